Background: an optimization exercise with open tools, aiming at small area and a short achievable clock period. Do not read the settings as production practice. Where RTL was checked, it was by simulation tests only, not by an equivalence proof against the original. Order is by start time. A run may have started before the one above it ended, and the first run may already hold edits. Not every run is shown, and edits may drop behaviour that the tests do not exercise. For runs 2 to 4, only the layout was checked, not whether the RTL still works. Power is estimated from default activity; no workload was simulated.

==> design/flow/design.v <==
module ae3240_ic (
    input  wire        clk,
    input  wire        rst,           
    input  wire [63:0] src_line,      
    input  wire        tick_us,       
    input  wire [4:0]  core_wfi,      
    input  wire [4:0]  core_entry,    
    input  wire        bus_en,
    input  wire        bus_we,
    input  wire [15:0] bus_addr,      
    input  wire [31:0] bus_wdata,
    output reg  [31:0] bus_rdata,
    output reg  [4:0]  irq,
    output reg  [4:0]  stk_fault
);
    localparam NSRC  = 64;
    localparam NCORE = 5;
    reg [3:0]  prio   [0:NSRC-1];
    reg [2:0]  target [0:NSRC-1];
    reg [7:0]  modv   [0:NSRC-1];
    reg [10:0] age    [0:NSRC-1];    
    reg [63:0] pend;
    reg [63:0] en;
    reg [63:0] line_q;
    reg [3:0]  thresh  [0:NCORE-1];
    reg [3:0]  curlvl  [0:NCORE-1];
    reg [3:0]  depth   [0:NCORE-1];
    reg [3:0]  entlvl  [0:NCORE-1];
    reg        nullf   [0:NCORE-1];
    reg [15:0] stkerr  [0:NCORE-1];
    reg [15:0] nullent [0:NCORE-1];
    reg [3:0]  stack   [0:NCORE-1][0:14];
    wire        wr = bus_en & bus_we;
    wire        rd = bus_en & ~bus_we;
    wire [3:0]  page = bus_addr[15:12];
    wire [9:0]  widx = bus_addr[11:2];
    wire        sel_src   = (page == 4'h0) && (widx < NSRC);
    wire        sel_pend0 = (page == 4'h1) && (widx == 10'd0);
    wire        sel_pend1 = (page == 4'h1) && (widx == 10'd1);
    wire        sel_en0   = (page == 4'h2) && (widx == 10'd0);
    wire        sel_en1   = (page == 4'h2) && (widx == 10'd1);
    wire        sel_line0 = (page == 4'h2) && (widx == 10'd8);
    wire        sel_line1 = (page == 4'h2) && (widx == 10'd9);
    wire        sel_core  = (page >= 4'h4) && (page <= 4'h8);
    wire [2:0]  core_idx  = page[2:0] - 3'd4;
    wire [5:0]  src_idx   = widx[5:0];
    wire [11:0] coff      = {widx, 2'b00};    
    reg        modok [0:NSRC-1];
    reg        elig  [0:NCORE-1][0:NSRC-1];
    reg [3:0]  node  [0:NCORE-1][0:2*NSRC-2];
    reg [3:0]  best  [0:NCORE-1];
    reg        any   [0:NCORE-1];
    integer s, c, m;
    always @* begin
        for (s = 0; s < NSRC; s = s + 1) begin
            if (modv[s] == 8'd0)
                modok[s] = 1'b1;
            else if (target[s] < NCORE && core_wfi[target[s]])
                modok[s] = 1'b1;
            else
                modok[s] = ({1'b0, age[s]} >= ({1'b0, modv[s], 3'b000} + 12'd1));
        end
        for (c = 0; c < NCORE; c = c + 1) begin
            for (s = 0; s < NSRC; s = s + 1) begin
                elig[c][s] = pend[s] && en[s] && (target[s] == c) &&
                             (prio[s] > thresh[c]) && (prio[s] > curlvl[c]) &&
                             modok[s];
                node[c][NSRC-1+s] = elig[c][s] ? prio[s] : 4'd0;
            end
            for (m = NSRC - 2; m >= 0; m = m - 1)
                node[c][m] = (node[c][2*m+1] > node[c][2*m+2]) ? node[c][2*m+1]
                                                                : node[c][2*m+2];
            best[c] = node[c][0];
            any[c]  = (node[c][0] != 4'd0);    
        end
    end
    reg [31:0] rdata_next;
    integer    k;
    always @* begin
        rdata_next = 32'd0;
        k = 0;
        if (sel_src)
            rdata_next = {16'd0, modv[src_idx], 1'b0, target[src_idx], prio[src_idx]};
        else if (sel_pend0) rdata_next = pend[31:0];
        else if (sel_pend1) rdata_next = pend[63:32];
        else if (sel_en0)   rdata_next = en[31:0];
        else if (sel_en1)   rdata_next = en[63:32];
        else if (sel_line0) rdata_next = src_line[31:0];
        else if (sel_line1) rdata_next = src_line[63:32];
        else if (sel_core) begin
            case (coff)
                12'h000: rdata_next = {28'd0, thresh[core_idx]};
                12'h004: rdata_next = {15'd0, nullf[core_idx], entlvl[core_idx], 3'd0,
                                       core_wfi[core_idx], depth[core_idx], curlvl[core_idx]};
                12'h00C: for (k = 0; k < 8; k = k + 1)
                             if (k < depth[core_idx]) rdata_next[4*k +: 4] = stack[core_idx][k];
                12'h010: for (k = 0; k < 7; k = k + 1)
                             if (k + 8 < depth[core_idx]) rdata_next[4*k +: 4] = stack[core_idx][k+8];
                12'h01C: rdata_next = {stkerr[core_idx], nullent[core_idx]};
                default: rdata_next = 32'd0;
            endcase
        end
    end
    wire [63:0] edges = src_line & ~line_q;
    reg  [63:0] pend_next;
    always @* begin
        pend_next = pend;
        if (wr && sel_pend0) pend_next[31:0]  = bus_wdata;
        if (wr && sel_pend1) pend_next[63:32] = bus_wdata;
        pend_next = pend_next | edges;
        pend_next[0] = 1'b0;             
    end
    integer i, j, n;
    always @(posedge clk) begin
        if (rst) begin
            pend      <= 64'd0;
            en        <= 64'd0;
            line_q    <= 64'd0;
            bus_rdata <= 32'd0;
            irq       <= 5'd0;
            stk_fault <= 5'd0;
            for (i = 0; i < NSRC; i = i + 1) begin
                prio[i]   <= 4'd0;
                target[i] <= 3'd0;
                modv[i]   <= 8'd0;
                age[i]    <= 11'd0;
            end
            for (j = 0; j < NCORE; j = j + 1) begin
                thresh[j]  <= 4'd0;
                curlvl[j]  <= 4'd0;
                depth[j]   <= 4'd0;
                entlvl[j]  <= 4'd0;
                nullf[j]   <= 1'b0;
                stkerr[j]  <= 16'd0;
                nullent[j] <= 16'd0;
                for (n = 0; n < 15; n = n + 1)
                    stack[j][n] <= 4'd0;
            end
        end else begin
            line_q <= src_line;
            pend   <= pend_next;
            if (rd)
                bus_rdata <= rdata_next;
            if (wr && sel_en0) en[31:0]  <= bus_wdata;
            if (wr && sel_en1) en[63:32] <= bus_wdata;
            for (i = 0; i < NSRC; i = i + 1) begin
                if (!pend[i])
                    age[i] <= 11'd0;
                else if (tick_us && age[i] != 11'h7FF)
                    age[i] <= age[i] + 11'd1;
                if (wr && sel_src && src_idx == i) begin
                    modv[i]   <= bus_wdata[15:8];
                    target[i] <= bus_wdata[6:4];
                    prio[i]   <= (i == 0) ? 4'd0 : bus_wdata[3:0];
                end
            end
            for (j = 0; j < NCORE; j = j + 1) begin
                irq[j]       <= any[j];
                stk_fault[j] <= 1'b0;
                if (wr && sel_core && core_idx == j && coff == 12'h000)
                    thresh[j] <= bus_wdata[3:0];
                if (core_entry[j]) begin
                    if (any[j]) begin
                        stack[j][depth[j]] <= curlvl[j];
                        depth[j]  <= depth[j] + 4'd1;
                        curlvl[j] <= best[j];
                        entlvl[j] <= best[j];
                        nullf[j]  <= 1'b0;
                    end else begin
                        nullf[j]   <= 1'b1;
                        nullent[j] <= nullent[j] + 16'd1;
                    end
                end else if (wr && sel_core && core_idx == j && coff == 12'h008) begin
                    if (depth[j] != 4'd0 && bus_wdata[3:0] == curlvl[j]) begin
                        curlvl[j] <= stack[j][depth[j] - 4'd1];
                        depth[j]  <= depth[j] - 4'd1;
                    end else begin
                        stkerr[j]    <= stkerr[j] + 16'd1;
                        stk_fault[j] <= 1'b1;
                    end
                end
                if (wr && sel_core && core_idx == j && coff == 12'h01C) begin
                    stkerr[j]  <= bus_wdata[31:16];
                    nullent[j] <= bus_wdata[15:0];
                end
            end
        end
    end
endmodule
==> design/flow/run.sh <==
#!/bin/bash
# synth_recipe.tcl (not shown) runs the flow's synth.tcl, then flattens the netlist and writes it again
# the make line also repeats each setting of config.mk as NAME=value (left out here)
make -C /OpenROAD-flow-scripts/flow DESIGN_CONFIG=/design/flow/config.mk WORK_HOME=/design/flow/orfs CLKGATE_MAP_FILE= SYNTH_SCRIPT=/design/flow/synth_recipe.tcl finish
==> design/flow/config.mk <==
export PLATFORM = sky130hd
export DESIGN_NAME = ae3240_ic
export DESIGN_NICKNAME = ae3240_ic
export VERILOG_FILES = /design/flow/design.v
export SDC_FILE = /design/flow/constraint.sdc
export NUM_CORES = 8
export LEC_CHECK = 0
export CAP_MARGIN = 20
export CORE_MARGIN = 2
export CORE_UTILIZATION = 25
export PLACE_DENSITY = 0.4
export SLEW_MARGIN = 20
==> design/flow/constraint.sdc <==
create_clock -name core_clock -period 17.0 [get_ports {clk}]
set_input_delay 3.4000 -clock core_clock [delete_from_list [all_inputs] [get_ports {clk}]]
set_output_delay 3.4000 -clock core_clock [all_outputs]
set_load 0.01 [all_outputs]
==> summary.txt, run 1 <==
Run status
  – Status: complete, no violations

Timing
  – Final hold vios: 0
  – Final Max Slew Viols: 0
  – Max-slew headroom: 7.15%
  – PnR worst setup slack: 712 ps
  – Final hold slack: 456 ps
  – Final setup fails: 0
  – Crit path time final: 16290 ps
  – Period utilisation layout: 95.8%
  – RSZ-0062 raised after global routing: no
  – Slew @ Worst Pin: 1390 ps
  – Setup Skew: 130 ps
  – Fmax: 61.4 MHz

Clock tree
  – Clk sink count: 2510
  – CTS Buf Count: 338
  – Maximum clock insertion buffer count: 4
  – Root Buffer: clkbuf_16
  – H-tree Lvls: 5
  – Clk pin slew, worst setup/hold paths: 50 ps
  – Hold buffer count at CTS: 0
  – TritonCTS clock tree: built
  – Clock Latency Late Sink: 1130 ps

GRT
  – Antenna violations before repair: 314
  – Pin count of the biggest net entering global routing: 184
  – Vias in the first global route: 267017
  – GRT Resource Usage Total: 31.3%
  – First-pass GRT wire length: 2340000 um
  – GRT overflow: 0

Final layout
  – Core Util, Final: 29.7%
  – Commonest non-fill, non-tap cell in the layout: nand2_1
  – Fillers: 113429
  – Fin nets: 39718
  – Most frequent cells in the layout: 4684 x nand2_1, 4285 x ha_1, 2748 x a21oi_1, 2637 x buf_4, 2190 x nor2_1
  – Area Growth Syn to Fin: 18.7%
  – Share of layout cells above drive strength 1: 14.0%
  – Final instance area: 318000 um^2

Die
  – Die extent in y: 1040 um
  – Top Ports: 169
  – # rows: 380
  – Die outline width: 1040 um
  – Core area: 1070000 um^2
  – Die area: 1080000 um^2
  – Initial Util: 25.0%

Placed design
  – DP HPWL: 1430000 um
  – Dpl ws: -664 ps
  – IO Port Bufs: 166
  – Final GP Congestion: 1.08
  – Dpl cell area: 306000 um^2

Power and ir drop
  – Pwr Total: 17.2 mW
  – Leakage: 126 nW
  – VDD IR max: 0.0853 mV
  – PwrDens: 54.3 nW/um^2

Critical path
  – Critical Path Fanout Max: 19
  – CP peak stage delay: 970 ps
  – Top cell by count, worst path: buf_4
  – Worst-path cell with the longest stage delay: a211oi_1
  – WP buf/inv: 10
  – Crit path arrival time: 17200 ps
  – WS Path Type: input port to flip-flop
  – Crit-path leading delay family: compound AO/OA/AOI/OAI gates
  – Critical path endpoint category: flip-flop
  – CP startpoint kind: input port
  – Req. time, crit path: 17910 ps

Job
  – Max-cap violations: 0

Logic synthesis
  – Register area share after synthesis: 20.2%
  – Async S/R FF share, synth: 0%
  – Top_reg_cell synth: dfxtp_1
  – Syn_area_per_cell: 8.00 um^2
  – Yosys warnings: 17
  – #FFs+latches synth: 2510
  – Number of synthesized flops with an enable pin: 384
  – Cell Area, Synth: 268000 um^2
  – Post-synth cell types: 137
  – Cells after synthesis: 33447

Route
  – Vias per cell: 5.84
  – Drt pass-1 iters: 7
  – Routed wire length: 1780000 um
  – WL/cell: 35.6 um
  – Drt initial violations: 34628
  – DRC viols: 0
  – Routed vias: 291180
  – Antenna-violating nets left: 0

Min path
  – Worst Hold Class: flip-flop to flip-flop
[where the power goes]
group          internal, mW  switching (mW)
logic                  1.10            2.38
clock network          4.23            3.31
registers              6.09           0.141
[routing by layer]
layer  routed length [um]  up-vias  GRT usage, %
li1                     -   128440             -
met1               723000   144576          40.0
met2               740000    14712          46.6
met3               161000     3336          7.05
met4               150000      116          22.2
met5                  783        -             0
[logic make-up after synthesis]
group	after synthesis	synth area share, %
and+or+nand+nor	12665	23.1
AOI/OAI and AO/OA	8217	20.0
adders and majority gates	4320	20.2
buffers and inverters	3436	4.87
DFF	2510	20.2
muxes	1680	9.63
xor gates and xnor gates	618	2.02
other	1	0.00140
[tightest hold or removal path, cell delays in order, from the launching register on]
cell	delay, ps
dfxtp_1	310
nand2_1	50
a21oi_1	50
[final timing paths]
path	from	end	slack, ps	cells past startpoint
max reg2reg	curlvl[0][3]	stack[13][1]	1840	61
min	entlvl[2][0]	entlvl[2][0]	460	2
min reg2reg	entlvl[2][0]	entlvl[2][0]	460	2
max	core_wfi[4]	stack[38][2]	710	61
[cell type report]
cell class,instances,area (um^2),area share [%]
sequential,2510,54200,17.1
tap,14134,17700,5.57
clock buffer,472,9560,3.01
inverter,1963,7520,2.37
clock inverter,142,1630,0.514
antenna,156,390,0.123
multi-input combinational,27532,202000,63.7
timing repair buffer,2946,24400,7.68
[synth_stat cells, types with 143 or more instances]
library cell / n / area (um^2)
a22oi_1: 401 / 3010
ha_1: 4292 / 53700
or3_1: 260 / 1630
dfxtp_1: 2126 / 42600
a221oi_1: 190 / 1660
xnor2_1: 214 / 1870
nor2b_1: 708 / 4430
nand2b_1: 384 / 2400
a31oi_1: 367 / 2300
edfxtp_1: 384 / 11500
nand4_1: 921 / 5760
nor2_1: 2268 / 8510
o21a_1: 509 / 3820
o211ai_1: 225 / 1690
a41oi_1: 143 / 1250
a21oi_1: 2754 / 13800
a211oi_1: 299 / 2240
and3_1: 378 / 2360
mux4_2: 686 / 15400
mux2_2: 265 / 2980
o21ai_0: 1332 / 6670
and2_1: 380 / 2380
xor2_1: 404 / 3540
nor4_1: 331 / 2070
inv_1: 1950 / 7320
nand3_1: 993 / 4970
mux2i_1: 722 / 7230
nand2_1: 4688 / 17600
a21o_1: 255 / 1910
buf_1: 171 / 642
nor3_1: 525 / 2630
clkbuf_1: 1235 / 4640
o22ai_1: 214 / 1340
[state kept, by name, summed over array words and instances, names as in the netlist]
signal / cells
thresh: 20
nullent: 80
pend: 63
stk_fault: 5
nullf: 5
age: 693
curlvl: 20
stack: 384
modv: 512
en: 64
irq: 5
line_q: 63
prio: 252
depth: 20
target: 192
stkerr: 80
bus_rdata: 32
entlvl: 20
[per-stage QoR]
stage	std cells	setup TNS, ps
2_1_floorplan	33478	0
5_1_grt	49733	0
3_3_place_gp	49065	-157390
4_1_cts	49687	0
3_5_place_dp	49073	-91910
6_report	49855	0
[what timing repair did]
item                       4_1_cts  5_1_grt
setup buffers                    0        1
setup endpoints to repair        0      381
resized for setup                0       13
==> inputs of run 2 (changes only) <==
==> design/flow/design.v (replaced) <==
module ae3240_ic (
    input  wire        clk,
    input  wire        rst,           
    input  wire [63:0] src_line,      
    input  wire        tick_us,       
    input  wire [4:0]  core_wfi,      
    input  wire [4:0]  core_entry,    
    input  wire        bus_en,
    input  wire        bus_we,
    input  wire [15:0] bus_addr,      
    input  wire [31:0] bus_wdata,
    output reg  [31:0] bus_rdata,
    output reg  [4:0]  irq,
    output reg  [4:0]  stk_fault
);
    localparam NSRC  = 64;
    localparam NCORE = 5;
    genvar s, c, k;
    wire        wr = bus_en & bus_we;
    wire        rd = bus_en & ~bus_we;
    wire [3:0]  page = bus_addr[15:12];
    wire [9:0]  widx = bus_addr[11:2];
    wire        sel_src   = (page == 4'h0) && (widx[9:6] == 4'd0);
    wire        sel_pend  = (page == 4'h1) && (widx[9:1] == 9'd0);
    wire        sel_en    = (page == 4'h2) && (widx[9:1] == 9'd0);
    wire        sel_line  = (page == 4'h2) && (widx[9:1] == 9'd4);
    wire        hi_word   = widx[0];
    wire [5:0]  src_idx   = widx[5:0];
    wire [4:0]  sel_pg;                       
    generate for (c = 0; c < NCORE; c = c + 1) begin : g_pg
        assign sel_pg[c] = (page == 4 + c);
    end endgenerate
    wire        sel_core  = |sel_pg;
    wire        o_thresh  = (widx == 10'h000);
    wire        o_lvl     = (widx == 10'h001);
    wire        o_cpl     = (widx == 10'h002);
    wire        o_stk0    = (widx == 10'h003);
    wire        o_stk1    = (widx == 10'h004);
    wire        o_cnt     = (widx == 10'h007);
    wire [31:0] wd = rst ? 32'd0 : bus_wdata;
    reg  [63:0] pend;
    reg  [63:0] en;
    reg  [63:0] line_q;
    wire [4*NSRC-1:0]  prio_v;
    wire [3*NSRC-1:0]  tgt_v;
    wire [8*NSRC-1:0]  mod_v;
    wire [63:1]        rdy;
    wire [63:1]        base = pend[63:1] & en[63:1];
    generate for (s = 0; s < NSRC; s = s + 1) begin : g_src
        reg [3:0]  prio;
        reg [2:0]  target;
        reg [7:0]  modv;
        wire we = rst | (wr & sel_src & (src_idx == s));
        always @(posedge clk)
            if (we) begin
                modv   <= wd[15:8];
                target <= wd[6:4];
            end
        if (s != 0) begin : g_p
            always @(posedge clk)
                if (we) prio <= wd[3:0];
            assign prio_v[4*s +: 4] = prio;
        end else begin : g_p0
            assign prio_v[4*s +: 4] = 4'd0;     
        end
        assign tgt_v[3*s +: 3]  = target;
        assign mod_v[8*s +: 8]  = modv;
        if (s != 0) begin : g_age
            reg [10:0] age;
            always @(posedge clk)
                if (!pend[s])
                    age <= 11'd0;
                else if (tick_us && age != 11'h7FF)
                    age <= age + 11'd1;
            assign rdy[s] = (modv == 8'd0) || (age > {modv, 3'b000});
        end
    end endgenerate
    wire [63:0] edges = src_line & ~line_q;
    always @(posedge clk) begin
        if (rst) begin
            line_q <= 64'd0;
            pend   <= 64'd0;
        end else begin
            line_q <= src_line;
            pend[31:1]  <= ((wr && sel_pend && !hi_word) ? bus_wdata[31:1] : pend[31:1]) | edges[31:1];
            pend[63:32] <= ((wr && sel_pend &&  hi_word) ? bus_wdata : pend[63:32]) | edges[63:32];
            pend[0] <= 1'b0;
        end
        if (rst || (wr && sel_en && !hi_word)) en[31:0]  <= wd;
        if (rst || (wr && sel_en &&  hi_word)) en[63:32] <= wd;
    end
    wire [15:1] lvl_oh;
    generate for (k = 1; k < 16; k = k + 1) begin : g_lvl
        assign lvl_oh[k] = (bus_wdata[3:0] == k);
    end endgenerate
    wire [15*NCORE-1:0] lvset_v;
    wire [4*NCORE-1:0]  thresh_v, entlvl_v;
    wire [NCORE-1:0]    nullf_v;
    wire [32*NCORE-1:0] cnt_v;
    generate for (c = 0; c < NCORE; c = c + 1) begin : g_core
        reg  [3:0]  thresh;
        reg  [15:1] lvset;
        reg  [3:0]  entlvl;
        reg         nullf;
        reg  [15:0] stkerr;
        reg  [15:0] nullent;
        wire [63:1] cand;
        wire [63:1] c3, c2, c1, c0;
        wire [3:0]  best;
        for (s = 1; s < NSRC; s = s + 1) begin : g_cand
            assign cand[s] = base[s] & (tgt_v[3*s +: 3] == c) & (rdy[s] | core_wfi[c]);
            assign c3[s] = cand[s];
            assign c2[s] = c3[s] & (prio_v[4*s+3] | ~best[3]);
            assign c1[s] = c2[s] & (prio_v[4*s+2] | ~best[2]);
            assign c0[s] = c1[s] & (prio_v[4*s+1] | ~best[1]);
        end
        wire [63:1] p3, p2, p1, p0;
        for (s = 1; s < NSRC; s = s + 1) begin : g_pb
            assign p3[s] = prio_v[4*s+3];
            assign p2[s] = prio_v[4*s+2];
            assign p1[s] = prio_v[4*s+1];
            assign p0[s] = prio_v[4*s+0];
        end
        assign best[3] = |(c3 & p3);
        assign best[2] = |(c2 & p2);
        assign best[1] = |(c1 & p1);
        assign best[0] = |(c0 & p0);
        reg [3:0] curlvl;
        integer b;
        always @* begin
            curlvl = 4'd0;
            for (b = 1; b < 16; b = b + 1)
                if (lvset[b]) curlvl = b;
        end
        wire any = (best > thresh) && (best > curlvl);
        wire [15:1] best_oh;
        for (k = 1; k < 16; k = k + 1) begin : g_boh
            assign best_oh[k] = (best == k);
        end
        wire cpl    = wr & sel_pg[c] & o_cpl & ~core_entry[c];
        wire cpl_ok = (lvset != 15'd0) && (bus_wdata[3:0] == curlvl);
        always @(posedge clk) begin
            if (rst) begin
                irq[c]       <= 1'b0;
                stk_fault[c] <= 1'b0;
                lvset        <= 15'd0;
                entlvl       <= 4'd0;
                nullf        <= 1'b0;
            end else begin
                irq[c]       <= any;
                stk_fault[c] <= cpl & ~cpl_ok;
                if (core_entry[c]) begin
                    if (any) begin
                        lvset  <= lvset | best_oh;
                        entlvl <= best;
                        nullf  <= 1'b0;
                    end else
                        nullf  <= 1'b1;
                end else if (cpl && cpl_ok)
                    lvset <= lvset & ~lvl_oh;
            end
            if (rst || (wr && sel_pg[c] && o_thresh))
                thresh <= wd[3:0];
            if (rst || (wr && sel_pg[c] && o_cnt)) begin
                stkerr  <= wd[31:16];
                nullent <= wd[15:0];
            end else begin
                if (core_entry[c] && !any)
                    nullent <= nullent + 16'd1;
                if (cpl && !cpl_ok)
                    stkerr <= stkerr + 16'd1;
            end
        end
        assign lvset_v[15*c +: 15] = lvset;
        assign thresh_v[4*c +: 4]  = thresh;
        assign entlvl_v[4*c +: 4]  = entlvl;
        assign nullf_v[c]          = nullf;
        assign cnt_v[32*c +: 32]   = {stkerr, nullent};
    end endgenerate
    reg  [15:1] rset;
    reg  [3:0]  rthr, rent;
    reg         rnull, rwfi;
    reg  [31:0] rcnt;
    integer i;
    always @* begin
        rset = 15'd0; rthr = 4'd0; rent = 4'd0; rnull = 1'b0; rwfi = 1'b0; rcnt = 32'd0;
        for (i = 0; i < NCORE; i = i + 1)
            if (sel_pg[i]) begin
                rset  = rset  | lvset_v[15*i +: 15];
                rthr  = rthr  | thresh_v[4*i +: 4];
                rent  = rent  | entlvl_v[4*i +: 4];
                rnull = rnull | nullf_v[i];
                rwfi  = rwfi  | core_wfi[i];
                rcnt  = rcnt  | cnt_v[32*i +: 32];
            end
    end
    wire [16*16-1:0] ge;
    assign ge[15:0] = 16'b1;
    generate for (k = 1; k < 16; k = k + 1) begin : g_ge
        assign ge[16*k +: 16] = ge[16*(k-1) +: 16] | ({16{rset[k]}} & {ge[16*(k-1) +: 15], 1'b0});
    end endgenerate
    wire [15:0] rge = ge[16*15 +: 16];        
    reg  [3:0]  pos [1:14];
    reg  [3:0]  rdepth, rcur;
    integer j, bb;
    always @* begin
        for (j = 1; j < 15; j = j + 1) begin
            pos[j] = 4'd0;
            for (bb = j; bb < 16; bb = bb + 1)
                if (rset[bb] && ge[16*(bb-1)+j-1] && !ge[16*(bb-1)+j]) pos[j] = pos[j] | bb;
        end
        rdepth = 4'd0;
        for (j = 1; j < 16; j = j + 1)
            if (rge[j]) rdepth = j;
        rcur = 4'd0;
        for (j = 1; j < 16; j = j + 1)
            if (rset[j]) rcur = j;
    end
    reg  [31:0] rstk0, rstk1;
    always @* begin
        rstk0 = 32'd0;
        rstk1 = 32'd0;
        for (j = 1; j < 8; j = j + 1)
            if (rge[j+1]) rstk0[4*j +: 4] = pos[j];
        for (j = 0; j < 7; j = j + 1)
            if (rge[j+9]) rstk1[4*j +: 4] = pos[j+8];
    end
    reg  [31:0] rdata_next;
    always @* begin
        rdata_next = 32'd0;
        if (sel_src)
            rdata_next = {16'd0, mod_v[8*src_idx +: 8], 1'b0, tgt_v[3*src_idx +: 3], prio_v[4*src_idx +: 4]};
        else if (sel_pend) rdata_next = hi_word ? pend[63:32] : pend[31:0];
        else if (sel_en)   rdata_next = hi_word ? en[63:32]   : en[31:0];
        else if (sel_line) rdata_next = hi_word ? src_line[63:32] : src_line[31:0];
        else if (sel_core) begin
            if (o_thresh)    rdata_next = {28'd0, rthr};
            else if (o_lvl)  rdata_next = {15'd0, rnull, rent, 3'd0, rwfi, rdepth, rcur};
            else if (o_stk0) rdata_next = rstk0;
            else if (o_stk1) rdata_next = rstk1;
            else if (o_cnt)  rdata_next = rcnt;
        end
    end
    always @(posedge clk) begin
        if (rst)
            bus_rdata <= 32'd0;
        else if (rd)
            bus_rdata <= rdata_next;
    end
endmodule
==> run 2 against run 1 <==
  * The layout now fails its checks (capacitance limit, slew limit)
  * Critical endpoint is now g_core[0].lvset[8]
  * Combinational power rose by 31%
  * Final cell count fell by 50%
  * Clock power fell by 17%
  * Highest routed layer unchanged
  * Core utilization rose by 1.2 points
  * Sequential power rose by 0.6%
  * Flip-flop and latch count fell by 349
  * Worst hold slack got worse by 5.3 ps
  * Synthesized cell count fell by 54%
  * Die area fell by 47%
  * Clock skew fell by 55 ps
  * Count of clock-buffer cells in the layout fell by 71
  * Setup slack improved by 1800 ps
==> summary.txt, run 2 <==
Final layout
  – Register area: 55300 um^2
  – Largest reg by FF count: g_src.g_age.age
  – Commonest non-fill, non-tap cell in the layout: buf_4
  – Top Registers: g_src.g_age.age: 693 flops, g_src.modv: 512 flops, g_src.prio: 252 flops
  – Max reg flops: 693
  – Fin nets: 17211
  – Core Util, Final: 30.9%
  – Most frequent cells in the layout: 1238 x buf_4, 1208 x nand2_1, 1200 x edfxtp_1, 1166 x nor2_1, 961 x dfxtp_1
  – Share of layout cells above drive strength 1: 15.6%
  – Fillers: 59753
  – Multi-input combinational cell area: 83300 um^2
  – Area Growth Syn to Fin: 23.2%

Placed design
  – Dpl ws: 2530 ps
  – DP HPWL: 1210000 um
  – Final GP Congestion: 1.30
  – IO Port Bufs: 166

Critical path
  – Critical Path Fanout Max: 31
  – WS Path Type: input port to flip-flop
  – CP peak stage delay: 1040 ps
  – Worst-path cell with the longest stage delay: a41o_1
  – CP endpoint: g_core[0].lvset[8]
  – Req. time, crit path: 17970 ps
  – CP startpoint kind: input port
  – Critical path endpoint category: flip-flop
  – Crit path launch: core_wfi[0]
  – Crit path arrival time: 15480 ps
  – Worst flop-to-flop path endpoint: g_core[2].lvset[6]
  – Reg2Reg Setup Slack: 4240 ps
  – Reg-to-Reg Start: en[22]
  – R2R depth: 30
  – Top cell by count, worst path: buf_4

Logic synthesis
  – Top_reg_cell synth: edfxtp_1
  – Register area share after synthesis: 38.7%
  – Post-synth cell types: 102
  – Top cells by count, synth: 1226 x nand2_1, 1204 x nor2_1, 1200 x edfxtp_1
  – Yosys warnings: 2
  – Count leader, synth: nand2_1
  – Post-synth top area share: 25.3%
  – Async S/R FF share, synth: 0%
  – Number of synthesized flops with an enable pin: 1200
  – #FFs+latches synth: 2161
  – Largest area contributor in the netlist: edfxtp_1
  – Syn_area_per_cell: 9.20 um^2
  – Synth area leaders: edfxtp_1 25%, dfxtp_1 13%, ha_1 6.0%
  – Cell Area, Synth: 143000 um^2
  – Cells after synthesis: 15507

Die
  – Die area: 577000 um^2
  – # rows: 277
  – Die extent in y: 759 um
  – Top Ports: 169
  – Initial Util: 25.1%
  – Die outline width: 759 um
  – Core area: 569000 um^2

Run status
  – Blocking Checks: capacitance limit, slew limit
  – Status: finished with violations

Timing
  – PnR worst setup slack: 2490 ps
  – RSZ-0062 raised after global routing: no
  – Setup TNS: 0 ps
  – Fmax: 68.9 MHz
  – Slew @ Worst Pin: 1890 ps
  – Final Max Slew Viols: 18
  – Max-slew headroom: -25.8%
  – Period utilisation layout: 85.4%
  – Setup Skew: 75.6 ps
  – Crit path time final: 14510 ps
  – Final hold vios: 0
  – Final setup fails: 0

Power and ir drop
  – PwrDens: 97.5 nW/um^2
  – Leakage: 63.5 nW
  – VDD IR max: 0.0803 mV

Job
  – Max-cap violations: 6

GRT
  – Antenna violations before repair: 580
  – Vias in the first global route: 141927
  – Pin count of the biggest net entering global routing: 111
  – GRT Resource Usage Total: 51.9%
  – GRT overflow: 0
  – First-pass GRT wire length: 1880000 um

Route
  – WL/cell: 61.8 um
  – Routed vias: 169156
  – Routed wire length: 1540000 um
  – DRC viols: 0
  – Vias per cell: 6.77
  – Drt pass-1 iters: 10
  – Drt initial violations: 30872
  – Antenna-violating nets left: 0

Clock tree
  – Root Buffer: clkbuf_16
  – Post-CTS Setup Inserts: 0
  – TritonCTS clock tree: built
  – Clk pin slew, worst setup/hold paths: 60 ps
  – CTS Buf Count: 289
  – Hold buffer count at CTS: 0
  – H-tree Lvls: 5
  – Clock Latency Late Sink: 1070 ps
  – Clk sink count: 2161
  – Maximum clock insertion buffer count: 4
  – Post-CTS sizing: 0

Min path
  – Worst Hold Class: flip-flop to flip-flop
[run 2: cell count changes in the layout (fill, tap and decap cells not counted), sizes merged, moves of 731 or more]
cell    previous run  this run
buf             2805      1323
dfxtp           2126       961
edfxtp           384      1200
nand2           4691      1226
inv             1975       985
ha              4292       680
o21ai           1383       652
a21oi           2759       791
nor2            2273      1204
[run 2: critical path, delay by kind of cell]
| kind | cells | cell delay, ps |
|---|---|---|
| adders and majority gates | 1 | 240 |
| AOI/OAI and AO/OA | 10 | 3830 |
| and+or+nand+nor | 16 | 2510 |
| buffers and inverters | 15 | 5270 |
[run 2: area by class of cell]
class / instances / area share (%)
clock inverter: 134 / 0.835
antenna: 803 / 1.14
clock buffer: 401 / 4.58
timing repair buffer: 1484 / 7.10
multi-input combinational: 11478 / 47.4
inverter: 990 / 2.13
sequential: 2161 / 31.5
tap: 7533 / 5.36
[run 2: how the worst min path moves through the flow]
stage               depth (start not counted)           from                     end  slack [ps]
floorplan                                   2       pend[36]  g_src[36].g_age.age[4]         450
global placement                            2  bus_rdata[19]           bus_rdata[19]         450
detailed placement                          2  bus_rdata[19]           bus_rdata[19]         440
CTS                                         2  bus_rdata[19]           bus_rdata[19]         450
global route                                2  bus_rdata[19]           bus_rdata[19]         460
finish                                      2  bus_rdata[19]           bus_rdata[19]         450
[run 2: cells by family after synthesis]
| group | Yosys count | share of synthesized area (%) |
|---|---|---|
| simple gates | 5451 | 19.5 |
| compound gates | 4327 | 21.3 |
| fa+ha+maj | 685 | 6.00 |
| flops | 2161 | 38.7 |
| mux | 439 | 5.93 |
| xor+xnor | 576 | 3.54 |
| buf+inv | 1868 | 4.96 |
[run 2: metrics by stage]
step | power (mW) | instances | instance area [um^2] | hold slack, ps
floorplan | 7.51 | 15507 | 143000 | 451
global placement | 10.4 | 23580 | 162000 | 445
detailed placement | 10.4 | 23586 | 163000 | 445
CTS | 16.6 | 24121 | 172000 | 451
global route | 17.1 | 24563 | 175000 | 464
finish | 17.1 | 24984 | 176000 | 451
[run 2: power breakdown]
group / internal, mW / leakage [nW] / total (mW) / switching [mW]
Combinational: 0.874 / 39.4 / 4.56 / 3.68
Clock: 3.55 / 4.62 / 6.29 / 2.74
Sequential: 5.88 / 19.5 / 6.27 / 0.394
[run 2: metal layers]
layer | global-route usage [%] | up-vias | share of wire (%)
li1 | - | 61933 | -
met1 | 58.8 | 86665 | 37
met2 | 65.9 | 15429 | 38
met3 | 30.7 | 4956 | 14
met4 | 47.4 | 173 | 11
met5 | 10.4 | - | 0.38
==> inputs of run 3 (changes only) <==
--- a/design/flow/design.v
+++ b/design/flow/design.v
@@ -51,3 +51,3 @@
         reg [2:0]  target;
-        reg [7:0]  modv;
+        reg [7:0]  nmod;                      
         wire we = rst | (wr & sel_src & (src_idx == s));
@@ -55,3 +55,3 @@
             if (we) begin
-                modv   <= wd[15:8];
+                nmod   <= ~wd[15:8];
                 target <= wd[6:4];
@@ -66,11 +66,18 @@
         assign tgt_v[3*s +: 3]  = target;
-        assign mod_v[8*s +: 8]  = modv;
+        assign mod_v[8*s +: 8]  = ~nmod;
         if (s != 0) begin : g_age
-            reg [10:0] age;
+            reg  [10:0] age;
+            wire [11:0] t;                        
+            assign t[0] = tick_us & ~(&age);
+            for (k = 0; k < 11; k = k + 1) begin : g_inc
+                assign t[k+1] = t[k] & age[k];
+            end
             always @(posedge clk)
-                if (!pend[s])
-                    age <= 11'd0;
-                else if (tick_us && age != 11'h7FF)
-                    age <= age + 11'd1;
-            assign rdy[s] = (modv == 8'd0) || (age > {modv, 3'b000});
+                age <= {11{pend[s]}} & (age ^ t[10:0]);
+            wire [8:0] cy;
+            assign cy[0] = (|age[2:0]) | (&nmod);
+            for (k = 0; k < 8; k = k + 1) begin : g_cmp
+                assign cy[k+1] = (age[3+k] & nmod[k]) | (age[3+k] & cy[k]) | (nmod[k] & cy[k]);
+            end
+            assign rdy[s] = cy[8];
         end
@@ -106,23 +113,22 @@
         reg  [15:0] nullent;
-        wire [63:1] cand;
-        wire [63:1] c3, c2, c1, c0;
-        wire [3:0]  best;
+        wire [63:1] t3, t2, t1, u3, u2, u1;
+        wire        T3, T2, T1, U3, U2, U1;
         for (s = 1; s < NSRC; s = s + 1) begin : g_cand
-            assign cand[s] = base[s] & (tgt_v[3*s +: 3] == c) & (rdy[s] | core_wfi[c]);
-            assign c3[s] = cand[s];
-            assign c2[s] = c3[s] & (prio_v[4*s+3] | ~best[3]);
-            assign c1[s] = c2[s] & (prio_v[4*s+2] | ~best[2]);
-            assign c0[s] = c1[s] & (prio_v[4*s+1] | ~best[1]);
-        end
-        wire [63:1] p3, p2, p1, p0;
-        for (s = 1; s < NSRC; s = s + 1) begin : g_pb
-            assign p3[s] = prio_v[4*s+3];
-            assign p2[s] = prio_v[4*s+2];
-            assign p1[s] = prio_v[4*s+1];
-            assign p0[s] = prio_v[4*s+0];
-        end
-        assign best[3] = |(c3 & p3);
-        assign best[2] = |(c2 & p2);
-        assign best[1] = |(c1 & p1);
-        assign best[0] = |(c0 & p0);
+            wire [3:0] p  = prio_v[4*s +: 4];
+            wire       e  = base[s] & (tgt_v[3*s +: 3] == c) & (rdy[s] | core_wfi[c]);
+            assign t3[s] = e & p[3] & p[2];
+            assign t2[s] = e & p[3];
+            assign t1[s] = e & (p[3] | p[2]);
+            wire       e2 = e & (~T3 | (p[3] & p[2])) & (~T2 | p[3]) & (~T1 | p[3] | p[2]);
+            assign u3[s] = e2 & p[1] & p[0];
+            assign u2[s] = e2 & p[1];
+            assign u1[s] = e2 & (p[1] | p[0]);
+        end
+        assign T3 = |t3;
+        assign T2 = |t2;
+        assign T1 = |t1;
+        assign U3 = |u3;
+        assign U2 = |u2;
+        assign U1 = |u1;
+        wire [3:0]  best = {T2, T3 | (T1 & ~T2), U2, U3 | (U1 & ~U2)};
         reg [3:0] curlvl;
--- a/design/flow/config.mk
+++ b/design/flow/config.mk
@@ -9,4 +9,4 @@
 export CORE_MARGIN = 2
-export CORE_UTILIZATION = 25
-export PLACE_DENSITY = 0.4
+export CORE_UTILIZATION = 55
+export PLACE_DENSITY = 0.7
 export SLEW_MARGIN = 20
==> run 3 against run 2 <==
  * The run now fails in global routing (5_1_grt)
  * Synthesized area decreased by 7.4%
  * Synthesized cell count fell by 13%
==> summary.txt, run 3 <==
GRT
  – GRT overflow: 240
  – First-pass GRT wire length: 1340000 um
  – Pin count of the biggest net entering global routing: 111
  – GRT Resource Usage Total: 78.2%
  – Vias in the first global route: 149705

Clock tree
  – Hold buffer count at CTS: 0
  – Maximum clock insertion buffer count: 3
  – H-tree Lvls: 4
  – Root Buffer: clkbuf_16
  – Clk sink count: 2161
  – Post-CTS sizing: 0
  – Post-CTS Setup Inserts: 0
  – CTS Buf Count: 218

Run status
  – Failing step: global routing (5_1_grt)
  – Status: stopped before the end
  – Stop err: [ERROR GRT-0116] Global routing finished with congestion. Check the congestion regions in the DRC Viewer.

Logic synthesis
  – Count leader, synth: edfxtp_1
  – Number of synthesized flops with an enable pin: 1200
  – Async S/R FF share, synth: 0%
  – Top_reg_cell synth: edfxtp_1
  – Synth area leaders: edfxtp_1 27%, dfxtp_1 15%, ha_1 6.4%
  – Cell Area, Synth: 132000 um^2
  – Register area share after synthesis: 41.8%
  – Top cells by count, synth: 1200 x edfxtp_1, 1106 x nor2_1, 964 x nand2_1
  – Mux cell area share after synthesis: 6.32%
  – #FFs+latches synth: 2161
  – Xor and xnor area share after synthesis: 1.46%
  – Yosys warnings: 2
  – Post-synth top area share: 27.3%
  – Largest area contributor in the netlist: edfxtp_1
  – Compound-gate portion of the synthesized area: 20.5%
  – Syn_area_per_cell: 9.79 um^2
  – Post-synth cell types: 129
  – Cells after synthesis: 13507
  – Post-synthesis adder-cell area fraction: 6.48%
  – Post-synthesis simple-gate area fraction: 20.3%
  – Largest family of logic cells by synthesized area: compound AO/OA/AOI/OAI gates

Placed design
  – IO Port Bufs: 166
  – Dpl cell area: 140000 um^2
  – Placed cell count: 16624
  – Final GP Congestion: 1.56
  – DP HPWL: 659000 um

Die
  – Die extent in y: 494 um
  – # rows: 179
  – Die outline width: 494 um
  – Top Ports: 169
  – Initial Util: 55.4%
==> run 3: changes by cell type after synthesis, sizes merged, moves of 156 or more <==
cell / change
nor4: +432
nor2b: -210
o22ai: +509
a21oi: -366
nand3: -156
and3: -175
inv: -740
nand2: -262
xnor2: -286
clkbuf: -187
and2: +379
==> run 3: worst min path at each step <==
stage,startpoint,to,slack (ps),cells after the start
2_1_floorplan,g_core[3].entlvl[2],g_core[3].entlvl[2],430,2
3_3_place_gp,g_core[3].entlvl[2],g_core[3].entlvl[2],440,2
3_5_place_dp,g_core[3].entlvl[2],g_core[3].entlvl[2],440,2
4_1_cts,g_core[3].entlvl[2],g_core[3].entlvl[2],450,2
==> run 3: metrics by stage <==
step,total power [mW],worst slack [ps]
2_1_floorplan,7.53,7450
3_3_place_gp,8.88,3850
3_5_place_dp,8.94,3850
4_1_cts,13.9,4620
==> run 3: power groups by stage <==
stage	Clock (mW)	Combinational, mW	Sequential, mW
2_1_floorplan	0	1.33	6.20
4_1_cts	5.05	2.54	6.31
3_5_place_dp	0	2.52	6.41
3_3_place_gp	0	2.49	6.39
==> run 3: cell families after synthesis <==
| family | count (synthesis) |
|---|---|
| AO/OA/AOI/OAI | 3841 |
| XOR/XNOR | 220 |
| adder cells (fa/ha/maj) | 685 |
| buffers and inverters | 1003 |
| flip-flops | 2161 |
| multiplexers | 437 |
| AND/OR/NAND/NOR | 5160 |
==> run 3: per-layer routing <==
| layer | GRT usage, % | GRT overflow |
|---|---|---|
| met1 | 80.6 | 19 |
| met2 | 89.9 | 98 |
| met5 | 47.4 | 2 |
| met3 | 68.2 | 24 |
| met4 | 69.8 | 97 |
==> inputs of run 4 (changes only) <==
--- a/design/flow/design.v
+++ b/design/flow/design.v
@@ -17,3 +17,3 @@
     localparam NCORE = 5;
-    genvar s, c, k;
+    genvar s, c, k, g, n;
     wire        wr = bus_en & bus_we;
@@ -113,21 +113,43 @@
         reg  [15:0] nullent;
-        wire [63:1] t3, t2, t1, u3, u2, u1;
-        wire        T3, T2, T1, U3, U2, U1;
-        for (s = 1; s < NSRC; s = s + 1) begin : g_cand
-            wire [3:0] p  = prio_v[4*s +: 4];
-            wire       e  = base[s] & (tgt_v[3*s +: 3] == c) & (rdy[s] | core_wfi[c]);
-            assign t3[s] = e & p[3] & p[2];
-            assign t2[s] = e & p[3];
-            assign t1[s] = e & (p[3] | p[2]);
-            wire       e2 = e & (~T3 | (p[3] & p[2])) & (~T2 | p[3]) & (~T1 | p[3] | p[2]);
-            assign u3[s] = e2 & p[1] & p[0];
-            assign u2[s] = e2 & p[1];
-            assign u1[s] = e2 & (p[1] | p[0]);
-        end
-        assign T3 = |t3;
-        assign T2 = |t2;
-        assign T1 = |t1;
-        assign U3 = |u3;
-        assign U2 = |u2;
-        assign U1 = |u1;
+        wire [7:0]  gT3, gT2, gT1, gU3, gU2, gU1;
+        for (g = 0; g < 8; g = g + 1) begin : g_grp
+            wire [7:0] t3, t2, t1, u3, u2, u1;
+            wire       lT3, lT2, lT1;
+            for (n = 0; n < 8; n = n + 1) begin : g_cand
+                if (8*g + n == 0) begin : g_s0
+                    assign t3[n] = 1'b0;
+                    assign t2[n] = 1'b0;
+                    assign t1[n] = 1'b0;
+                    assign u3[n] = 1'b0;
+                    assign u2[n] = 1'b0;
+                    assign u1[n] = 1'b0;
+                end else begin : g_sn
+                    wire [3:0] p  = prio_v[4*(8*g+n) +: 4];
+                    wire       e  = base[8*g+n] & (tgt_v[3*(8*g+n) +: 3] == c) & (rdy[8*g+n] | core_wfi[c]);
+                    assign t3[n] = e & p[3] & p[2];
+                    assign t2[n] = e & p[3];
+                    assign t1[n] = e & (p[3] | p[2]);
+                    wire       e2 = e & (~lT3 | (p[3] & p[2])) & (~lT2 | p[3]) & (~lT1 | p[3] | p[2]);
+                    assign u3[n] = e2 & p[1] & p[0];
+                    assign u2[n] = e2 & p[1];
+                    assign u1[n] = e2 & (p[1] | p[0]);
+                end
+            end
+            assign lT3 = |t3;
+            assign lT2 = |t2;
+            assign lT1 = |t1;
+            assign gT3[g] = lT3;
+            assign gT2[g] = lT2;
+            assign gT1[g] = lT1;
+            assign gU3[g] = |u3;
+            assign gU2[g] = |u2;
+            assign gU1[g] = |u1;
+        end
+        wire        T3 = |gT3;
+        wire        T2 = |gT2;
+        wire        T1 = |gT1;
+        wire [7:0]  gm = (~{8{T3}} | gT3) & (~{8{T2}} | gT2) & (~{8{T1}} | gT1);
+        wire        U3 = |(gm & gU3);
+        wire        U2 = |(gm & gU2);
+        wire        U1 = |(gm & gU1);
         wire [3:0]  best = {T2, T3 | (T1 & ~T2), U2, U3 | (U1 & ~U2)};
@@ -140,6 +162,11 @@
         end
-        wire any = (best > thresh) && (best > curlvl);
+        wire [3:0]  lv   = (thresh > curlvl) ? thresh : curlvl;
+        wire [4:0]  tth  = {1'b0, T3, T2, T1, 1'b1};
+        wire [4:0]  uth  = {1'b0, U3, U2, U1, 1'b1};
+        wire [3:0]  hi_oh = tth[3:0] & ~tth[4:1];
+        wire [3:0]  lo_oh = uth[3:0] & ~uth[4:1];
+        wire        any  = tth[lv[3:2] + 1] | (hi_oh[lv[3:2]] & uth[lv[1:0] + 1]);
         wire [15:1] best_oh;
         for (k = 1; k < 16; k = k + 1) begin : g_boh
-            assign best_oh[k] = (best == k);
+            assign best_oh[k] = hi_oh[k >> 2] & lo_oh[k & 3];
         end
==> design/flow/flow/run.sh (new file) <==
#!/bin/bash
set -euo pipefail
MARGIN=10
R=orfs/results/${FLOW_PLATFORM:-sky130hd}/ae3240_ic/base
YOSYS=$(command -v yosys || echo "$FLOW_HOME/../tools/install/yosys/bin/yosys")

bash standard.sh synth > synth.log 2>&1
cp "$R/1_2_yosys.v" std_synth.v

regs() { grep -oE '^\s*sky130_fd_sc_hd__(s?e?df|dl)[a-z0-9_]* +\S+' "$1" | sed -E 's/_[0-9]+ +/ /; s/^\s*//' | sort; }
if REMAP_IN=std_synth.v REMAP_OUT=remap_synth.v \
   REMAP_LIB="$FLOW_HOME/platforms/sky130hd/lib/sky130_fd_sc_hd__tt_025C_1v80.lib" \
   "$YOSYS" -c flow/remap.tcl > remap.log 2>&1 \
   && [ -s remap_synth.v ] && cmp -s <(regs std_synth.v) <(regs remap_synth.v); then
  echo "remap: registers match, using the remapped netlist" >> remap.log
  cp remap_synth.v "$R/1_2_yosys.v"
  rm -f "$R/1_synth.odb" "$R/1_synth.sdc"
else
  echo "remap: not used" >> remap.log
fi

bash standard.sh SETUP_SLACK_MARGIN=$MARGIN finish > layout.log 2>&1
==> design/flow/flow/remap.tcl (new file) <==
# Map the combinational logic of the standard netlist again, for area.
# Register cells are kept as instances (keep_hierarchy), so their names and
# types stay those of the standard synthesis.
yosys -import
set lib $::env(REMAP_LIB)
read_liberty -ignore_miss_func -ignore_miss_dir $lib
set regs [list]
foreach m [split [string trim [tee -q -s result.string select -list-mod =sky130_fd_sc_hd__*df* =sky130_fd_sc_hd__*dl*]] "\n"] { lappend regs $m }
foreach m $regs { setattr -mod -set keep_hierarchy 1 $m }
read_verilog $::env(REMAP_IN)
hierarchy -top ae3240_ic
flatten
opt -purge
techmap
opt -fast
abc -liberty $lib -dont_use sky130_fd_sc_hd__lpflow_bleeder_1 -dont_use sky130_fd_sc_hd__lpflow_clkbufkapwr_1 -dont_use sky130_fd_sc_hd__lpflow_clkbufkapwr_16 -dont_use sky130_fd_sc_hd__lpflow_clkbufkapwr_2 -dont_use sky130_fd_sc_hd__lpflow_clkbufkapwr_4 -dont_use sky130_fd_sc_hd__lpflow_clkbufkapwr_8 -dont_use sky130_fd_sc_hd__lpflow_clkinvkapwr_1 -dont_use sky130_fd_sc_hd__lpflow_clkinvkapwr_16 -dont_use sky130_fd_sc_hd__lpflow_clkinvkapwr_2 -dont_use sky130_fd_sc_hd__lpflow_clkinvkapwr_4 -dont_use sky130_fd_sc_hd__lpflow_clkinvkapwr_8 -dont_use sky130_fd_sc_hd__lpflow_decapkapwr_12 -dont_use sky130_fd_sc_hd__lpflow_decapkapwr_3 -dont_use sky130_fd_sc_hd__lpflow_decapkapwr_4 -dont_use sky130_fd_sc_hd__lpflow_decapkapwr_6 -dont_use sky130_fd_sc_hd__lpflow_decapkapwr_8 -dont_use sky130_fd_sc_hd__lpflow_inputiso0n_1 -dont_use sky130_fd_sc_hd__lpflow_inputiso0p_1 -dont_use sky130_fd_sc_hd__lpflow_inputiso1n_1 -dont_use sky130_fd_sc_hd__lpflow_inputiso1p_1 -dont_use sky130_fd_sc_hd__lpflow_inputisolatch_1 -dont_use sky130_fd_sc_hd__lpflow_isobufsrc_1 -dont_use sky130_fd_sc_hd__lpflow_isobufsrc_16 -dont_use sky130_fd_sc_hd__lpflow_isobufsrc_2 -dont_use sky130_fd_sc_hd__lpflow_isobufsrc_4 -dont_use sky130_fd_sc_hd__lpflow_isobufsrc_8 -dont_use sky130_fd_sc_hd__lpflow_isobufsrckapwr_16 -dont_use sky130_fd_sc_hd__lpflow_lsbuf_lh_hl_isowell_tap_1 -dont_use sky130_fd_sc_hd__lpflow_lsbuf_lh_hl_isowell_tap_2 -dont_use sky130_fd_sc_hd__lpflow_lsbuf_lh_hl_isowell_tap_4 -dont_use sky130_fd_sc_hd__lpflow_lsbuf_lh_isowell_4 -dont_use sky130_fd_sc_hd__lpflow_lsbuf_lh_isowell_tap_1 -dont_use sky130_fd_sc_hd__lpflow_lsbuf_lh_isowell_tap_2 -dont_use sky130_fd_sc_hd__lpflow_lsbuf_lh_isowell_tap_4 -dont_use sky130_fd_sc_hd__probe_p_8 -dont_use sky130_fd_sc_hd__probec_p_8 
opt_clean -purge
hilomap -singleton -hicell sky130_fd_sc_hd__conb_1 HI -locell sky130_fd_sc_hd__conb_1 LO
stat -liberty $lib
select ae3240_ic
write_verilog -noattr -noexpr -nohex -nodec -selected $::env(REMAP_OUT)
==> design/flow/standard.sh (new file) <==
#!/bin/bash
# synth_recipe.tcl (not shown) runs the flow's synth.tcl, then flattens the netlist and writes it again
# the make line also repeats each setting of config.mk as NAME=value (left out here)
make -C /OpenROAD-flow-scripts/flow DESIGN_CONFIG=/design/flow/config.mk WORK_HOME=/design/flow/orfs CLKGATE_MAP_FILE= SYNTH_SCRIPT=/design/flow/synth_recipe.tcl "${@:-finish}"
--- a/design/flow/config.mk
+++ b/design/flow/config.mk
@@ -7,6 +7,8 @@
 export LEC_CHECK = 0
-export CAP_MARGIN = 20
+export CAP_MARGIN = 35
 export CORE_MARGIN = 2
-export CORE_UTILIZATION = 55
-export PLACE_DENSITY = 0.7
-export SLEW_MARGIN = 20
+export CORE_UTILIZATION = 30
+export PLACE_DENSITY = 0.45
+export SETUP_SLACK_MARGIN = 5
+export SLEW_MARGIN = 35
+export TNS_END_PERCENT = 0
removed: design/flow/run.sh
==> run 4 against run 3 <==
  * The run now finishes clean
  * Synthesized cell count is 4.6% higher
  * Synthesized area is 3.9% lower
==> summary.txt, run 4 <==
Timing
  – Max-slew headroom: 25.6%
  – Slew @ Worst Pin: 1110 ps
  – Setup TNS: 0 ps
  – Crit path time final: 8370 ps
  – Fmax: 119 MHz
  – Final Max Slew Viols: 0
  – Setup Skew: 88.3 ps
  – RSZ-0062 raised after global routing: yes
  – Final hold vios: 0
  – Period utilisation layout: 49.2%
  – Final setup fails: 0

Critical path
  – Critical path endpoint category: flip-flop
  – Critical Path Fanout Max: 83
  – Crit path launch: bus_addr[3]
  – R2R depth: 24
  – Reg-to-Reg Start: g_src[53].nmod[0]
  – Worst flop-to-flop path endpoint: g_core[2].entlvl[0]
  – Crit path arrival time: 9250 ps
  – CP endpoint: bus_rdata[6]
  – Req. time, crit path: 17890 ps
  – CP startpoint kind: input port
  – Reg2Reg Setup Slack: 9440 ps
  – WS Path Type: input port to flip-flop

GRT
  – First-pass GRT wire length: 1100000 um
  – Pin count of the biggest net entering global routing: 89
  – GRT overflow: 0
  – GRT Resource Usage Total: 36.7%
  – Vias in the first global route: 128214
  – Antenna violations before repair: 93

Placed design
  – IO Port Bufs: 166
  – Final GP Congestion: 1.07
  – DP HPWL: 625000 um

Die
  – Die extent in y: 655 um
  – Top Ports: 169
  – Initial Util: 30.1%
  – Die outline width: 655 um
  – Core area: 423000 um^2
  – # rows: 239
  – Die area: 429000 um^2

Route
  – Drt initial violations: 19834
  – Antenna-violating nets left: 0
  – Vias per cell: 6.58
  – Routed vias: 140104
  – Drt pass-1 iters: 10
  – WL/cell: 38.6 um
  – Routed wire length: 822000 um
  – DRC viols: 0

Clock tree
  – CTS Buf Count: 275
  – TritonCTS clock tree: built
  – Hold buffer count at CTS: 0
  – Root Buffer: clkbuf_16
  – Maximum clock insertion buffer count: 4
  – Clk sink count: 2161
  – H-tree Lvls: 5
  – Clock Latency Late Sink: 1050 ps
  – Clk pin slew, worst setup/hold paths: 60 ps

Power and ir drop
  – Sequential share of power: 42.3%
  – Pwr Total: 15.3 mW
  – NetSw: 5.02 mW
  – Switching Fraction: 32.9%
  – Leakage: 52.2 nW
  – PwrDens: 98.0 nW/um^2
  – Logic pwr share: 17.9%
  – Internal power: 10.2 mW
  – Clk pwr share: 39.8%
  – VDD IR max: 0.0861 mV

Logic synthesis
  – Yosys warnings: 2
  – Syn_area_per_cell: 8.99 um^2
  – Cell Area, Synth: 127000 um^2
  – Cells after synthesis: 14134

Final layout
  – Largest reg by FF count: g_src.g_age.age
  – Share of layout cells above drive strength 1: 11.4%
  – Most frequent cells in the layout: 1257 x nor2_1, 1200 x edfxtp_1, 1196 x nand2_1, 1179 x o21ai_0, 1048 x a21oi_1
  – Top Registers: g_src.g_age.age: 693 flops, g_src.nmod: 512 flops, g_src.prio: 252 flops
  – Fillers: 43634
  – Commonest non-fill, non-tap cell in the layout: nor2_1
  – Max reg flops: 693
  – Core Util, Final: 36.8%
  – Fin nets: 15465
  – Area Growth Syn to Fin: 22.5%

Min path
  – Worst Hold Class: flip-flop to flip-flop

Job
  – Max-cap violations: 0

Run status
  – Status: complete, no violations
## run 4: worst max-delay path: stages
cell      delay (ps)
buf_8            240
buf_12           370
nor2_4            30
buf_4            400
buf_4            390
buf_12           220
a221oi_1         500
a21oi_1          300
a21oi_1          710
o22ai_1          320
a21oi_1          190
o21ai_0          140
a21oi_1          810
o21ai_1          220
buf_6            240
o221a_1          210
## run 4: per-layer routing
metal  vias to the layer above  track usage, %  wire length, um
li1                      59982               -                -
met1                     70387            49.2           339000
met2                      8010            52.4           334000
met3                      1689            9.18            85800
met4                        36            22.9            61900
met5                         -               0              251
## run 4: per-stage QoR
stage,setup slack [ps],hold WS (ps),instances,area [um^2]
floorplan,8120,425,14134,127000
global placement,4960,441,20526,141000
detailed placement,5350,456,20545,142000
CTS,9100,469,21180,154000
global route,8920,489,21254,156000
finish,8630,470,21282,156000
## run 4: worst min-delay path by stage
stage	from	endpoint	slack, ps	cells after the start
6_report	g_core[4].entlvl[2]	g_core[4].entlvl[2]	470	2
5_1_grt	g_core[2].nullf	g_core[2].nullf	490	1
2_1_floorplan	g_core[4].entlvl[0]	g_core[4].entlvl[0]	430	2
3_5_place_dp	g_core[2].nullf	g_core[2].nullf	460	1
4_1_cts	g_core[4].entlvl[0]	g_core[4].entlvl[0]	470	2
3_3_place_gp	g_core[4].entlvl[0]	g_core[4].entlvl[0]	440	2
## run 4: cell type report
| class | count | area, um^2 | area share (%) |
|---|---|---|---|
| Inverter | 462 | 1850 | 1.19 |
| Clock buffer | 381 | 7710 | 4.95 |
| Timing Repair Buffer | 925 | 8380 | 5.38 |
| Multi-Input combinational cell | 11513 | 73800 | 47.4 |
| Tap cell | 5663 | 7090 | 4.55 |
| Antenna cell | 55 | 138 | 0.0884 |
| Clock inverter | 122 | 1430 | 0.919 |
| Sequential cell | 2161 | 55300 | 35.5 |
## run 4: timing repair
action | 4_1_cts | 5_1_grt
pin swaps | 97 | 72
setup buffers | 120 | 40
endpoints found under the setup margin | 364 | 278
gates cloned | 12 | 5
resized for setup | 480 | 128
## run 4: power by group through the flow
| stage | sequential [mW] | combinational (mW) | clock [mW] |
|---|---|---|---|
| finish | 6.45 | 2.73 | 6.08 |
| global route | 6.48 | 2.77 | 6.35 |
| CTS | 6.43 | 2.57 | 6.17 |
| detailed placement | 6.53 | 2.39 | 0 |
| global placement | 6.54 | 2.37 | 0 |
| floorplan | 6.33 | 1.03 | 0 |
==> inputs of run 5 (changes only) <==
--- a/design/flow/design.v
+++ b/design/flow/design.v
@@ -113,2 +113,5 @@
         reg  [15:0] nullent;
+        reg         ninc, sinc;
+        wire [15:0] nullent_v = nullent + {15'd0, ninc};
+        wire [15:0] stkerr_v  = stkerr + {15'd0, sinc};
         wire [7:0]  gT3, gT2, gT1, gU3, gU2, gU1;
@@ -150,6 +153,10 @@
         wire        T1 = |gT1;
-        wire [7:0]  gm = (~{8{T3}} | gT3) & (~{8{T2}} | gT2) & (~{8{T1}} | gT1);
-        wire        U3 = |(gm & gU3);
-        wire        U2 = |(gm & gU2);
-        wire        U1 = |(gm & gU1);
+        wire [7:0]  gh3 = gT3, gh2 = gT2 & ~gT3, gh1 = gT1 & ~gT2, gh0 = ~gT1;
+        wire [3:0]  hi_oh = {T3, T2 & ~T3, T1 & ~T2, ~T1};
+        wire [3:0]  V1 = {|(gh3 & gU1), |(gh2 & gU1), |(gh1 & gU1), |(gh0 & gU1)};
+        wire [3:0]  V2 = {|(gh3 & gU2), |(gh2 & gU2), |(gh1 & gU2), |(gh0 & gU2)};
+        wire [3:0]  V3 = {|(gh3 & gU3), |(gh2 & gU3), |(gh1 & gU3), |(gh0 & gU3)};
+        wire        U3 = |(hi_oh & V3);
+        wire        U2 = |(hi_oh & V2);
+        wire        U1 = |(hi_oh & V1);
         wire [3:0]  best = {T2, T3 | (T1 & ~T2), U2, U3 | (U1 & ~U2)};
@@ -163,7 +170,12 @@
         wire [3:0]  lv   = (thresh > curlvl) ? thresh : curlvl;
-        wire [4:0]  tth  = {1'b0, T3, T2, T1, 1'b1};
         wire [4:0]  uth  = {1'b0, U3, U2, U1, 1'b1};
-        wire [3:0]  hi_oh = tth[3:0] & ~tth[4:1];
         wire [3:0]  lo_oh = uth[3:0] & ~uth[4:1];
-        wire        any  = tth[lv[3:2] + 1] | (hi_oh[lv[3:2]] & uth[lv[1:0] + 1]);
+        wire [3:0]  vgt  = (lv[1:0] == 2'd0) ? V1 : (lv[1:0] == 2'd1) ? V2 :
+                           (lv[1:0] == 2'd2) ? V3 : 4'd0;
+        wire [3:0]  qgt, qeq;
+        for (k = 0; k < 4; k = k + 1) begin : g_q
+            assign qgt[k] = (k > lv[3:2]);
+            assign qeq[k] = (k == lv[3:2]);
+        end
+        wire        any  = |(hi_oh & (qgt | (qeq & vgt)));
         wire [15:1] best_oh;
@@ -199,7 +211,9 @@
                 nullent <= wd[15:0];
+                ninc    <= 1'b0;
+                sinc    <= 1'b0;
             end else begin
-                if (core_entry[c] && !any)
-                    nullent <= nullent + 16'd1;
-                if (cpl && !cpl_ok)
-                    stkerr <= stkerr + 16'd1;
+                nullent <= nullent_v;
+                stkerr  <= stkerr_v;
+                ninc    <= core_entry[c] & ~any;
+                sinc    <= cpl & ~cpl_ok;
             end
@@ -210,3 +224,3 @@
         assign nullf_v[c]          = nullf;
-        assign cnt_v[32*c +: 32]   = {stkerr, nullent};
+        assign cnt_v[32*c +: 32]   = {stkerr_v, nullent_v};
     end endgenerate
==> run 5 against run 4 <==
  * Clock power about the same
  * Global-route usage down 0.82 points
  * Die area down 1.1%
  * Sequential share of layout area down 1.9 points
  * Largest cell class unchanged
  * Largest power group unchanged
==> summary.txt, run 5 <==
Die
  – Core area: 417000 um^2
  – Top Ports: 169
  – Die area: 424000 um^2
  – Initial Util: 30.1%
  – # rows: 237
  – Die extent in y: 651 um
  – Die outline width: 651 um

Critical path
  – Worst flop-to-flop path endpoint: g_core[1].lvset[14]
  – Req. time, crit path: 17900 ps
  – Crit path arrival time: 8420 ps
  – Reg2Reg Setup Slack: 10260 ps
  – WS Path Type: input port to flip-flop
  – R2R depth: 24
  – CP startpoint kind: input port
  – Critical Path Fanout Max: 48
  – Reg-to-Reg Start: pend[16]
  – Critical path endpoint category: flip-flop

Route
  – Drt pass-1 iters: 9
  – Routed vias: 140135
  – WL/cell: 37.4 um
  – Drt initial violations: 18690
  – Vias per cell: 6.56
  – Routed wire length: 799000 um
  – DRC viols: 0
  – Antenna-violating nets left: 0

Timing
  – Final hold vios: 0
  – Period utilisation layout: 44.2%
  – RSZ-0062 raised after global routing: yes
  – Fmax: 133 MHz
  – Crit path time final: 7520 ps
  – Setup Skew: 63.3 ps
  – Max-slew headroom: 27.3%
  – Final setup fails: 0
  – Slew @ Worst Pin: 1090 ps
  – Setup TNS: 0 ps
  – Final Max Slew Viols: 0

Min path
  – Hold path endpoint: pend[6]
  – Worst Hold Class: flip-flop to flip-flop
  – Hold depth: 3
  – Hold Startpoint: line_q[6]

Clock tree
  – Hold buffer count at CTS: 0
  – Clk sink count: 2171
  – CTS Buf Count: 279
  – H-tree Lvls: 5
  – Clk pin slew, worst setup/hold paths: 60 ps
  – Root Buffer: clkbuf_16
  – Maximum clock insertion buffer count: 4
  – TritonCTS clock tree: built
  – Clock Latency Late Sink: 980 ps

Placed design
  – IO Port Bufs: 166
  – Final GP Congestion: 1.04
  – DP HPWL: 600000 um

Final layout
  – Area Growth Syn to Fin: 27.7%
  – Share of layout cells above drive strength 1: 15.8%
  – Max reg flops: 693
  – Fin nets: 15715
  – Commonest non-fill, non-tap cell in the layout: nor2_1
  – Largest reg by FF count: g_src.g_age.age
  – Top Registers: g_src.g_age.age: 693 flops, g_src.nmod: 512 flops, g_src.prio: 252 flops
  – Most frequent cells in the layout: 1359 x nor2_1, 1120 x dfxtp_1, 1056 x o21ai_0, 1041 x a21oi_1, 1040 x edfxtp_1

Job
  – Max-cap violations: 0

GRT
  – Pin count of the biggest net entering global routing: 133
  – GRT overflow: 0
  – First-pass GRT wire length: 1080000 um
  – Antenna violations before repair: 64
  – GRT Resource Usage Total: 35.8%
  – Vias in the first global route: 129839

Run status
  – Status: complete, no violations

Power and ir drop
  – VDD IR max: 0.0762 mV
  – Pwr Total: 14.8 mW
  – Leakage: 54.1 nW
  – PwrDens: 92.0 nW/um^2

Logic synthesis
  – Yosys warnings: 2
  – Cell Area, Synth: 126000 um^2
  – Syn_area_per_cell: 8.89 um^2
  – Cells after synthesis: 14131
-- run 5: worst max-delay path, cell delays in order --
cell and delay, ps:
buf_6 480, nor2b_4 530, buf_4 420, buf_4 580, a22oi_1 130, a21oi_1 450
nor4_1 130, buf_4 190, nor2_1 710, o22ai_1 270, a2111oi_1 710, a22o_1 230
-- run 5: final cells by class --
cell class,instances,area (um^2)
Fill cell,42535,257000
Sequential cell,2171,53900
Multi-Input combinational cell,11517,77500
Tap cell,5497,6880
Timing Repair Buffer,1170,10900
Inverter,449,1810
Antenna cell,33,82.6
Clock inverter,142,1630
Clock buffer,370,7660
-- run 5: through the flow --
stage	area, um^2	util (%)	cells	hold slack, ps	setup slack, ps
floorplan	126000	-	14131	425	8630
detailed placement	140000	33.6	20340	460	6160
CTS	158000	37.9	21209	444	9800
global placement	139000	33.4	20315	460	5950
global route	160000	38.5	21331	483	9570
finish	160000	38.5	21349	454	9480
-- run 5: what timing repair did --
item                        CTS  global route
gates resized for setup    1141           268
setup endpoints to repair   142           142
hold endpoints to repair      0             0
gates cloned                 33             8
setup buffers               324            95
pin swaps                   257           157
-- run 5: report_power, final --
group	total, mW	switching, mW	leakage, nW	internal, mW
combinational	2.37	1.69	30.3	0.678
clock	6.11	2.58	4.51	3.53
sequential	6.27	0.481	19.3	5.79
total	14.8	4.75	54.1	10.0
-- run 5: per-layer routing --
metal  track usage (%)  routed length (um)  vias to the layer above
met4              25.6               71300                       18
li1                  -                   -                    60641
met2              53.3              334000                     7868
met3              8.23               74800                     1923
met5                 0                 131                        -
met1              45.6              318000                    69685
-- run 5: how the worst max path moves through the flow --
stage	cells past startpoint	slack (ps)	endpoint	from
after global routing	23	9570	bus_rdata[16]	bus_addr[12]
after detailed placement	22	6160	bus_rdata[22]	bus_addr[12]
after global placement	22	5950	g_core[2].entlvl[0]	core_wfi[2]
after CTS	24	9800	g_core[0].entlvl[0]	core_wfi[0]
final	12	9480	bus_rdata[4]	bus_addr[2]
after floorplan	20	8630	bus_rdata[8]	bus_addr[12]
==> inputs of run 6 (changes only) <==
--- a/design/flow/design.v
+++ b/design/flow/design.v
@@ -106,2 +106,3 @@
     wire [32*NCORE-1:0] cnt_v;
+    wire [8*NCORE-1:0]  low_v;
     generate for (c = 0; c < NCORE; c = c + 1) begin : g_core
@@ -111,2 +112,3 @@
         reg         nullf;
+        reg         eflag, nflag;
         reg  [15:0] stkerr;
@@ -180,6 +182,8 @@
         wire        any  = |(hi_oh & (qgt | (qeq & vgt)));
-        wire [15:1] best_oh;
+        wire [15:1] push_oh;
         for (k = 1; k < 16; k = k + 1) begin : g_boh
-            assign best_oh[k] = hi_oh[k >> 2] & lo_oh[k & 3];
+            assign push_oh[k] = hi_oh[k >> 2] & lo_oh[k & 3] & (k > lv);
         end
+        wire [3:0] entlvl_e = eflag ? curlvl : entlvl;
+        wire       nullf_e  = nflag | (~eflag & nullf);
         wire cpl    = wr & sel_pg[c] & o_cpl & ~core_entry[c];
@@ -193,2 +197,4 @@
                 nullf        <= 1'b0;
+                eflag        <= 1'b0;
+                nflag        <= 1'b0;
             end else begin
@@ -196,10 +202,9 @@
                 stk_fault[c] <= cpl & ~cpl_ok;
-                if (core_entry[c]) begin
-                    if (any) begin
-                        lvset  <= lvset | best_oh;
-                        entlvl <= best;
-                        nullf  <= 1'b0;
-                    end else
-                        nullf  <= 1'b1;
-                end else if (cpl && cpl_ok)
+                eflag        <= core_entry[c] & any;
+                nflag        <= core_entry[c] & ~any;
+                entlvl       <= entlvl_e;
+                nullf        <= nullf_e;
+                if (core_entry[c])
+                    lvset <= lvset | push_oh;
+                else if (cpl && cpl_ok)
                     lvset <= lvset & ~lvl_oh;
@@ -221,5 +226,13 @@
         assign lvset_v[15*c +: 15] = lvset;
+        reg [7:0] low1h;
+        integer b2;
+        always @* begin
+            low1h = 8'd1;
+            for (b2 = 1; b2 < 8; b2 = b2 + 1)
+                if (lvset[b2]) low1h = {low1h[6:0], 1'b0};
+        end
+        assign low_v[8*c +: 8] = low1h;
         assign thresh_v[4*c +: 4]  = thresh;
-        assign entlvl_v[4*c +: 4]  = entlvl;
-        assign nullf_v[c]          = nullf;
+        assign entlvl_v[4*c +: 4]  = entlvl_e;
+        assign nullf_v[c]          = nullf_e;
         assign cnt_v[32*c +: 32]   = {stkerr_v, nullent_v};
@@ -227,2 +240,3 @@
     reg  [15:1] rset;
+    reg  [7:0]  rlow;
     reg  [3:0]  rthr, rent;
@@ -230,5 +244,5 @@
     reg  [31:0] rcnt;
-    integer i;
+    integer i, j;
     always @* begin
-        rset = 15'd0; rthr = 4'd0; rent = 4'd0; rnull = 1'b0; rwfi = 1'b0; rcnt = 32'd0;
+        rset = 15'd0; rlow = 8'd0; rthr = 4'd0; rent = 4'd0; rnull = 1'b0; rwfi = 1'b0; rcnt = 32'd0;
         for (i = 0; i < NCORE; i = i + 1)
@@ -236,2 +250,3 @@
                 rset  = rset  | lvset_v[15*i +: 15];
+                rlow  = rlow  | low_v[8*i +: 8];
                 rthr  = rthr  | thresh_v[4*i +: 4];
@@ -243,20 +258,33 @@
     end
-    wire [16*16-1:0] ge;
-    assign ge[15:0] = 16'b1;
-    generate for (k = 1; k < 16; k = k + 1) begin : g_ge
-        assign ge[16*k +: 16] = ge[16*(k-1) +: 16] | ({16{rset[k]}} & {ge[16*(k-1) +: 15], 1'b0});
+    wire [16*16-1:0] rk;
+    assign rk[16*1 +: 16] = 16'd1;
+    assign rk[16*8 +: 16] = {8'd0, rlow};
+    generate for (k = 1; k < 15; k = k + 1) begin : g_rk
+        if (k != 7) begin : g_r
+            assign rk[16*(k+1) +: 16] = rset[k] ? {rk[16*k +: 15], 1'b0} : rk[16*k +: 16];
+        end
+    end endgenerate
+    wire [15:0] rcnt1h = rset[15] ? {rk[16*15 +: 15], 1'b0} : rk[16*15 +: 16];
+    wire [31:0] rstk;
+    generate for (k = 0; k < 8; k = k + 1) begin : g_nib
+        wire [15:1] hit;
+        for (s = 1; s < 16; s = s + 1) begin : g_hit
+            wire r0 = (k >= 1) ? rk[16*s + ((k >= 1) ? k - 1 : 0)] : 1'b0;
+            wire r1 = (k <= 6) ? rk[16*s + k + 7] : 1'b0;
+            assign hit[s] = rset[s] & (o_stk1 ? r1 : r0);
+        end
+        wire show = o_stk1 ? ((k <= 6) ? |rcnt1h[15:k+9 > 15 ? 15 : k+9] : 1'b0)
+                           : ((k >= 1) ? |rcnt1h[15:k+1] : 1'b0);
+        wire [3:0] v;
+        assign v[0] = |(hit & 15'b101010101010101);
+        assign v[1] = |(hit & 15'b110011001100110);
+        assign v[2] = |(hit & 15'b111100001111000);
+        assign v[3] = |(hit & 15'b111111110000000);
+        assign rstk[4*k +: 4] = show ? v : 4'd0;
     end endgenerate
-    wire [15:0] rge = ge[16*15 +: 16];        
-    reg  [3:0]  pos [1:14];
     reg  [3:0]  rdepth, rcur;
-    integer j, bb;
     always @* begin
-        for (j = 1; j < 15; j = j + 1) begin
-            pos[j] = 4'd0;
-            for (bb = j; bb < 16; bb = bb + 1)
-                if (rset[bb] && ge[16*(bb-1)+j-1] && !ge[16*(bb-1)+j]) pos[j] = pos[j] | bb;
-        end
         rdepth = 4'd0;
         for (j = 1; j < 16; j = j + 1)
-            if (rge[j]) rdepth = j;
+            if (rcnt1h[j]) rdepth = j;
         rcur = 4'd0;
@@ -265,11 +293,2 @@
     end
-    reg  [31:0] rstk0, rstk1;
-    always @* begin
-        rstk0 = 32'd0;
-        rstk1 = 32'd0;
-        for (j = 1; j < 8; j = j + 1)
-            if (rge[j+1]) rstk0[4*j +: 4] = pos[j];
-        for (j = 0; j < 7; j = j + 1)
-            if (rge[j+9]) rstk1[4*j +: 4] = pos[j+8];
-    end
     reg  [31:0] rdata_next;
@@ -285,4 +304,3 @@
             else if (o_lvl)  rdata_next = {15'd0, rnull, rent, 3'd0, rwfi, rdepth, rcur};
-            else if (o_stk0) rdata_next = rstk0;
-            else if (o_stk1) rdata_next = rstk1;
+            else if (o_stk0 || o_stk1) rdata_next = rstk;
             else if (o_cnt)  rdata_next = rcnt;
--- a/design/flow/config.mk
+++ b/design/flow/config.mk
@@ -9,4 +9,7 @@
 export CORE_MARGIN = 2
-export CORE_UTILIZATION = 30
-export PLACE_DENSITY = 0.45
+export CORE_UTILIZATION = 40
+export CTS_BUF_LIST = sky130_fd_sc_hd__clkbuf_16
+export CTS_CLUSTER_DIAMETER = 80
+export CTS_CLUSTER_SIZE = 24
+export PLACE_DENSITY = 0.6
 export SETUP_SLACK_MARGIN = 5
==> run 6 against run 5 <==
  * Core utilization increased by 9.5 points
  * Count of clock-buffer cells in the layout fell by 225
  * Critical path depth increased by 3
  * Clock skew is 30 ps higher
  * Setup slack worse by 130 ps
  * Maximum frequency decreased by 1.7%
  * Still clean
  * Sequential share of layout area is 0.10 points higher
  * Worst hold slack got worse by 0.54 ps
  * Register-to-register slack lost 150 ps
  * Clock power fell by 37%
  * First-iteration DRC count rose by 46%
  * Critical path type unchanged
  * Wire length grew 11%
==> summary.txt, run 6 <==
Run status
  – Status: complete, no violations

Logic synthesis
  – Cell Area, Synth: 135000 um^2
  – Syn_area_per_cell: 8.48 um^2
  – Yosys warnings: 1
  – Cells after synthesis: 15864

Power and ir drop
  – Switching Fraction: 36.0%
  – Sequential share of power: 49.2%
  – Logic pwr share: 20.6%
  – VDD IR max: 0.0977 mV
  – Pwr Total: 12.8 mW
  – PwrDens: 79.6 nW/um^2
  – NetSw: 4.59 mW
  – Internal power: 8.18 mW
  – Leakage: 52.5 nW
  – Clk pwr share: 30.2%

Critical path
  – CP peak stage delay: 900 ps
  – CP startpoint kind: input port
  – Critical Path Fanout Max: 40
  – Worst-path cell with the longest stage delay: clkdlybuf4s50_1
  – Req. time, crit path: 17900 ps
  – Crit path arrival time: 8550 ps
  – Crit-path leading delay family: buffers and inverters
  – WS Path Type: input port to flip-flop
  – Reg-to-Reg Start: g_src[17].prio[3]
  – WP buf/inv: 5
  – Crit path launch: bus_addr[3]
  – Cell chain of the critical path: clkdlybuf4s50_1, nor2b_4, buf_4, buf_4, buf_6, a22oi_1, a21oi_1, o41ai_1, nand4_1, a21oi_1, o21ai_0, buf_4, nor4_1, a211o_1, a21oi_1
  – Critical path endpoint category: flip-flop

GRT
  – GRT overflow: 0
  – GRT Resource Usage Total: 49.7%
  – Antenna violations before repair: 115
  – Pin count of the biggest net entering global routing: 99
  – First-pass GRT wire length: 1200000 um
  – Vias in the first global route: 146314

Timing
  – Setup TNS: 0 ps
  – RSZ-0062 raised after global routing: yes
  – Max-slew headroom: 23.9%
  – Setup Skew: 93.0 ps
  – Crit path time final: 7640 ps
  – Slew @ Worst Pin: 1140 ps
  – Final hold vios: 0
  – Final setup fails: 0
  – Period utilisation layout: 45.0%
  – Final Max Slew Viols: 0
  – Fmax: 131 MHz

Die
  – Initial Util: 40.3%
  – Die outline width: 584 um
  – # rows: 212
  – Top Ports: 169
  – Die extent in y: 584 um
  – Core area: 334000 um^2
  – Die area: 341000 um^2

Clock tree
  – CTS Buf Count: 142
  – Maximum clock insertion buffer count: 4
  – Clk pin slew, worst setup/hold paths: 110 ps
  – TritonCTS clock tree: built
  – Hold buffer count at CTS: 0
  – Clk sink count: 2181
  – Root Buffer: clkbuf_16
  – H-tree Lvls: 4
  – Clock Latency Late Sink: 980 ps

Min path
  – Hold Startpoint: g_core[3].nflag
  – Worst Hold Class: flip-flop to flip-flop

Route
  – Routed vias: 162030
  – Vias per cell: 7.49
  – Antenna-violating nets left: 0
  – DRC viols: 0
  – WL/cell: 41.0 um
  – Drt pass-1 iters: 13
  – Drt initial violations: 27335
  – Routed wire length: 887000 um

Final layout
  – Core Util, Final: 48.0%
  – Share of layout cells above drive strength 1: 11.6%
  – Final instance area: 160000 um^2
  – Most frequent cells in the layout: 1604 x nor2_1, 1296 x nand2_1, 1208 x o21ai_0, 1139 x dfxtp_1, 1089 x a21oi_1
  – Top Registers: g_src.g_age.age: 693 flops, g_src.nmod: 512 flops, g_src.prio: 252 flops
  – Largest reg by FF count: g_src.g_age.age
  – Commonest non-fill, non-tap cell in the layout: nor2_1
  – Area Growth Syn to Fin: 19.3%
  – Fin nets: 17175
  – Max reg flops: 693

Placed design
  – DP HPWL: 680000 um
  – IO Port Bufs: 166
  – Dpl cell area: 148000 um^2
  – Final GP Congestion: 1.15

Job
  – Max-cap violations: 0
## run 6: cell count changes in the layout (fill, tap and decap cells not counted), sizes merged, moves of 53 or more
cell    before   now
nand2      996  1339
nor2      1443  1671
clkbuf     377   153
nor3       369   582
nand3      428   557
buf        990   863
a21oi     1111  1222
o21ai     1172  1276
a211oi     194   296
nand4      318   420
nor4       171   245
diode       33    97
o2111a      81    22
and2       268   321
## run 6: path summary, 6_finish.rpt
kind | end | slack [ps] | depth (start not counted)
worst max register to register | irq[3] | 10110 | 19
worst min register to register | g_core[3].nullf | 450 | 2
worst min-delay path | g_core[3].nullf | 450 | 2
worst max-delay path | bus_rdata[5] | 9360 | 15
## run 6: metrics by stage
stage / setup slack [ps] / std cells / hold WS (ps)
6_report: 9360 / 21643 / 453
5_1_grt: 9340 / 21556 / 467
4_1_cts: 9660 / 21491 / 444
3_5_place_dp: 6450 / 21006 / 449
3_3_place_gp: 6120 / 20992 / 441
2_1_floorplan: 9030 / 15864 / 424
## run 6: timing repair
item	in CTS	in global routing
pin swaps	180	79
cloned	16	5
setup buffers	214	46
gates resized for setup	763	193
endpoints found under the setup margin	144	146
## run 6: final cells by class
cell class / count / area [um^2]
Timing Repair Buffer: 1038 / 9560
Multi-Input combinational cell: 13158 / 84300
Tap cell: 4387 / 5490
Antenna cell: 97 / 243
Fill cell: 32468 / 174000
Sequential cell: 2181 / 54100
Inverter: 527 / 2080
Clock buffer: 145 / 3630
Clock inverter: 110 / 1120
## run 6: worst min-delay path: cells and delay by family, from the launching register on
| kind | cells | cell delay, ps |
|---|---|---|
| DFF | 1 | 310 |
| AOI/OAI and AO/OA | 1 | 70 |
| and+or+nand+nor | 1 | 80 |
## run 6: layer usage
| metal | vias to the layer above | global-route usage [%] | part of all wire [%] |
|---|---|---|---|
| met3 | 3552 | 20.9 | 15 |
| met5 | - | 0.700 | 0.076 |
| met2 | 13105 | 69.4 | 39 |
| met4 | 50 | 35.6 | 9.1 |
| met1 | 78641 | 61.0 | 36 |
| li1 | 66682 | - | - |
## run 6: power groups by stage
stage / Clock (mW) / Combinational (mW) / Sequential (mW)
final: 3.86 / 2.63 / 6.28
after global placement: 0 / 2.28 / 6.35
after detailed placement: 0 / 2.28 / 6.36
after floorplan: 0 / 1.01 / 6.20
after global routing: 4.02 / 2.63 / 6.29
after CTS: 3.84 / 2.41 / 6.24
==> inputs of run 7 (changes only) <==
--- a/design/flow/config.mk
+++ b/design/flow/config.mk
@@ -9,3 +9,3 @@
 export CORE_MARGIN = 2
-export CORE_UTILIZATION = 40
+export CORE_UTILIZATION = 45
 export CTS_BUF_LIST = sky130_fd_sc_hd__clkbuf_16
@@ -13,3 +13,3 @@
 export CTS_CLUSTER_SIZE = 24
-export PLACE_DENSITY = 0.6
+export PLACE_DENSITY = 0.65
 export SETUP_SLACK_MARGIN = 5
==> run 7 against run 6 <==
  * Largest cell class unchanged
  * Final cell count decreased by 2.5%
  * Global-route usage increased by 3.1 points
  * Still clean on timing, DRC and antenna
  * Maximum frequency decreased by 1.2%
  * Core utilization increased by 5.3 points
  * Combinational power decreased by 4%
  * Largest power group unchanged
==> summary.txt, run 7 <==
Run status
  – Status: complete, no violations

Min path
  – Hold Startpoint: line_q[3]
  – Worst Hold Class: flip-flop to flip-flop
  – Hold path endpoint: pend[3]
  – Hold depth: 3

Job
  – Max-cap violations: 0

Clock tree
  – CTS Buf Count: 141
  – Hold buffer count at CTS: 0
  – Clock Latency Late Sink: 960 ps
  – Root Buffer: clkbuf_16
  – H-tree Lvls: 4
  – TritonCTS clock tree: built
  – Clk sink count: 2181
  – Clk pin slew, worst setup/hold paths: 100 ps
  – Maximum clock insertion buffer count: 4

Placed design
  – DP HPWL: 627000 um
  – Final GP Congestion: 1.22
  – Dpl ws: 6460 ps
  – IO Port Bufs: 166

Die
  – # rows: 200
  – Initial Util: 45.3%
  – Die extent in y: 551 um
  – Die outline width: 551 um
  – Top Ports: 169
  – Die area: 303000 um^2
  – Core area: 297000 um^2

Timing
  – Final Max Slew Viols: 0
  – Setup Skew: 72.8 ps
  – Final hold vios: 0
  – Period utilisation layout: 45.5%
  – Final setup fails: 0
  – Setup TNS: 0 ps
  – Fmax: 129 MHz
  – Max-slew headroom: 17.8%
  – RSZ-0062 raised after global routing: yes
  – PnR worst setup slack: 9270 ps
  – Slew @ Worst Pin: 1230 ps
  – Crit path time final: 7730 ps

GRT
  – Vias in the first global route: 145626
  – Antenna violations before repair: 99
  – Pin count of the biggest net entering global routing: 108
  – First-pass GRT wire length: 1140000 um
  – GRT overflow: 0
  – GRT Resource Usage Total: 52.8%

Critical path
  – Cell chain of the critical path: buf_12, buf_16, buf_4, buf_4, o21ai_0, o32ai_1, nor2_1, nand2_1, a221oi_2, a221oi_1, nand3_1, a211oi_1, nand2_1, a31oi_1, a21oi_1, nor4_2, buf_4, and4_1
  – Reg2Reg Setup Slack: 9540 ps
  – Critical path endpoint category: flip-flop
  – CP startpoint kind: input port
  – Req. time, crit path: 17860 ps
  – Stages on worst setup path: 18
  – Worst flop-to-flop path endpoint: g_core[3].lvset[14]
  – Crit path arrival time: 8600 ps
  – WS Path Type: input port to flip-flop
  – CP peak stage delay: 580 ps
  – R2R depth: 19
  – WP buf/inv: 5
  – Top cell by count, worst path: buf_4
  – Critical Path Fanout Max: 16
  – Reg-to-Reg Start: g_src[46].nmod[6]
  – Crit-path leading delay family: compound AO/OA/AOI/OAI gates
  – Worst-path cell with the longest stage delay: nand2_1

Route
  – Drt initial violations: 29723
  – Routed vias: 162998
  – Vias per cell: 7.72
  – Drt pass-1 iters: 22
  – Routed wire length: 838000 um
  – Antenna-violating nets left: 0
  – DRC viols: 0
  – WL/cell: 39.7 um

Logic synthesis
  – Yosys warnings: 1
  – Cells after synthesis: 15864
  – Cell Area, Synth: 135000 um^2
  – Syn_area_per_cell: 8.48 um^2

Final layout
  – Core Util, Final: 53.4%
  – Most frequent cells in the layout: 1613 x nor2_1, 1292 x nand2_1, 1216 x o21ai_0, 1134 x dfxtp_1, 1117 x a21oi_1
  – Top Registers: g_src.g_age.age: 693 flops, g_src.nmod: 512 flops, g_src.prio: 252 flops
  – Max reg flops: 693
  – Commonest non-fill, non-tap cell in the layout: nor2_1
  – Share of layout cells above drive strength 1: 10.5%
  – Largest reg by FF count: g_src.g_age.age
  – Fin nets: 17101
  – Area Growth Syn to Fin: 17.9%

Power and ir drop
  – Internal power: 8.18 mW
  – Sequential share of power: 49.9%
  – PwrDens: 79.7 nW/um^2
  – Switching Fraction: 35.3%
  – Logic pwr share: 19.9%
  – Leakage: 52.0 nW
  – Clk pwr share: 30.2%
  – VDD IR max: 0.103 mV
  – NetSw: 4.47 mW
==> run 7: final cells by class <==
cell class | instances | area, um^2
diodes | 78 | 195
clock buffers | 142 | 3550
clock inverters | 111 | 1130
fillers | 27831 | 139000
inverters | 527 | 2050
multi-input cells | 13162 | 83500
flip-flops and latches | 2181 | 54100
well taps | 3939 | 4930
repair buffers | 961 | 9190
==> run 7: repair_timing <==
item                       4_1_cts  5_1_grt
pin swaps                      191       23
gates cloned                    27        0
setup buffers                  236       13
setup endpoints to repair      151      165
gates resized for setup        759       61
==> run 7: through the flow <==
step / hold slack (ps) / total power [mW] / instance area, um^2 / instances
6_report: 442 / 12.6 / 159000 / 21101
5_1_grt: 457 / 12.8 / 158000 / 21035
4_1_cts: 440 / 12.4 / 158000 / 21004
3_5_place_dp: 445 / 8.52 / 147000 / 20488
3_3_place_gp: 435 / 8.51 / 146000 / 20473
2_1_floorplan: 424 / 7.21 / 135000 / 15864
==> run 7: how the worst max path moves through the flow <==
stage | to | slack (ps) | from
after floorplan | bus_rdata[10] | 9030 | bus_addr[14]
after global placement | bus_rdata[6] | 6230 | bus_addr[14]
after detailed placement | bus_rdata[6] | 6460 | bus_addr[14]
after CTS | bus_rdata[5] | 9720 | bus_addr[13]
after global routing | bus_rdata[10] | 9360 | bus_addr[13]
final | g_core[0].ninc | 9270 | core_wfi[0]
==> run 7: worst min-delay path: stages (launching register included) <==
cell      delay [ps]
dfxtp_1          310
clkinv_1          40
a22oi_1           60
o21ai_0           70
==> run 7: power groups by stage <==
stage	registers [mW]	logic (mW)	clock network [mW]
after floorplan	6.20	1.01	0
after global placement	6.38	2.13	0
after detailed placement	6.38	2.14	0
after CTS	6.26	2.30	3.81
after global routing	6.32	2.50	3.99
final	6.31	2.52	3.82
==> run 7: layer usage <==
metal | wire [um] | GRT usage, % | up-vias
met5 | 540 | 0.907 | -
met4 | 84600 | 41.5 | 48
met3 | 147000 | 27.9 | 4069
met2 | 313000 | 69.8 | 14563
met1 | 292000 | 63.1 | 77769
li1 | - | - | 66549
==> inputs of run 8 (changes only) <==
==> design/flow/design.v: back to that of run 5 <==
--- a/design/flow/config.mk
+++ b/design/flow/config.mk
@@ -9,3 +9,3 @@
 export CORE_MARGIN = 2
-export CORE_UTILIZATION = 45
+export CORE_UTILIZATION = 40
 export CTS_BUF_LIST = sky130_fd_sc_hd__clkbuf_16
@@ -13,3 +13,3 @@
 export CTS_CLUSTER_SIZE = 24
-export PLACE_DENSITY = 0.65
+export PLACE_DENSITY = 0.6
 export SETUP_SLACK_MARGIN = 5
==> run 8 against run 7 <==
  * Still clean on timing, DRC and antenna
  * First-iteration DRC count shrank 30%
  * Final cell count shrank 7.1%
  * Wire length shrank 11%
  * Maximum frequency grew 1.2%
  * Via count shrank 14%
  * Sequential power shrank 1%
  * Sequential share of layout area grew 1.5 points
  * Design area shrank 4.6%
  * Critical path depth grew 3
  * Register-to-register slack gained 500 ps
  * Total power shrank 1.2%
  * Setup slack gained 89 ps
==> summary.txt, run 8 <==
Die
  – Initial Util: 40.3%
  – Die extent in y: 564 um
  – # rows: 205
  – Die area: 319000 um^2
  – Core area: 312000 um^2
  – Top Ports: 169
  – Die outline width: 564 um

Power and ir drop
  – PwrDens: 82.6 nW/um^2
  – Internal power: 8.21 mW
  – Logic pwr share: 18.2%
  – Sequential share of power: 50.0%
  – VDD IR max: 0.108 mV
  – Clk pwr share: 31.8%
  – NetSw: 4.29 mW
  – Leakage: 50.9 nW
  – Switching Fraction: 34.3%

Timing
  – Setup TNS: 0 ps
  – Max-slew headroom: 26.2%
  – Final hold slack: 475 ps
  – Fmax: 131 MHz
  – Final Max Slew Viols: 0
  – Crit path time final: 7640 ps
  – Setup Skew: 75.9 ps
  – Period utilisation layout: 45.0%
  – Slew @ Worst Pin: 1100 ps
  – Final hold vios: 0
  – RSZ-0062 raised after global routing: yes
  – Final setup fails: 0

Min path
  – Hold path endpoint: pend[29]
  – Hold Startpoint: pend[29]
  – Hold depth: 2
  – Worst Hold Class: flip-flop to flip-flop

Placed design
  – IO Port Bufs: 166
  – Placed cell count: 18958
  – DP HPWL: 566000 um
  – Final GP Congestion: 1.10

Critical path
  – Crit path arrival time: 8460 ps
  – Critical Path Fanout Max: 8
  – R2R depth: 22
  – Worst-path cell with the longest stage delay: nor4_1
  – CP peak stage delay: 860 ps
  – Worst flop-to-flop path endpoint: g_core[4].entlvl[2]
  – CP startpoint kind: input port
  – Reg-to-Reg Start: g_src[52].prio[3]
  – Req. time, crit path: 17820 ps
  – Reg2Reg Setup Slack: 10040 ps
  – Critical path endpoint category: flip-flop
  – WS Path Type: input port to flip-flop
  – Cell chain of the critical path: buf_16, clkinv_8, buf_16, o211ai_1, nand3_1, o2111a_1, a31oi_1, nor4_1, a32oi_1, nand3_1, o21bai_1, o221ai_2, o31ai_1, buf_4, a2111o_1, o221ai_4, o31ai_4, buf_4, buf_2, or3_1, a21oi_1

Logic synthesis
  – Cell Area, Synth: 126000 um^2
  – Yosys warnings: 2
  – Syn_area_per_cell: 8.89 um^2
  – Cells after synthesis: 14131

Final layout
  – Area Growth Syn to Fin: 20.4%
  – Core Util, Final: 48.5%
  – Largest reg by FF count: g_src.g_age.age
  – Top Registers: g_src.g_age.age: 693 flops, g_src.nmod: 512 flops, g_src.prio: 252 flops
  – Max reg flops: 693
  – Fillers: 30065
  – Share of layout cells above drive strength 1: 12.8%
  – Most frequent cells in the layout: 1369 x nor2_1, 1120 x dfxtp_1, 1077 x o21ai_0, 1057 x a21oi_1, 1040 x edfxtp_1
  – Fin nets: 15422
  – Final Non-Filler Cells: 19602
  – Commonest non-fill, non-tap cell in the layout: nor2_1

Route
  – Routed wire length: 749000 um
  – DRC viols: 0
  – Antenna-violating nets left: 0
  – Drt initial violations: 20943
  – Drt pass-1 iters: 9
  – Vias per cell: 7.19
  – Routed vias: 140847
  – WL/cell: 38.2 um

GRT
  – First-pass GRT wire length: 1020000 um
  – Vias in the first global route: 127538
  – GRT Resource Usage Total: 45.0%
  – GRT overflow: 0
  – Antenna violations before repair: 77
  – Pin count of the biggest net entering global routing: 98

Clock tree
  – H-tree Lvls: 4
  – Hold buffer count at CTS: 0
  – CTS Buf Count: 146
  – Clock Latency Late Sink: 920 ps
  – Maximum clock insertion buffer count: 4
  – Clk sink count: 2171
  – Root Buffer: clkbuf_16
  – Clk pin slew, worst setup/hold paths: 90 ps
  – TritonCTS clock tree: built

Run status
  – Status: complete, no violations

Job
  – Max-cap violations: 0
## run 8: worst max path at each step
stage                 start                  end  slack, ps
2_1_floorplan  bus_addr[12]         bus_rdata[8]       8630
3_3_place_gp    core_wfi[0]  g_core[0].entlvl[0]       6130
3_5_place_dp    core_wfi[3]       g_core[3].ninc       6100
4_1_cts        bus_addr[13]         bus_rdata[8]       9700
5_1_grt        bus_addr[13]         bus_rdata[8]       9390
6_report        core_wfi[1]   g_core[1].lvset[1]       9360
## run 8: area by class of cell
| class | instances | area (um^2) | share of cell area [%] |
|---|---|---|---|
| multi-input combinational | 11514 | 76000 | 50.2 |
| sequential | 2171 | 53900 | 35.6 |
| timing repair buffer | 1013 | 9390 | 6.20 |
| tap | 4140 | 5180 | 3.42 |
| clock buffer | 153 | 3830 | 2.53 |
| inverter | 449 | 1780 | 1.18 |
| clock inverter | 114 | 1190 | 0.789 |
| antenna | 48 | 120 | 0.0794 |
## run 8: repair_timing
item                       4_1_cts  5_1_grt
setup buffers                  234       58
pin swaps                      196       88
cloned                          20        8
setup endpoints to repair      158      157
resized for setup              940      160
## run 8: per-layer routing
layer  up-vias  global-route usage (%)  wire, um  part of all wire (%)
li1      59894                       -         -                     -
met1     68756                    56.4    281000                    37
met2      9811                    64.7    305000                    41
met3      2352                    12.2     89200                    12
met4        34                    36.3     74100                   9.9
met5         -                       0       227                 0.030
## run 8: per-stage QoR
step	setup WS, ps	total power, mW	instance area, um^2
2_1_floorplan	8630	7.02	126000
5_1_grt	9390	12.7	151000
6_report	9360	12.5	151000
3_3_place_gp	6130	8.29	137000
4_1_cts	9700	12.3	150000
3_5_place_dp	6100	8.29	138000
## run 8: power groups by stage
stage                     clock, mW  sequential (mW)  combinational (mW)
after floorplan                   0             6.15               0.867
after global placement            0             6.34                1.95
after detailed placement          0             6.33                1.96
after global routing           4.17             6.27                2.29
final                          3.98             6.25                2.28
after CTS                      3.99             6.22                2.12
## run 8: worst max-delay path: cells and delay by family
kind | cells | cell delay, ps
AO/OA/AOI/OAI | 11 | 2280
AND/OR/NAND/NOR | 4 | 1700
buffers and inverters | 6 | 990
==> inputs of run 9 (changes only) <==
--- a/design/flow/design.v
+++ b/design/flow/design.v
@@ -48,2 +48,19 @@
     wire [63:1]        base = pend[63:1] & en[63:1];
+    wire [7:0]  sdec_lo, sdec_hi;
+    wire [63:0] sdec;
+    generate for (k = 0; k < 8; k = k + 1) begin : g_sdec
+        assign sdec_lo[k] = (src_idx[2:0] == k);
+        assign sdec_hi[k] = (src_idx[5:3] == k);
+    end endgenerate
+    generate for (s = 0; s < NSRC; s = s + 1) begin : g_sdec2
+        assign sdec[s] = sdec_hi[s >> 3] & sdec_lo[s & 7];
+    end endgenerate
+    wire [16*NSRC-1:0] cfg_v;
+    reg  [15:0] src_rd;
+    integer q;
+    always @* begin
+        src_rd = 16'd0;
+        for (q = 0; q < NSRC; q = q + 1)
+            src_rd = src_rd | ({16{sdec[q]}} & cfg_v[16*q +: 16]);
+    end
     generate for (s = 0; s < NSRC; s = s + 1) begin : g_src
@@ -52,3 +69,3 @@
         reg [7:0]  nmod;                      
-        wire we = rst | (wr & sel_src & (src_idx == s));
+        wire we = rst | (wr & sel_src & sdec[s]);
         always @(posedge clk)
@@ -67,2 +84,3 @@
         assign mod_v[8*s +: 8]  = ~nmod;
+        assign cfg_v[16*s +: 16] = {mod_v[8*s +: 8], 1'b0, tgt_v[3*s +: 3], prio_v[4*s +: 4]};
         if (s != 0) begin : g_age
@@ -278,3 +296,3 @@
         if (sel_src)
-            rdata_next = {16'd0, mod_v[8*src_idx +: 8], 1'b0, tgt_v[3*src_idx +: 3], prio_v[4*src_idx +: 4]};
+            rdata_next = {16'd0, src_rd};
         else if (sel_pend) rdata_next = hi_word ? pend[63:32] : pend[31:0];
==> run 9 against run 8 <==
  * Sequential power grew 3.5%
  * Still clean on timing, DRC and antenna
  * Design area grew 0.93%
  * Die area shrank 0.52%
==> summary.txt, run 9 <==
Die
  – Die outline width: 563 um
  – # rows: 205
  – Die extent in y: 563 um
  – Top Ports: 169
  – Die area: 317000 um^2
  – Core area: 311000 um^2
  – Initial Util: 40.1%

Route
  – Drt initial violations: 28976
  – Routed vias: 153069
  – Antenna-violating nets left: 0
  – Drt pass-1 iters: 13
  – Vias per cell: 7.72
  – DRC viols: 0
  – WL/cell: 47.5 um
  – Routed wire length: 942000 um

Critical path
  – R2R depth: 19
  – Reg2Reg Setup Slack: 9740 ps
  – Req. time, crit path: 17800 ps
  – Critical path endpoint category: flip-flop
  – CP peak stage delay: 660 ps
  – Worst flop-to-flop path endpoint: g_core[4].entlvl[2]
  – Reg-to-Reg Start: pend[45]
  – Top cell by count, worst path: buf_4
  – CP startpoint kind: input port
  – Crit path arrival time: 8600 ps
  – WS Path Type: input port to flip-flop
  – Worst-path cell with the longest stage delay: or4_1
  – Cell chain of the critical path: clkdlybuf4s50_1, buf_4, clkinv_1, nand2_1, nor2_1, buf_4, nand2_1, buf_4, o221ai_1, a221oi_2, nand3_1, or4_1, nor3_1, a31oi_2, a2111oi_1, nor2_1
  – Critical Path Fanout Max: 11

Run status
  – Status: complete, no violations

GRT
  – GRT Resource Usage Total: 57.1%
  – Antenna violations before repair: 108
  – Pin count of the biggest net entering global routing: 127
  – First-pass GRT wire length: 1230000 um
  – GRT overflow: 0
  – Vias in the first global route: 134626

Timing
  – Fmax: 128 MHz
  – Final hold slack: 453 ps
  – Final Max Slew Viols: 0
  – Period utilisation layout: 45.9%
  – Setup Skew: 96.9 ps
  – Setup TNS: 0 ps
  – Final setup fails: 0
  – Crit path time final: 7800 ps
  – PnR worst setup slack: 9200 ps
  – Max-slew headroom: 18.8%
  – Final hold vios: 0
  – RSZ-0062 raised after global routing: yes
  – Slew @ Worst Pin: 1210 ps

Clock tree
  – Clock Latency Late Sink: 1010 ps
  – Clk pin slew, worst setup/hold paths: 110 ps
  – Maximum clock insertion buffer count: 4
  – CTS Buf Count: 143
  – Hold buffer count at CTS: 0
  – TritonCTS clock tree: built
  – H-tree Lvls: 4
  – Clk sink count: 2171
  – Root Buffer: clkbuf_16

Power and ir drop
  – VDD IR max: 0.114 mV
  – PwrDens: 84.1 nW/um^2
  – Leakage: 50.8 nW
  – NetSw: 4.74 mW
  – Clk pwr share: 30.4%
  – Sequential share of power: 50.3%
  – Switching Fraction: 36.8%
  – Internal power: 8.12 mW
  – Logic pwr share: 19.3%

Final layout
  – Core Util, Final: 49.1%
  – Area Growth Syn to Fin: 22.2%
  – Largest reg by FF count: g_src.g_age.age
  – Most frequent cells in the layout: 1333 x nor2_1, 1156 x nand2_1, 1122 x dfxtp_1, 1040 x edfxtp_1, 986 x o21ai_0
  – Final instance area: 153000 um^2
  – Share of layout cells above drive strength 1: 14.0%
  – Fillers: 30049
  – Commonest non-fill, non-tap cell in the layout: nor2_1
  – Max reg flops: 693
  – Top Registers: g_src.g_age.age: 693 flops, g_src.nmod: 512 flops, g_src.prio: 252 flops
  – Fin nets: 15575

Placed design
  – Dpl ws: 5910 ps
  – IO Port Bufs: 166
  – Final GP Congestion: 1.20
  – DP HPWL: 734000 um
  – Dpl cell area: 139000 um^2

Logic synthesis
  – Cell Area, Synth: 125000 um^2
  – Cells after synthesis: 14169
  – Syn_area_per_cell: 8.82 um^2
  – Yosys warnings: 2

Min path
  – Hold path endpoint: pend[40]
  – Worst Hold Class: flip-flop to flip-flop
  – Hold depth: 3
  – Hold Startpoint: line_q[40]

Job
  – Max-cap violations: 0
[run 9: worst max-delay path: cells and delay by family]
| kind | cells | cell delay [ps] |
|---|---|---|
| AOI/OAI and AO/OA | 4 | 1630 |
| buffers and inverters | 5 | 1670 |
| and+or+nand+nor | 7 | 1830 |
[run 9: per-stage QoR]
step	total power [mW]	std cells
after detailed placement	8.55	19139
after floorplan	6.97	14169
after CTS	12.4	19649
after global routing	12.9	19713
final	12.9	19819
after global placement	8.53	19109
[run 9: worst max path at each step]
stage | startpoint | to | cells after the start
floorplan | bus_addr[14] | bus_rdata[5] | 19
global placement | core_wfi[3] | g_core[3].lvset[9] | 22
detailed placement | core_wfi[3] | g_core[3].lvset[9] | 17
CTS | core_wfi[3] | g_core[3].lvset[14] | 23
global route | core_wfi[3] | g_core[3].entlvl[3] | 22
finish | bus_addr[4] | bus_rdata[3] | 16
[run 9: repair_timing]
action                                  in CTS  in global routing
cloned                                      17                  1
endpoints found under the setup margin     335                293
pin swaps                                  220                 87
setup buffers                              235                 43
gates resized for setup                   1051                187
[run 9: area by class of cell]
cell class | instances | area, um^2 | area share (%)
Multi-Input combinational cell | 11494 | 76200 | 49.9
Sequential cell | 2171 | 53900 | 35.3
Timing Repair Buffer | 1133 | 10500 | 6.87
Tap cell | 4140 | 5180 | 3.39
Clock buffer | 144 | 3600 | 2.36
Inverter | 505 | 1950 | 1.28
Clock inverter | 114 | 1170 | 0.769
Antenna cell | 118 | 295 | 0.193
[run 9: power by group through the flow]
stage               clock, mW  sequential (mW)  combinational, mW
floorplan                   0             6.16              0.807
global placement            0             6.50               2.03
detailed placement          0             6.50               2.05
CTS                      3.85             6.39               2.22
global route             4.03             6.42               2.41
finish                   3.91             6.47               2.47
[run 9: routing by layer]
metal,track usage [%],vias up,share of wire [%],wire [um]
met1,62.9,74156,33,312000
met4,56.9,48,13,119000
met2,76.0,14308,38,358000
li1,-,60279,-,-
met5,1.72,-,0.091,857
met3,30.6,4278,16,154000
==> inputs of run 10 (changes only) <==
--- a/design/flow/config.mk
+++ b/design/flow/config.mk
@@ -9,3 +9,3 @@
 export CORE_MARGIN = 2
-export CORE_UTILIZATION = 40
+export CORE_UTILIZATION = 45
 export CTS_BUF_LIST = sky130_fd_sc_hd__clkbuf_16
@@ -13,3 +13,3 @@
 export CTS_CLUSTER_SIZE = 24
-export PLACE_DENSITY = 0.6
+export PLACE_DENSITY = 0.65
 export SETUP_SLACK_MARGIN = 5
==> run 10 against run 9 <==
  * Synthesized area unchanged
  * Clock power is 5.1% lower
  * Maximum frequency down 5.9%
  * Final cell count decreased by 3.6%
  * Design area down 3.6%
  * Synthesized cell count did not move
  * Die area is 11% lower
  * Worst hold slack gained 20 ps
  * Largest cell class unchanged
==> summary.txt, run 10 <==
Run status
  – Status: complete, no violations

Clock tree
  – H-tree Lvls: 4
  – Maximum clock insertion buffer count: 4
  – Clk sink count: 2171
  – CTS Buf Count: 134
  – Hold buffer count at CTS: 0
  – Root Buffer: clkbuf_16
  – Clk pin slew, worst setup/hold paths: 100 ps
  – Clock Latency Late Sink: 950 ps
  – TritonCTS clock tree: built

Power and ir drop
  – Leakage: 48.7 nW
  – VDD IR max: 0.108 mV
  – PwrDens: 84.7 nW/um^2

Logic synthesis
  – Cell Area, Synth: 125000 um^2
  – Syn_area_per_cell: 8.82 um^2
  – Yosys warnings: 2
  – Cells after synthesis: 14169

Placed design
  – IO Port Bufs: 166
  – Final GP Congestion: 1.25
  – DP HPWL: 687000 um

Critical path
  – Critical path endpoint category: flip-flop
  – CP startpoint kind: input port
  – Worst flop-to-flop path endpoint: g_core[4].lvset[2]
  – Req. time, crit path: 17820 ps
  – R2R depth: 19
  – Critical Path Fanout Max: 40
  – Crit path arrival time: 9110 ps
  – WS Path Type: input port to flip-flop
  – Crit path launch: bus_addr[2]
  – Reg2Reg Setup Slack: 9550 ps
  – Reg-to-Reg Start: g_src[59].nmod[0]

Route
  – Drt initial violations: 32123
  – Antenna-violating nets left: 0
  – Routed vias: 153520
  – Drt pass-1 iters: 14
  – Routed wire length: 889000 um
  – WL/cell: 46.5 um
  – DRC viols: 0
  – Vias per cell: 8.03

Die
  – Die outline width: 531 um
  – Die area: 282000 um^2
  – Die extent in y: 531 um
  – Initial Util: 45.2%
  – # rows: 193
  – Top Ports: 169
  – Core area: 276000 um^2

GRT
  – Pin count of the biggest net entering global routing: 84
  – Vias in the first global route: 133301
  – GRT overflow: 0
  – First-pass GRT wire length: 1170000 um
  – Antenna violations before repair: 114
  – GRT Resource Usage Total: 60.6%

Final layout
  – Share of layout cells above drive strength 1: 11.0%
  – Area Growth Syn to Fin: 17.9%
  – Core Util, Final: 53.3%
  – Top Registers: g_src.g_age.age: 693 flops, g_src.nmod: 512 flops, g_src.prio: 252 flops
  – Largest reg by FF count: g_src.g_age.age
  – Fillers: 25535
  – Max reg flops: 693
  – Fin nets: 15339
  – Most frequent cells in the layout: 1347 x nor2_1, 1170 x nand2_1, 1122 x dfxtp_1, 1040 x edfxtp_1, 1011 x o21ai_0
  – Commonest non-fill, non-tap cell in the layout: nor2_1

Timing
  – Slew @ Worst Pin: 1190 ps
  – Final hold vios: 0
  – Final Max Slew Viols: 0
  – Crit path time final: 8290 ps
  – Max-slew headroom: 20.4%
  – RSZ-0062 raised after global routing: yes
  – Final setup fails: 0
  – Setup Skew: 108 ps
  – Setup TNS: 0 ps
  – Fmax: 121 MHz
  – Period utilisation layout: 48.8%

Min path
  – Hold path endpoint: g_core[4].entlvl[1]
  – Hold Startpoint: g_core[4].entlvl[1]
  – Worst Hold Class: flip-flop to flip-flop
  – Hold depth: 1

Job
  – Max-cap violations: 0
## run 10: cell count changes in the layout (fill, tap and decap cells not counted), sizes merged, moves of 3 or more
cell           change
buf              -221
bufbuf             -5
clkbuf             -8
clkdlybuf4s50      +3
clkinv             +9
diode             -21
dlygate4sd2        -3
inv               -24
## run 10: how the worst max path moves through the flow
stage | to | cells past startpoint
global route | g_core[3].lvset[10] | 20
floorplan | bus_rdata[5] | 19
CTS | g_core[3].lvset[10] | 23
global placement | g_core[3].lvset[9] | 20
detailed placement | g_core[3].lvset[9] | 20
finish | bus_rdata[11] | 14
## run 10: final cells by class
class | count | area, um^2 | share of cell area [%]
multi-input combinational | 11493 | 74100 | 50.3
sequential | 2171 | 53900 | 36.6
timing repair buffer | 907 | 8050 | 5.47
tap | 3705 | 4640 | 3.15
clock buffer | 138 | 3450 | 2.34
inverter | 505 | 1940 | 1.32
clock inverter | 98 | 958 | 0.651
antenna | 97 | 243 | 0.165
## run 10: report_power, final
group / internal (mW) / switching (mW) / total (mW)
registers: 5.78 / 0.699 / 6.48
clock network: 1.62 / 2.09 / 3.71
logic: 0.565 / 1.72 / 2.29
total: 7.97 / 4.51 / 12.5
## run 10: stage by stage
stage	worst slack [ps]	hold slack [ps]	instance area, um^2	cells	total power [mW]
final	8710	472	147000	19114	12.5
after global routing	8980	487	147000	19028	12.5
after CTS	9290	474	146000	18975	12.0
after detailed placement	5860	447	137000	18612	8.41
after global placement	5800	447	136000	18596	8.39
after floorplan	8950	427	125000	14169	6.97
## run 10: critical path: stages
cell,delay (ps)
buf_6,340
buf_4,620
nand2_1,530
nor2_2,710
nand2_1,850
o22ai_1,990
nor2_1,120
nand4_1,150
nor3_1,60
a21oi_1,790
a21oi_1,80
o221ai_1,110
a21oi_1,100
a21oi_1,170
## run 10: timing repair
action                     in CTS  in global routing
setup buffers                 118                 24
gates resized for setup       597                168
cloned                          9                  0
pin swaps                     103                 44
setup endpoints to repair     161                176
## run 10: layer usage
| layer | up-vias | GRT usage [%] | part of all wire [%] |
|---|---|---|---|
| li1 | 59727 | - | - |
| met3 | 5029 | 36.8 | 18 |
| met2 | 15862 | 78.3 | 37 |
| met4 | 70 | 59.9 | 13 |
| met1 | 72832 | 66.0 | 32 |
| met5 | - | 4.63 | 0.27 |
==> inputs of run 11 (changes only) <==
--- a/design/flow/flow/run.sh
+++ b/design/flow/flow/run.sh
@@ -21,2 +21,13 @@
 
-bash standard.sh SETUP_SLACK_MARGIN=$MARGIN finish > layout.log 2>&1
+# The delay cells dlygate and dlymetal are kept out of the layout, so that
+# sizing never puts one on a path from a port. The rest of the don't-use list
+# is the platform's own.
+PLATFORM_DONT_USE=$(sed -n '/^export DONT_USE_CELLS/,/^#/p' "$FLOW_HOME/platforms/sky130hd/config.mk" \
+  | grep -o 'sky130_fd_sc_hd__[a-z0-9_]*' | tr '\n' ' ')
+DELAY_CELLS="sky130_fd_sc_hd__dlygate4sd1_1 sky130_fd_sc_hd__dlygate4sd2_1 sky130_fd_sc_hd__dlygate4sd3_1
+  sky130_fd_sc_hd__dlymetal6s2s_1 sky130_fd_sc_hd__dlymetal6s4s_1 sky130_fd_sc_hd__dlymetal6s6s_1"
+echo "don't use: $PLATFORM_DONT_USE $DELAY_CELLS" > dont_use.log
+
+bash standard.sh SETUP_SLACK_MARGIN=$MARGIN \
+  "DONT_USE_CELLS=$(echo $PLATFORM_DONT_USE $DELAY_CELLS)" \
+  finish > layout.log 2>&1
--- a/design/flow/config.mk
+++ b/design/flow/config.mk
@@ -9,3 +9,3 @@
 export CORE_MARGIN = 2
-export CORE_UTILIZATION = 45
+export CORE_UTILIZATION = 40
 export CTS_BUF_LIST = sky130_fd_sc_hd__clkbuf_16
@@ -13,3 +13,3 @@
 export CTS_CLUSTER_SIZE = 24
-export PLACE_DENSITY = 0.65
+export PLACE_DENSITY = 0.6
 export SETUP_SLACK_MARGIN = 5
==> run 11 against run 10 <==
  * Still clean on timing, DRC and antenna
  * Combinational power up 6%
  * Final cell count up 3.7%
  * Register-to-register slack better by 320 ps
  * Largest cell class unchanged
  * Largest power group unchanged
==> summary.txt, run 11 <==
Job
  – Max-cap violations: 0

Die
  – Initial Util: 40.1%
  – # rows: 205
  – Top Ports: 169
  – Core area: 311000 um^2
  – Die area: 317000 um^2
  – Die extent in y: 563 um
  – Die outline width: 563 um

Final layout
  – Largest reg by FF count: g_src.g_age.age
  – Commonest non-fill, non-tap cell in the layout: nor2_1
  – Area Growth Syn to Fin: 21.9%
  – Share of layout cells above drive strength 1: 13.8%
  – Max reg flops: 693
  – Top Registers: g_src.g_age.age: 693 flops, g_src.nmod: 512 flops, g_src.prio: 252 flops
  – Fin nets: 15576
  – Final Non-Filler Cells: 19829
  – Most frequent cells in the layout: 1330 x nor2_1, 1165 x nand2_1, 1120 x dfxtp_1, 1040 x edfxtp_1, 1005 x o21ai_0

Clock tree
  – H-tree Lvls: 4
  – Maximum clock insertion buffer count: 4
  – Hold buffer count at CTS: 0
  – Clk sink count: 2171
  – Root Buffer: clkbuf_16
  – Clock Latency Late Sink: 970 ps
  – TritonCTS clock tree: built
  – CTS Buf Count: 137
  – Clk pin slew, worst setup/hold paths: 100 ps

Min path
  – Hold depth: 1
  – Worst Hold Class: flip-flop to flip-flop

Timing
  – Setup TNS: 0 ps
  – Period utilisation layout: 46.3%
  – RSZ-0062 raised after global routing: yes
  – Crit path time final: 7870 ps
  – Fmax: 127 MHz
  – Final setup fails: 0
  – Slew @ Worst Pin: 1140 ps
  – Setup Skew: 122 ps
  – Final Max Slew Viols: 0
  – Max-slew headroom: 23.8%
  – Final hold vios: 0

Route
  – Antenna-violating nets left: 0
  – Vias per cell: 7.74
  – DRC viols: 0
  – WL/cell: 47.9 um
  – Drt pass-1 iters: 14
  – Drt initial violations: 28595
  – Routed vias: 153388
  – Routed wire length: 950000 um

Placed design
  – Final GP Congestion: 1.19
  – IO Port Bufs: 166
  – DP HPWL: 739000 um
  – Placed cell count: 19097

GRT
  – GRT overflow: 0
  – Vias in the first global route: 133671
  – Pin count of the biggest net entering global routing: 140
  – First-pass GRT wire length: 1230000 um
  – GRT Resource Usage Total: 57.2%
  – Antenna violations before repair: 131

Critical path
  – Crit path arrival time: 8640 ps
  – Critical Path Fanout Max: 11
  – R2R depth: 17
  – Req. time, crit path: 17770 ps
  – WS Path Type: input port to flip-flop
  – Critical path endpoint category: flip-flop
  – CP startpoint kind: input port

Logic synthesis
  – Cells after synthesis: 14169
  – Syn_area_per_cell: 8.82 um^2
  – Yosys warnings: 2
  – Cell Area, Synth: 125000 um^2

Power and ir drop
  – Leakage: 50.6 nW
  – PwrDens: 83.3 nW/um^2
  – VDD IR max: 0.103 mV

Run status
  – Status: complete, no violations
## run 11: cell type report
class	instances	area [um^2]
diodes	130	325
multi-input cells	11493	76000
fillers	29649	159000
flip-flops and latches	2171	53900
clock buffers	138	3450
inverters	505	1960
clock inverters	111	1080
repair buffers	1141	10500
well taps	4140	5180
## run 11: critical path, stage by stage
cell             delay, ps
clkdlybuf4s25_1        230
buf_4                  350
clkinv_1               210
nand2_1                290
nor2_1                  70
buf_4                  230
nand2_2                510
buf_4                  420
o22ai_1                190
nor2_1                 630
nand4_1                390
nor3_1                 450
a21oi_2                330
nor4_1                 430
o311ai_0               200
a21oi_1                180
nor3_1                  60
## run 11: path summary, 6_finish.rpt
| kind | startpoint | end | slack (ps) |
|---|---|---|---|
| worst min register to register | g_core[4].entlvl[1] | g_core[4].entlvl[1] | 470 |
| worst max register to register | pend[56] | g_core[4].entlvl[3] | 9870 |
| worst max-delay path | bus_addr[4] | bus_rdata[14] | 9130 |
| worst min-delay path | g_core[4].entlvl[1] | g_core[4].entlvl[1] | 470 |
## run 11: repair_timing
item,in CTS,in global routing
gates cloned,16,6
setup buffers,227,90
pin swaps,186,112
resized for setup,918,264
endpoints found under the setup margin,142,142
## run 11: through the flow
step                      cell area [um^2]  util [%]  setup WS [ps]  hold slack [ps]  total power, mW
after CTS                           150000      48.0           9630              472             12.3
after floorplan                     125000         -           8920              427             6.97
after global placement              137000      44.1           6100              449             8.51
after global routing                152000      48.8           9240              493             12.7
after detailed placement            138000      44.4           6210              450             8.52
final                               152000      48.9           9130              472             12.7
## run 11: power breakdown
group          switching (mW)  leakage, nW  internal (mW)
Clock                    2.14         2.39           1.64
Sequential              0.709         19.3           5.78
Combinational            1.80         28.8          0.616
Total                    4.65         50.6           8.04
## run 11: routing by layer
metal	part of all wire (%)	up-vias	global-route usage, %
met5	0.051	-	0.422
met4	13	38	57.5
met3	16	4259	28.6
met2	38	14565	76.8
met1	33	74247	63.7
li1	-	60279	-
==> inputs of run 12 (changes only) <==
--- a/design/flow/design.v
+++ b/design/flow/design.v
@@ -48,19 +48,2 @@
     wire [63:1]        base = pend[63:1] & en[63:1];
-    wire [7:0]  sdec_lo, sdec_hi;
-    wire [63:0] sdec;
-    generate for (k = 0; k < 8; k = k + 1) begin : g_sdec
-        assign sdec_lo[k] = (src_idx[2:0] == k);
-        assign sdec_hi[k] = (src_idx[5:3] == k);
-    end endgenerate
-    generate for (s = 0; s < NSRC; s = s + 1) begin : g_sdec2
-        assign sdec[s] = sdec_hi[s >> 3] & sdec_lo[s & 7];
-    end endgenerate
-    wire [16*NSRC-1:0] cfg_v;
-    reg  [15:0] src_rd;
-    integer q;
-    always @* begin
-        src_rd = 16'd0;
-        for (q = 0; q < NSRC; q = q + 1)
-            src_rd = src_rd | ({16{sdec[q]}} & cfg_v[16*q +: 16]);
-    end
     generate for (s = 0; s < NSRC; s = s + 1) begin : g_src
@@ -69,3 +52,3 @@
         reg [7:0]  nmod;                      
-        wire we = rst | (wr & sel_src & sdec[s]);
+        wire we = rst | (wr & sel_src & (src_idx == s));
         always @(posedge clk)
@@ -84,3 +67,2 @@
         assign mod_v[8*s +: 8]  = ~nmod;
-        assign cfg_v[16*s +: 16] = {mod_v[8*s +: 8], 1'b0, tgt_v[3*s +: 3], prio_v[4*s +: 4]};
         if (s != 0) begin : g_age
@@ -296,3 +278,3 @@
         if (sel_src)
-            rdata_next = {16'd0, src_rd};
+            rdata_next = {16'd0, mod_v[8*src_idx +: 8], 1'b0, tgt_v[3*src_idx +: 3], prio_v[4*src_idx +: 4]};
         else if (sel_pend) rdata_next = hi_word ? pend[63:32] : pend[31:0];
==> run 12 against run 11 <==
  * Synthesized area is 0.53% higher
  * First-iteration DRC count is 24% lower
  * Die area increased by 0.52%
  * Count of clock-buffer cells in the layout is 8 higher
  * Flip-flop and latch count stayed put
  * Still clean on timing, DRC and antenna
  * Synthesized cell count fell by 0.27%
  * Register-to-register slack better by 350 ps
  * Final cell count decreased by 1.5%
==> summary.txt, run 12 <==
Clock tree
  – TritonCTS clock tree: built
  – H-tree Lvls: 4
  – Clk sink count: 2171
  – CTS Buf Count: 141
  – Maximum clock insertion buffer count: 4
  – Root Buffer: clkbuf_16
  – Clk pin slew, worst setup/hold paths: 110 ps
  – Clock Latency Late Sink: 940 ps

Timing
  – Max-slew headroom: 26.5%
  – Setup Skew: 107 ps
  – Final Max Slew Viols: 0
  – Slew @ Worst Pin: 1100 ps
  – Final setup fails: 0
  – Final hold vios: 0
  – PnR worst setup slack: 9240 ps
  – Setup TNS: 0 ps
  – Period utilisation layout: 45.6%
  – RSZ-0062 raised after global routing: yes
  – Crit path time final: 7760 ps
  – Fmax: 129 MHz

Die
  – Die outline width: 564 um
  – Die area: 319000 um^2
  – Initial Util: 40.3%
  – Core area: 312000 um^2
  – Die extent in y: 564 um
  – Top Ports: 169
  – # rows: 205

Final layout
  – Largest reg by FF count: g_src.g_age.age
  – Core Util, Final: 48.4%
  – Commonest non-fill, non-tap cell in the layout: nor2_1
  – Fin nets: 15393
  – Top Registers: g_src.g_age.age: 693 flops, g_src.nmod: 512 flops, g_src.prio: 252 flops
  – Final instance area: 151000 um^2
  – Max reg flops: 693
  – Most frequent cells in the layout: 1364 x nor2_1, 1115 x dfxtp_1, 1080 x o21ai_0, 1059 x a21oi_1, 1040 x edfxtp_1
  – Area Growth Syn to Fin: 20.1%
  – Share of layout cells above drive strength 1: 12.6%

Power and ir drop
  – Internal power: 8.12 mW
  – Clk pwr share: 31.1%
  – VDD IR max: 0.0764 mV
  – Sequential share of power: 51.1%
  – Leakage: 50.6 nW
  – PwrDens: 81.4 nW/um^2
  – NetSw: 4.17 mW
  – Switching Fraction: 33.9%
  – Logic pwr share: 17.8%

Placed design
  – Final GP Congestion: 1.11
  – DP HPWL: 544000 um
  – Dpl cell area: 138000 um^2
  – IO Port Bufs: 166
  – Dpl ws: 6350 ps

Critical path
  – CP startpoint kind: input port
  – Req. time, crit path: 17820 ps
  – WS Path Type: input port to flip-flop
  – Critical Path Fanout Max: 65
  – Critical path endpoint category: flip-flop
  – Crit path arrival time: 8580 ps

Route
  – WL/cell: 37.1 um
  – DRC viols: 0
  – Antenna-violating nets left: 0
  – Routed vias: 139979
  – Routed wire length: 725000 um
  – Vias per cell: 7.16
  – Drt initial violations: 21822
  – Drt pass-1 iters: 11

GRT
  – Antenna violations before repair: 67
  – GRT Resource Usage Total: 43.5%
  – First-pass GRT wire length: 991000 um
  – Vias in the first global route: 126522
  – Pin count of the biggest net entering global routing: 117
  – GRT overflow: 0

Job
  – Max-cap violations: 0

Run status
  – Status: complete, no violations

Logic synthesis
  – Yosys warnings: 2
  – Syn_area_per_cell: 8.89 um^2
  – Cells after synthesis: 14131
  – Cell Area, Synth: 126000 um^2

Min path
  – Worst Hold Class: flip-flop to flip-flop
run 12: cell type report:
class / count / area (um^2)
Fill cell: 30047 / 161000
Antenna cell: 22 / 55.1
Timing Repair Buffer: 987 / 9240
Sequential cell: 2171 / 53900
Multi-Input combinational cell: 11514 / 76000
Inverter: 449 / 1790
Clock buffer: 146 / 3650
Timing Repair inverter: 2 / 22.5
Clock inverter: 110 / 1070
Tap cell: 4140 / 5180
run 12: power groups by stage:
stage	registers (mW)	logic, mW	clock network (mW)
finish	6.28	2.19	3.82
detailed placement	6.36	1.87	0
CTS	6.24	2.04	3.85
global route	6.30	2.21	4.01
global placement	6.36	1.87	0
floorplan	6.15	0.867	0
run 12: what timing repair did:
action / in CTS / in global routing
pin swaps: 213 / 92
gates resized for setup: 989 / 134
cloned: 28 / 5
setup endpoints to repair: 142 / 141
hold buffers: 0 / 0
setup buffers: 264 / 53
run 12: path summary, 6_finish.rpt:
check              startpoint              to  slack [ps]  cells past startpoint
setup reg to reg     pend[26]  g_core[2].ninc       10220                     16
hold reg to reg    line_q[19]        pend[19]         480                      3
hold / removal     line_q[19]        pend[19]         480                      3
setup / recovery  bus_addr[3]   bus_rdata[10]        9240                     12
run 12: per-stage QoR:
| step | hold slack (ps) | instances | total power [mW] |
|---|---|---|---|
| 2_1_floorplan | 425 | 14131 | 7.02 |
| 6_report | 479 | 19541 | 12.3 |
| 5_1_grt | 497 | 19523 | 12.5 |
| 3_3_place_gp | 455 | 18894 | 8.23 |
| 4_1_cts | 475 | 19455 | 12.1 |
| 3_5_place_dp | 459 | 18907 | 8.23 |
run 12: worst max-delay path, cell delays in order:
cell and delay [ps]:
clkdlybuf4s15_2 590, nor2b_4 380, buf_4 550, buf_12 420, buf_6 440, a22oi_1 220
a21oi_1 730, nor4_2 250, o22ai_1 850, nor2_1 290, o22ai_1 210, a211oi_1 70
run 12: routing by layer:
| layer | part of all wire, % | vias up | GRT usage (%) |
|---|---|---|---|
| li1 | - | 59793 | - |
| met1 | 37 | 68088 | 54.7 |
| met2 | 40 | 9610 | 62.1 |
| met3 | 12 | 2450 | 11.8 |
| met4 | 10 | 38 | 36.1 |
| met5 | 0.049 | - | 0 |
==> inputs of run 13 (changes only) <==
==> design/flow/flow/run.sh (replaced) <==
#!/bin/bash
set -euo pipefail
MARGIN=10
R=orfs/results/${FLOW_PLATFORM:-sky130hd}/ae3240_ic/base
YOSYS=$(command -v yosys || echo "$FLOW_HOME/../tools/install/yosys/bin/yosys")

bash standard.sh synth > synth.log 2>&1
cp "$R/1_2_yosys.v" std_synth.v

regs() { grep -oE '^\s*sky130_fd_sc_hd__(s?e?df|dl)[a-z0-9_]* +\S+' "$1" | sed -E 's/_[0-9]+ +/ /; s/^\s*//' | sort; }
if REMAP_IN=std_synth.v REMAP_OUT=remap_synth.v \
   REMAP_LIB="$FLOW_HOME/platforms/sky130hd/lib/sky130_fd_sc_hd__tt_025C_1v80.lib" \
   "$YOSYS" -c flow/remap.tcl > remap.log 2>&1 \
   && [ -s remap_synth.v ] && cmp -s <(regs std_synth.v) <(regs remap_synth.v); then
  echo "remap: registers match, using the remapped netlist" >> remap.log
  cp remap_synth.v "$R/1_2_yosys.v"
  rm -f "$R/1_synth.odb" "$R/1_synth.sdc"
else
  echo "remap: not used" >> remap.log
fi

bash standard.sh SETUP_SLACK_MARGIN=$MARGIN finish > layout.log 2>&1
--- a/design/flow/config.mk
+++ b/design/flow/config.mk
@@ -16,2 +16,2 @@
 export SLEW_MARGIN = 35
-export TNS_END_PERCENT = 0
+export TNS_END_PERCENT = 5
==> run 13 against run 12 <==
  * Synthesized area did not move
  * Non-clock buffer count grew 19
  * Setup slack worse by 17 ps
  * Synthesized cell count is the same
  * Sequential share of layout area about the same
  * Final cell count is 0.30% higher
  * Core utilization increased by 0.051 points
  * First-iteration DRC count up 0.12%
  * Clock skew fell by 20 ps
  * Count of clock-buffer cells in the layout rose by 7
  * Critical path depth rose by 7
  * Still clean
  * Worst hold slack lost 16 ps
==> summary.txt, run 13 <==
Timing
  – Final Max Slew Viols: 0
  – Fmax: 129 MHz
  – Slew @ Worst Pin: 1070 ps
  – Crit path time final: 7770 ps
  – Final hold vios: 0
  – Final setup fails: 0
  – PnR worst setup slack: 9230 ps
  – Setup Skew: 86.1 ps
  – RSZ-0062 raised after global routing: yes
  – Max-slew headroom: 28.8%
  – Period utilisation layout: 45.7%
  – Setup TNS: 0 ps

Placed design
  – DP HPWL: 567000 um
  – Dpl ws: 6220 ps
  – Final GP Congestion: 1.11
  – IO Port Bufs: 166
  – Placed cell count: 18942

Power and ir drop
  – PwrDens: 82.9 nW/um^2
  – NetSw: 4.29 mW
  – Sequential share of power: 50.2%
  – Leakage: 50.7 nW
  – Pwr Total: 12.5 mW
  – Logic pwr share: 17.9%
  – Clk pwr share: 31.9%
  – Switching Fraction: 34.3%
  – VDD IR max: 0.0994 mV
  – Internal power: 8.23 mW

GRT
  – Antenna violations before repair: 74
  – GRT overflow: 0
  – GRT Resource Usage Total: 45.3%
  – First-pass GRT wire length: 1030000 um
  – Pin count of the biggest net entering global routing: 85
  – Vias in the first global route: 128154

Clock tree
  – Clk sink count: 2171
  – Clk pin slew, worst setup/hold paths: 100 ps
  – Root Buffer: clkbuf_16
  – Maximum clock insertion buffer count: 4
  – TritonCTS clock tree: built
  – CTS Buf Count: 148
  – H-tree Lvls: 4
  – Clock Latency Late Sink: 910 ps
  – Hold buffer count at CTS: 0

Critical path
  – Reg-to-Reg Start: pend[16]
  – Req. time, crit path: 17850 ps
  – CP peak stage delay: 510 ps
  – Crit path launch: core_wfi[4]
  – WP buf/inv: 3
  – Worst-path cell with the longest stage delay: nor4b_2
  – Crit-path leading delay family: compound AO/OA/AOI/OAI gates
  – Crit path arrival time: 8620 ps
  – Critical Path Fanout Max: 42
  – Critical path endpoint category: flip-flop
  – Cell chain of the critical path: buf_4, buf_8, buf_12, o311a_1, a222oi_1, and4b_2, a31oi_1, nor4b_2, a222oi_1, and4_1, a2bb2oi_1, o311ai_2, nor3_1, o21a_1, a311o_1, a31oi_4, nor3_1, or4_1, nand2_1
  – WS Path Type: input port to flip-flop
  – CP startpoint kind: input port

Die
  – # rows: 205
  – Core area: 312000 um^2
  – Initial Util: 40.3%
  – Die area: 319000 um^2
  – Die extent in y: 564 um
  – Top Ports: 169
  – Die outline width: 564 um

Logic synthesis
  – Cell Area, Synth: 126000 um^2
  – Yosys warnings: 2
  – Syn_area_per_cell: 8.89 um^2
  – Cells after synthesis: 14131

Final layout
  – Core Util, Final: 48.4%
  – Max reg flops: 693
  – Area Growth Syn to Fin: 20.3%
  – Fin nets: 15418
  – Most frequent cells in the layout: 1371 x nor2_1, 1119 x dfxtp_1, 1079 x o21ai_0, 1072 x a21oi_1, 1040 x edfxtp_1
  – Largest reg by FF count: g_src.g_age.age
  – Commonest non-fill, non-tap cell in the layout: nor2_1
  – Share of layout cells above drive strength 1: 12.5%
  – Final Non-Filler Cells: 19600
  – Top Registers: g_src.g_age.age: 693 flops, g_src.nmod: 512 flops, g_src.prio: 252 flops

Min path
  – Worst Hold Class: flip-flop to flip-flop
  – Hold Startpoint: bus_rdata[26]

Job
  – Max-cap violations: 0

Route
  – Antenna-violating nets left: 0
  – WL/cell: 38.5 um
  – Drt initial violations: 21848
  – Drt pass-1 iters: 9
  – Routed vias: 141178
  – Routed wire length: 755000 um
  – DRC viols: 0
  – Vias per cell: 7.20

Run status
  – Status: complete, no violations
-- run 13: area by class of cell --
cell class | count | area [um^2]
clock inverter | 116 | 1220
fill | 29982 | 161000
sequential | 2171 | 53900
timing repair buffer | 1006 | 9320
inverter | 449 | 1750
tap | 4140 | 5180
multi-input combinational | 11515 | 75800
clock buffer | 153 | 3830
antenna | 50 | 125
-- run 13: power by group through the flow --
stage,combinational [mW],sequential [mW],clock (mW)
after global placement,1.92,6.37,0
after detailed placement,1.92,6.37,0
after floorplan,0.866,6.15,0
after CTS,2.08,6.25,4.01
after global routing,2.26,6.30,4.19
final,2.25,6.28,3.99
-- run 13: worst paths after layout --
kind / cells past startpoint / slack (ps) / endpoint
worst max-delay path: 19 / 9230 / g_core[4].lvset[2]
worst min-delay path: 2 / 460 / bus_rdata[26]
worst max register to register: 25 / 9580 / g_core[1].lvset[5]
worst min register to register: 2 / 460 / bus_rdata[26]
-- run 13: timing repair --
action / in CTS / in global routing
setup buffers: 216 / 88
endpoints found under the setup margin: 143 / 142
gates resized for setup: 782 / 246
cloned: 22 / 7
pin swaps: 155 / 115
-- run 13: worst register-to-register path, cell delays in order, from the launching register on --
cell	delay, ps
dfxtp_1	960
nand2_1	760
nor2_1	380
nand2_1	90
nor2_1	560
nand2_1	130
a31oi_1	270
a32oi_1	130
o211ai_1	180
a21oi_1	80
buf_4	220
a221oi_2	440
o32ai_1	140
nor4_1	500
buf_4	250
nor2_1	60
a2111oi_2	450
nand3_1	230
or2_0	260
a41o_1	310
o31ai_4	220
buf_6	170
buf_4	130
a21oi_1	70
a31oi_1	200
nor3_1	70
-- run 13: metal layers --
layer  vias up  global-route usage (%)  part of all wire (%)
li1      59896                       -                     -
met1     68781                    56.4                    37
met2      9942                    64.7                    40
met3      2517                    12.8                    12
met4        42                    38.0                    10
met5         -                   0.298                 0.056
-- run 13: through the flow --
step	cell area [um^2]	hold WS, ps
after floorplan	126000	425
after global placement	137000	441
after detailed placement	138000	442
after CTS	149000	461
after global routing	151000	471
final	151000	462

-- port drivers added, routing unchanged --
No port has a modelled driver above. Below, the same layouts with a new extraction and two added sets of constraints. Step 1 assumes that a clkbuf_16 drives the clock port and a buf_2 every other input. Step 2 adds t to the input delays and takes it off the output delays; t is the mean of the earliest and latest rising clock arrival at the registers after step 1. Input paths then give back, and output paths get back, about the clock's delay inside the block. Three values: ideal ports, drivers, drivers and shift; two values: the first two.
| run | t, ns | slack for setup (ns) | worst hold slack (ns) | latest minus earliest clock arrival (ns) |
|---|---|---|---|---|
| run 1 | 1.208 | 0.712 / 0.828 / -0.379 | 0.456 / 0.456 / 0.456 | 0.133 / 0.133 |
| run 2 | 1.176 | 2.487 / 2.616 / 1.440 | 0.451 / 0.451 / 0.451 | 0.109 / 0.110 |
| run 4 | 1.106 | 8.631 / 8.660 / 7.554 | 0.470 / 0.470 / 0.470 | 0.090 / 0.090 |
| run 5 | 1.069 | 9.483 / 9.294 / 8.225 | 0.454 / 0.454 / 0.454 | 0.071 / 0.071 |
| run 6 | 1.038 | 9.357 / 9.262 / 8.224 | 0.453 / 0.453 / 0.453 | 0.103 / 0.103 |
| run 7 | 1.038 | 9.268 / 9.206 / 8.168 | 0.442 / 0.442 / 0.442 | 0.088 / 0.088 |
| run 8 | 1.002 | 9.357 / 9.070 / 8.067 | 0.475 / 0.475 / 0.475 | 0.089 / 0.089 |
| run 9 | 1.078 | 9.203 / 8.915 / 7.837 | 0.453 / 0.453 / 0.453 | 0.103 / 0.102 |
| run 10 | 1.022 | 8.711 / 8.788 / 7.766 | 0.472 / 0.472 / 0.472 | 0.110 / 0.111 |
| run 11 | 1.035 | 9.129 / 9.228 / 8.193 | 0.472 / 0.472 / 0.472 | 0.123 / 0.122 |
| run 12 | 0.983 | 9.243 / 9.093 / 8.110 | 0.479 / 0.479 / 0.479 | 0.114 / 0.114 |
| run 13 | 0.996 | 9.226 / 8.976 / 7.979 | 0.462 / 0.462 / 0.462 | 0.115 / 0.115 |
Met with ideal ports but missed after step 2: setup timing in run 1. For run 9, which loses most, drivers alone change the setup slack by -0.288 ns; drivers and shift together by -1.366 ns.
